This is an optimization exercise on Yosys and OpenROAD, whose aim is small area and a short achievable clock period, not a production implementation. At most, simulation tests tie the RTL to the original design; equivalence was not proved. Order is by start time. A run may have started before the one above it ended, and the first run may already hold edits. The series may have gaps, and a smaller design here may also do less where the tests do not look. The RTL of run 4 was laid out without a check of its function. Power is estimated from default activity; no workload was simulated.

==> flow/design.v <==
module dab_conv (
    input  wire         clk,
    input  wire         rst,
    input  wire         in_valid,
    input  wire         in_expand,    
    input  wire [511:0] in_data,      
    input  wire [2:0]   in_nbias,     
    input  wire [3:0]   in_exp,       
    input  wire [3:0]   in_sh,        
    output reg          out_valid,
    output reg  [511:0] out_data,     
    output reg  [3:0]   out_exp,      
    output reg          out_ovf       
);
    reg         s1_valid;
    reg         s1_expand;
    reg [511:0] s1_data;
    reg [2:0]   s1_nbias;
    reg [3:0]   s1_exp;
    reg [3:0]   s1_sh;
    always @(posedge clk) begin
        if (rst)
            s1_valid <= 1'b0;
        else
            s1_valid <= in_valid;
        s1_expand <= in_expand;
        s1_data   <= in_data;
        s1_nbias  <= in_nbias;
        s1_exp    <= in_exp;
        s1_sh     <= in_sh;
    end
    reg [14:0] mag [0:31];
    integer i;
    always @* begin
        for (i = 0; i < 32; i = i + 1) begin
            if (s1_data[16*i+15])
                mag[i] = ~s1_data[16*i +: 15];
            else
                mag[i] = s1_data[16*i +: 15];
        end
    end
    reg [14:0] max_l1 [0:15];
    reg [14:0] max_l2 [0:7];
    reg [14:0] max_l3 [0:3];
    reg [14:0] max_l4 [0:1];
    reg [14:0] max_mag;
    always @* begin
        for (i = 0; i < 16; i = i + 1)
            max_l1[i] = (mag[2*i] > mag[2*i+1]) ? mag[2*i] : mag[2*i+1];
        for (i = 0; i < 8; i = i + 1)
            max_l2[i] = (max_l1[2*i] > max_l1[2*i+1]) ? max_l1[2*i] : max_l1[2*i+1];
        for (i = 0; i < 4; i = i + 1)
            max_l3[i] = (max_l2[2*i] > max_l2[2*i+1]) ? max_l2[2*i] : max_l2[2*i+1];
        for (i = 0; i < 2; i = i + 1)
            max_l4[i] = (max_l3[2*i] > max_l3[2*i+1]) ? max_l3[2*i] : max_l3[2*i+1];
        max_mag = (max_l4[0] > max_l4[1]) ? max_l4[0] : max_l4[1];
    end
    reg [3:0] bitlen;
    always @* begin
        bitlen = 4'd0;
        for (i = 0; i < 15; i = i + 1)
            if (max_mag[i])
                bitlen = i + 1;
    end
    wire [3:0] pack_e = (bitlen > 4'd7) ? (bitlen - 4'd7) : 4'd0;
    reg [255:0] pack_mant;
    reg signed [15:0] px;
    reg signed [15:0] pshift;
    always @* begin
        for (i = 0; i < 32; i = i + 1) begin
            px     = s1_data[16*i +: 16];
            pshift = px >>> pack_e;
            pack_mant[8*i +: 8] = pshift[7:0];
        end
    end
    reg [511:0] exp_data;
    reg         exp_ovf;
    reg signed [22:0] ex;
    reg signed [22:0] ey;
    always @* begin
        exp_ovf = 1'b0;
        for (i = 0; i < 32; i = i + 1) begin
            ex = {{15{s1_data[8*i+7]}}, s1_data[8*i +: 8]};
            ey = (ex <<< s1_exp) >>> s1_sh;
            exp_data[16*i +: 16] = ey[15:0];
            if (ey > 23'sd32767 || ey < -23'sd32768)
                exp_ovf = 1'b1;
        end
    end
    always @(posedge clk) begin
        if (rst)
            out_valid <= 1'b0;
        else
            out_valid <= s1_valid;
        if (s1_expand) begin
            out_data <= exp_data;
            out_exp  <= 4'd0;
            out_ovf  <= exp_ovf;
        end else begin
            out_data <= {256'd0, pack_mant};
            out_exp  <= pack_e + {1'b0, s1_nbias};
            out_ovf  <= 1'b0;
        end
    end
endmodule
==> flow/run.sh <==
#!/bin/bash
# synth_recipe.tcl (not shown) runs the flow's synth.tcl, then flattens the netlist and writes it again
# the make line also repeats each setting of config.mk as NAME=value (left out here)
make -C /OpenROAD-flow-scripts/flow DESIGN_CONFIG=/design/flow/config.mk WORK_HOME=/design/flow/orfs CLKGATE_MAP_FILE= SYNTH_SCRIPT=/design/flow/synth_recipe.tcl finish
==> flow/config.mk <==
export PLATFORM = sky130hd
export DESIGN_NAME = dab_conv
export DESIGN_NICKNAME = dab_conv
export VERILOG_FILES = /design/flow/design.v
export SDC_FILE = /design/flow/constraint.sdc
export NUM_CORES = 4
export LEC_CHECK = 0
export CAP_MARGIN = 20
export CORE_MARGIN = 2
export CORE_UTILIZATION = 25
export PLACE_DENSITY = 0.35
export SLEW_MARGIN = 20
==> flow/constraint.sdc <==
create_clock -name core_clock -period 16.0 [get_ports {clk}]
set_input_delay 3.2000 -clock core_clock [delete_from_list [all_inputs] [get_ports {clk}]]
set_output_delay 3.2000 -clock core_clock [all_outputs]
set_load 0.01 [all_outputs]
==> results of run 1 <==
==> synthesized netlist by cell type, types with 234 or more instances <==
cell type  instances  share of area [%]
xnor2_1          358                2.9
dfxtp_1         1043                 20
a211oi_1         341                2.4
xor2_1           276                2.3
clkbuf_1         987                3.5
o21ai_0         1086                5.1
ha_1             321                3.8
buf_1            236               0.83
nand2_1         1517                5.3
a21oi_1         1338                6.3
inv_1            234               0.82
mux2i_1         1503                 14
nor2_1          1596                5.6
mux2_2           418                4.4
==> metal layers <==
metal	GRT usage, %	share of wire (%)
met2	55.11	45
met5	0	0.079
met3	5.774	6.5
met1	40.90	40
met4	24.98	8.5
==> registers in the layout, indices dropped and copies added, names as in the netlist <==
name	flops
s1_expand	1
out_data	512
s1_data	512
s1_nbias	3
out_ovf	1
s1_exp	4
s1_valid	1
out_valid	1
out_exp	4
s1_sh	4
==> logic make-up (layout without fill, tap and decap cells) <==
logic type	Yosys count	in the layout	synth area share [%]
AO/OA/AOI/OAI	4332	4332	25.36
XOR/XNOR	642	642	5.318
adder cells (fa/ha/maj)	366	366	4.194
buffers and inverters	1685	2427	6.438
flip-flops	1043	1043	19.54
multiplexers	2121	2122	22.62
other	0	88	0
AND/OR/NAND/NOR	4074	4074	16.53
==> metrics by stage <==
| step | instances | TNS (ns) | setup slack [ns] | hold WS (ns) |
|---|---|---|---|---|
| global route | 20749 | 0 | 0.03807 | 0.4708 |
| floorplan | 14263 | 0 | 0.4328 | 0.4138 |
| finish | 20781 | 0 | 0.5087 | 0.4426 |
| detailed placement | 20422 | -20.94 | -0.4298 | 0.4297 |
| CTS | 20687 | 0 | 0.005102 | 0.4446 |
| global placement | 20421 | -116.62 | -0.8420 | 0.4213 |
==> timing repair <==
action                                  in CTS  in global routing
endpoints found under the setup margin     218                260
setup buffers                                0                  3
cloned                                       0                  1
hold buffers                                 0                  0
pin swaps                                    0                  2
resized for setup                           16                 73
==> cell usage in the layout (no fill, tap or decap), types with 59 or more instances in the layout <==
master,synthesis,final
a211oi_1,341,335
a21o_1,123,122
a21oi_1,1338,1326
a221oi_1,122,117
a22o_1,104,104
a22oi_1,92,92
a31oi_1,132,131
and2_1,59,59
buf_12,0,98
buf_4,49,770
clkbuf_16,0,152
clkdlybuf4s50_1,0,1044
dfxtp_1,1043,1010
diode_2,0,88
ha_1,321,320
inv_1,234,229
mux2_2,418,418
mux2i_1,1503,1497
mux4_2,192,192
nand2_1,1517,1498
nand2b_1,60,59
nand3_1,199,197
nand4_1,80,80
nor2_1,1596,1577
nor2b_1,141,140
nor3_1,116,106
o211ai_1,181,181
o21a_1,63,63
o21ai_0,1086,1071
o221ai_1,70,70
o22ai_1,208,208
o31ai_1,64,61
xnor2_1,358,358
xor2_1,276,276
==> worst max path at each step <==
stage / start / to / cells past startpoint
3_5_place_dp: s1_data[511] / out_data[156] / 65
2_1_floorplan: s1_data[207] / out_exp[3] / 71
6_report: s1_data[223] / out_data[32] / 53
4_1_cts: s1_data[223] / out_data[91] / 69
3_3_place_gp: s1_data[511] / out_data[156] / 65
5_1_grt: s1_data[223] / out_data[0] / 70
==> final cells by class <==
type,instances,area [um2],area share (%)
Clock inverter,67,817.0,0.6168
Timing Repair Buffer,1918,18270,13.79
Sequential cell,1043,20950,15.82
Antenna cell,88,220.2,0.1663
Inverter,244,978.4,0.7387
Clock buffer,198,4217,3.183
Tap cell,5687,7116,5.372
Multi-Input combinational cell,11536,79890,60.31
==> worst max-delay path: cells and delay by family (launching register included) <==
| kind | cells | cell delay (ns) |
|---|---|---|
| XOR/XNOR | 1 | 0.12 |
| AO/OA/AOI/OAI | 22 | 6.51 |
| buffers and inverters | 8 | 1.95 |
| flip-flops | 1 | 0.50 |
| adder cells (fa/ha/maj) | 5 | 1.41 |
| AND/OR/NAND/NOR | 14 | 3.31 |
| multiplexers | 3 | 1.46 |
==> impl_metrics.yaml, run 1 <==
min_path:
  hp-start: "s1_valid"
  min_to: "out_valid"
  hold_class: "reg2reg"
  worstHoldPathCells: 1
cells_and_area:
  fillers: 46419
  fin_area_um2: 132500
  nets: 15740
  drive_gt1_share_pct: 13.26
  syn2layout_area_growth_pct: 23.95
  fin_util_pct: 31.06
place:
  place_congestion: 1.009
  dp_hpwl_um: 608100
  placed_cell_area_um2: 126800
  io_buffers: 1044
detailed_routing:
  wl_um: 771200
  wl_per_cell_um: 37.11
  dr.pass1.iters: 7
  final_antenna_net_count: 0
  remaining_drc_errors: 0
  drt-initial-drc-count: 12761
  drt-vias-per-instance: 5.742
  num_vias: 119318
synth:
  synthArstFlopShare_pct: 0
  synth.avg_cell_area_um2: 7.492
  ys_seq_area_share_pct: 19.54
  synth_cells: 14263
  ys_warn_count: 6
  synth_edf_count: 0
  synth-seq-cells: 1043
  syn_area_um2: 106900
  syn_nets: 15112
  synthFlopType: "dfxtp_1"
  ys_types: 128
worst_setup_path:
  rrSetupSlack_ns: 0.51
  r2r_start: "s1_data[223]"
  cp_slowest_stage_delay_ns: 0.88
  crit_path_end_kind: "flop"
  path_max_fanout: 25
  worstPathArrival_ns: 16.29
  reg2reg_to: "out_data[32]"
  reg2reg_depth: 53
  path_common_cell: "a21oi_1"
  critical_path_class: "reg2reg"
  startpoint_type: "flop"
  cp_data_required_time_ns: 16.80
  slowest_stage: "o21ai_0"
sta:
  clock.fmax_ghz: 0.06455
  hold_viol: 0
  rsz0062_at_grt: "no"
  worst_pin_slew_ns: 1.326
  setup_viol: 0
  slew_viol_final: 0
  layout_min_cycle_time_ns: 15.49
  relSlewSlack_pct: 10.70
  min_period_over_period_pct: 96.82
  worst_clock_skew_ns: 0.1111
floorplan:
  start_util_pct: 25.06
  row_count: 240
  core_um2: 426400
  pin_count: 1045
  die_width_um: 657.8
  die_area_um2: 432700
  chipHeight_um: 657.8
outcome:
  status: "timing/DRC/antenna clean"
grt:
  grt_pass1_wl_um: 1032000
  grt_start_max_net_pins: 165
  antenna_found_initial: 102
  track_usage_pct: 34.15
  grt_pass1_vias: 116421
  grt_overflow: 0
cts:
  cts-htree-levels: 4
  tritoncts: "built"
  clock-sinks: 1043
  root_buffer: "clkbuf_16"
  clk_pin_slew_ns: 0.06
  cts_buffer_depth: 4
  cts_made_buffers: 148
  clock_latency_ns: 0.97
run:
  max_cap_violations: 0
Power of run 1 is not shown: default switching activity piles up to over one toggle a cycle in this logic, so the estimate is an artifact.
==> run 2: changes to the inputs <==
==> flow/design.v (replaced) <==
module dab_conv (
    input  wire         clk,
    input  wire         rst,
    input  wire         in_valid,
    input  wire         in_expand,    
    input  wire [511:0] in_data,      
    input  wire [2:0]   in_nbias,     
    input  wire [3:0]   in_exp,       
    input  wire [3:0]   in_sh,        
    output reg          out_valid,
    output reg  [511:0] out_data,     
    output reg  [3:0]   out_exp,      
    output reg          out_ovf       
);
    reg         s1_valid;
    reg         s1_expand;
    reg [511:0] s1_data;
    reg [2:0]   s1_nbias;
    reg [3:0]   s1_exp;
    reg [3:0]   s1_sh;
    always @(posedge clk) begin
        if (rst)
            s1_valid <= 1'b0;
        else
            s1_valid <= in_valid;
        s1_expand <= in_expand;
        s1_data   <= in_data;
        s1_nbias  <= in_nbias;
        s1_exp    <= in_exp;
        s1_sh     <= in_sh;
    end
    integer i, j, k;
    reg [14:7] big;
    always @* begin
        big = 8'd0;
        for (k = 0; k < 32; k = k + 1)
            for (j = 7; j < 15; j = j + 1)
                big[j] = big[j] | (s1_data[16*k+j] ^ s1_data[16*k+15]);
    end
    reg [3:0] pack_e;
    always @* begin
        pack_e = 4'd0;
        for (j = 7; j < 15; j = j + 1)
            if (big[j])
                pack_e = j - 6;
    end
    reg [8:0] psel;
    always @* begin
        for (j = 0; j < 9; j = j + 1)
            psel[j] = !s1_expand && (pack_e == j);
    end
    reg [15:0] eh, shh;
    always @* begin
        for (j = 0; j < 16; j = j + 1) begin
            eh[j]  = (s1_exp == j);
            shh[j] = (s1_sh == j);
        end
    end
    reg [30:0] xsel;    
    reg [30:0] xge;     
    always @* begin
        xsel = 31'd0;
        for (i = 0; i < 16; i = i + 1)
            for (j = 0; j < 16; j = j + 1)
                xsel[i - j + 15] = xsel[i - j + 15] | (eh[i] & shh[j]);
        for (j = 0; j < 31; j = j + 1)
            xsel[j] = xsel[j] & s1_expand;
        xge[30] = xsel[30];
        for (j = 29; j >= 0; j = j - 1)
            xge[j] = xge[j + 1] | xsel[j];
    end
    reg [6:0] nz;
    always @* begin
        nz = 7'd0;
        for (k = 0; k < 32; k = k + 1)
            for (j = 0; j < 7; j = j + 1)
                nz[j] = nz[j] | (s1_data[8*k+j] ^ s1_data[8*k+7]);
    end
    reg ovf;
    always @* begin
        ovf = 1'b0;
        for (j = 0; j < 7; j = j + 1)
            ovf = ovf | (nz[j] & xge[30-j]);
    end
    reg [511:0] res;
    reg [7:0]   m;
    reg [15:0]  x;
    always @* begin
        res = 512'd0;
        for (k = 0; k < 32; k = k + 1) begin
            m = s1_data[8*k +: 8];
            for (j = 0; j < 16; j = j + 1) begin
                res[16*k+j] = m[7] & s1_expand & !xge[j + 9];
                for (i = 0; i < 7; i = i + 1)
                    res[16*k+j] = res[16*k+j] | (m[i] & xsel[j - i + 15]);
            end
        end
        for (k = 0; k < 32; k = k + 1) begin
            x = s1_data[16*k +: 16];
            res[8*k+7] = res[8*k+7] | (x[15] & !s1_expand);
            for (i = 0; i < 7; i = i + 1)
                for (j = 0; j < 9; j = j + 1)
                    res[8*k+i] = res[8*k+i] | (x[i+j] & psel[j]);
        end
    end
    always @(posedge clk) begin
        if (rst)
            out_valid <= 1'b0;
        else
            out_valid <= s1_valid;
        out_data <= res;
        out_exp  <= s1_expand ? 4'd0 : pack_e + {1'b0, s1_nbias};
        out_ovf  <= ovf;
    end
endmodule
--- a/flow/config.mk
+++ b/flow/config.mk
@@ -7,6 +7,6 @@
 export LEC_CHECK = 0
 export CAP_MARGIN = 20
 export CORE_MARGIN = 2
-export CORE_UTILIZATION = 25
-export PLACE_DENSITY = 0.35
+export CORE_UTILIZATION = 50
+export PLACE_DENSITY = 0.6
 export SLEW_MARGIN = 20
==> run 2 against run 1 <==
Against the previous run:
- the flow now stops in 5_1_grt
- synthesized cell count down 47%
- synthesized area is 41% lower
==> impl_metrics.yaml, run 2 <==
floorplan:
  start_util_pct: 50.30
  pin_count: 1045
  chipHeight_um: 359.4
  row_count: 130
  die_width_um: 359.4
synth:
  ys_warn_count: 1
  syn_area_um2: 63160
  netlist_top_cells_count: "1043 x dfxtp_1, 913 x clkbuf_1, 786 x nand2_1"
  synth-seq-cells: 1043
  synthFlopType: "dfxtp_1"
  synth_cells: 7569
  syn_nets: 8099
  yosys-top-cells-area: "dfxtp_1 33%, a222oi_1 9.6%, a22oi_1 8.7%, a221oi_1 5.7%, clkbuf_1 5.4%"
  yosysMostFrequentCell: "dfxtp_1"
  ys_types: 102
  yosys.area.top_type: "dfxtp_1"
  ys_seq_area_share_pct: 33.06
  synth_top_area_share_pct: 33.06
  synth.avg_cell_area_um2: 8.345
  synth_edf_count: 0
  synthArstFlopShare_pct: 0
cts:
  cts_buffer_depth: 3
  clock-sinks: 1043
  cts_setup_buffers: 0
  cts.repair.resized: 0
  cts-htree-levels: 3
  cts_made_buffers: 106
  cts-hold-fix-buffers: 0
  root_buffer: "clkbuf_16"
place:
  place_congestion: 1.190
  dp_hpwl_um: 314600
  dp_slack_ns: 9.767
  io_buffers: 1044
grt:
  grt_pass1_vias: 89591
  grt_start_max_net_pins: 170
  grt_pass1_wl_um: 744900
  grt_overflow: 7
  track_usage_pct: 79.59
outcome:
  error_line: "[ERROR GRT-0116] Global routing finished with congestion. Check the congestion regions in the DRC Viewer."
  lastStage: "5_1_grt"
  status: "did not finish"
-- run 2: changes by cell type after synthesis, sizes merged, moves of 319 or more --
cell / delta
mux2i: -1465
ha: -319
nand2: -731
mux2: -422
a21oi: -1093
a22oi: +639
nor2: -1445
a222oi: +602
o21ai: -935
-- run 2: worst min path at each step --
stage / startpoint / endpoint / cells past startpoint
CTS: s1_valid / out_valid / 1
detailed placement: s1_data[496] / out_data[248] / 2
global placement: s1_valid / out_valid / 1
floorplan: s1_data[496] / out_data[248] / 2
-- run 2: layer usage --
metal  overflow  GRT usage [%]
met5          1          46.17
met4          5          77.51
met3          0          68.89
met2          1          92.94
met1          0          78.94
-- run 2: cell families after synthesis --
group | share of synthesized area [%]
multiplexers | 0.6715
XOR/XNOR | 5.144
AO/OA/AOI/OAI | 39.08
adder cells (fa/ha/maj) | 0.07131
flip-flops | 33.06
AND/OR/NAND/NOR | 13.13
buffers and inverters | 8.847
-- run 2: per-stage QoR --
| stage | utilization (%) | cell area, um2 | instances |
|---|---|---|---|
| 2_1_floorplan | - | 63160 | 7569 |
| 3_3_place_gp | 58.69 | 73700 | 9342 |
| 3_5_place_dp | 58.72 | 73740 | 9344 |
| 4_1_cts | 61.69 | 77460 | 9538 |
==> run 3: changes to the inputs <==
--- a/flow/design.v
+++ b/flow/design.v
@@ -49,25 +49,20 @@
         for (j = 0; j < 9; j = j + 1)
             psel[j] = !s1_expand && (pack_e == j);
     end
-    reg [15:0] eh, shh;
+    wire [4:0] dp = {1'b1, s1_exp} - {1'b0, s1_sh};    
+    reg [3:0]  bsel;
+    reg [7:0]  asel;
+    reg [15:0] sg;      
+    reg [6:0]  ovge;    
     always @* begin
-        for (j = 0; j < 16; j = j + 1) begin
-            eh[j]  = (s1_exp == j);
-            shh[j] = (s1_sh == j);
-        end
-    end
-    reg [30:0] xsel;    
-    reg [30:0] xge;     
-    always @* begin
-        xsel = 31'd0;
-        for (i = 0; i < 16; i = i + 1)
-            for (j = 0; j < 16; j = j + 1)
-                xsel[i - j + 15] = xsel[i - j + 15] | (eh[i] & shh[j]);
-        for (j = 0; j < 31; j = j + 1)
-            xsel[j] = xsel[j] & s1_expand;
-        xge[30] = xsel[30];
-        for (j = 29; j >= 0; j = j - 1)
-            xge[j] = xge[j + 1] | xsel[j];
+        for (j = 0; j < 4; j = j + 1)
+            bsel[j] = s1_expand && (dp[1:0] == j);
+        for (j = 0; j < 8; j = j + 1)
+            asel[j] = s1_expand && (dp[4:2] == j);
+        for (j = 0; j < 16; j = j + 1)
+            sg[j] = s1_expand && (4 * dp[4:2] < j + 6);
+        for (j = 0; j < 7; j = j + 1)
+            ovge[j] = s1_expand && (dp >= 31 - j);
     end
     reg [6:0] nz;
     always @* begin
@@ -80,19 +75,28 @@
     always @* begin
         ovf = 1'b0;
         for (j = 0; j < 7; j = j + 1)
-            ovf = ovf | (nz[j] & xge[30-j]);
+            ovf = ovf | (nz[j] & ovge[j]);
     end
     reg [511:0] res;
     reg [7:0]   m;
+    reg [10:0]  z;
     reg [15:0]  x;
+    integer a;
     always @* begin
         res = 512'd0;
         for (k = 0; k < 32; k = k + 1) begin
             m = s1_data[8*k +: 8];
+            for (j = 0; j < 11; j = j + 1) begin
+                z[j] = 1'b0;
+                for (i = 0; i < 4; i = i + 1)
+                    if (j >= i)
+                        z[j] = z[j] | (bsel[i] & m[(j - i > 7) ? 7 : (j - i)]);
+            end
             for (j = 0; j < 16; j = j + 1) begin
-                res[16*k+j] = m[7] & s1_expand & !xge[j + 9];
-                for (i = 0; i < 7; i = i + 1)
-                    res[16*k+j] = res[16*k+j] | (m[i] & xsel[j - i + 15]);
+                res[16*k+j] = m[7] & sg[j];
+                for (a = 0; a < 8; a = a + 1)
+                    if (j - 4 * (a - 4) >= 0 && j - 4 * (a - 4) <= 10)
+                        res[16*k+j] = res[16*k+j] | (asel[a] & z[j - 4 * (a - 4)]);
             end
         end
         for (k = 0; k < 32; k = k + 1) begin
--- a/flow/config.mk
+++ b/flow/config.mk
@@ -7,6 +7,6 @@
 export LEC_CHECK = 0
 export CAP_MARGIN = 20
 export CORE_MARGIN = 2
-export CORE_UTILIZATION = 50
-export PLACE_DENSITY = 0.6
+export CORE_UTILIZATION = 40
+export PLACE_DENSITY = 0.5
 export SLEW_MARGIN = 20
==> run 3 against run 2 <==
Against the previous run:
- now clean on timing, DRC and antenna
- synthesized cell count shrank 16%
- synthesized area shrank 11%
==> impl_metrics.yaml, run 3 <==
grt:
  track_usage_pct: 55.02
  grt_pass1_wl_um: 544800
  antenna_found_initial: 62
  grt_start_max_net_pins: 157
  grt_overflow: 0
  grt_pass1_vias: 61608
synth:
  syn_nets: 6912
  synthArstFlopShare_pct: 0
  synth-seq-cells: 1043
  synth_edf_count: 0
  yosys.area.top_type: "dfxtp_1"
  netlist_top_cells_count: "1043 x dfxtp_1, 679 x nand2_1, 547 x clkbuf_1"
  synthFlopType: "dfxtp_1"
  ys_warn_count: 1
  ys_types: 79
  synth_top_area_share_pct: 37.18
  yosys-top-cells-area: "dfxtp_1 37%, mux2i_1 4.9%, a221oi_1 4.6%, nand2_1 4.5%, xor2_1 4.2%"
  synth.avg_cell_area_um2: 8.807
  syn_area_um2: 56150
  synth_cells: 6376
  yosysMostFrequentCell: "dfxtp_1"
  ys_seq_area_share_pct: 37.18
place:
  dp_hpwl_um: 289100
  io_buffers: 1044
  dp_cells: 8664
  place_congestion: 1.082
cts:
  clock_latency_ns: 0.80
  cts.repair.resized: 0
  tritoncts: "built"
  cts-htree-levels: 3
  cts-hold-fix-buffers: 0
  cts_buffer_depth: 3
  root_buffer: "clkbuf_16"
  cts_setup_buffers: 0
  cts_made_buffers: 112
  clk_pin_slew_ns: 0.07
  clock-sinks: 1043
floorplan:
  die_area_um2: 143400
  die_width_um: 378.7
  pin_count: 1045
  row_count: 137
  core_um2: 139400
  start_util_pct: 40.29
  chipHeight_um: 378.7
detailed_routing:
  num_vias: 67820
  drt-initial-drc-count: 15528
  wl_um: 413400
  final_antenna_net_count: 0
  drt-vias-per-instance: 7.609
  remaining_drc_errors: 0
  wl_per_cell_um: 46.38
  dr.pass1.iters: 14
min_path:
  hp-start: "s1_data[384]"
  min_to: "out_data[192]"
  hold_class: "reg2reg"
  worstHoldPathCells: 2
worst_setup_path:
  crit_path_end_kind: "flop"
  worstPathArrival_ns: 7.07
  cp_slowest_stage_delay_ns: 1.02
  reg2reg_depth: 10
  cp_data_required_time_ns: 16.69
  critical_path_class: "reg2reg"
  r2r_start: "s1_data[172]"
  worstSetupStartpoint: "s1_data[172]"
  crit_chain: "xor2_1 > nor4_1 > nand4_1 > nor4_2 > and4_4 > and2_4 > buf_4 > buf_4 > a222oi_1 > o211ai_1"
  reg2reg_to: "out_data[121]"
  cp.depth: 10
  rrSetupSlack_ns: 9.62
  path_buf_inv: 2
  slowest_stage: "nor4_2"
  path_common_cell: "buf_4"
  startpoint_type: "flop"
  path_max_fanout: 61
  critical-path-top-delay-family: "simple AND/OR/NAND/NOR gates"
sta:
  hold_viol: 0
  worst_clock_skew_ns: 0.04775
  clock.fmax_ghz: 0.1568
  tns_ns: 0
  worst_pin_slew_ns: 1.425
  min_period_over_period_pct: 39.86
  relSlewSlack_pct: 4.902
  rsz0062_at_grt: "no"
  layout_min_cycle_time_ns: 6.378
  slew_viol_final: 0
  setup_viol: 0
cells_and_area:
  finalNonFillerCells: 8913
  syn2layout_area_growth_pct: 27.91
  final_cell_mix: "1044 x clkdlybuf4s50_1, 1041 x dfxtp_1, 671 x nand2_1"
  fillers: 13023
  drive_gt1_share_pct: 9.830
  final_common_cell: "clkdlybuf4s50_1"
  nets: 7440
  top_regs: "out_data: 512 flops, s1_data: 512 flops"
power_and_ir_drop:
  leakagePower_nw: 27.16
  peakVddDrop_mv: 0.09500
  power.density_nw_per_um2: 114.8
run:
  max_cap_violations: 0
outcome:
  status: "timing/DRC/antenna clean"
-- run 3: changes by cell type after synthesis, sizes merged, moves of 79 or more --
cell / before / now
a222oi: 604 / 125
clkbuf: 917 / 549
a22oi: 732 / 208
nand2: 787 / 679
o2111ai: 109 / 30
o221ai: 8 / 110
a221oi: 415 / 298
nor2: 151 / 257
nand3: 307 / 189
mux2i: 39 / 275
mux2: 3 / 109
-- run 3: where the power goes --
group / switching (mW) / total (mW) / internal (mW) / leakage [nW]
clock: 1.21 / 2.84 / 1.62 / 1.95
combinational: 1.43 / 2.26 / 0.829 / 16.5
sequential: 0.320 / 3.15 / 2.83 / 8.75
-- run 3: kinds of logic (layout without fill, tap and decap cells) --
family | after synthesis | in the layout | share of synthesized area, %
xor gates and xnor gates | 375 | 375 | 5.849
DFF | 1043 | 1043 | 37.18
adders and majority gates | 9 | 9 | 0.2273
muxes | 427 | 427 | 8.812
and+or+nand+nor | 1501 | 1501 | 12.25
buffers and inverters | 948 | 1571 | 6.856
other | 0 | 38 | 0
AOI/OAI and AO/OA | 2073 | 2073 | 28.82
-- run 3: worst reg2reg max path: cells and delay by family, from the launching register on --
kind / cells / cell delay (ns)
AND/OR/NAND/NOR: 5 / 2.96
buffers and inverters: 2 / 1.70
flip-flops: 1 / 0.99
AO/OA/AOI/OAI: 2 / 0.45
XOR/XNOR: 1 / 0.17
-- run 3: metrics by stage --
stage | setup WS [ns] | hold slack, ns | power [mW] | instance area [um2] | util, %
after floorplan | 12.43 | 0.4138 | 3.984 | 56150 | -
after global placement | 10.26 | 0.4260 | 5.266 | 67680 | 48.57
after detailed placement | 10.21 | 0.4377 | 5.266 | 67700 | 48.58
after CTS | 10.16 | 0.4542 | 8.056 | 71700 | 51.45
after global routing | 9.783 | 0.4682 | 8.314 | 71740 | 51.48
final | 9.622 | 0.4505 | 8.243 | 71830 | 51.54
-- run 3: cell type report --
cell class | instances | area (um2) | share of cell area, %
multi-input combinational | 4385 | 31830 | 44.32
sequential | 1043 | 20890 | 29.08
timing repair buffer | 1298 | 12430 | 17.30
clock buffer | 153 | 3228 | 4.494
tap | 1876 | 2347 | 3.268
clock inverter | 56 | 765.7 | 1.066
inverter | 64 | 241.5 | 0.3362
antenna | 38 | 95.09 | 0.1324
-- run 3: layer usage --
metal | routed length [um] | part of all wire [%] | up-vias | track usage, %
li1 | - | - | 25341 | -
met1 | 139200 | 34 | 32398 | 62.65
met2 | 159000 | 38 | 7613 | 74.99
met3 | 68610 | 17 | 2414 | 28.92
met4 | 45590 | 11 | 54 | 45.75
met5 | 930 | 0.22 | - | 3.774
-- run 3: worst max-delay path by stage --
stage                    end  slack (ns)
4_1_cts        out_data[179]       10.16
3_3_place_gp   out_data[237]       10.26
6_report       out_data[121]        9.62
2_1_floorplan     out_exp[2]       12.43
5_1_grt        out_data[237]        9.78
3_5_place_dp   out_data[110]       10.21
==> run 4: changes to the inputs <==
==> flow/design.v (replaced) <==
module dab_conv (
    input  wire         clk,
    input  wire         rst,
    input  wire         in_valid,
    input  wire         in_expand,    
    input  wire [511:0] in_data,      
    input  wire [2:0]   in_nbias,     
    input  wire [3:0]   in_exp,       
    input  wire [3:0]   in_sh,        
    output reg          out_valid,
    output reg  [511:0] out_data,     
    output reg  [3:0]   out_exp,      
    output reg          out_ovf       
);
    integer i, j, k, a;
    reg [14:7] big;
    always @* begin
        big = 8'd0;
        for (k = 0; k < 32; k = k + 1)
            for (j = 7; j < 15; j = j + 1)
                big[j] = big[j] | (in_data[16*k+j] ^ in_data[16*k+15]);
    end
    reg [3:0] pack_e;
    always @* begin
        pack_e = 4'd0;
        for (j = 7; j < 15; j = j + 1)
            if (big[j])
                pack_e = j - 6;
    end
    reg [8:0] psel;
    always @* begin
        for (j = 0; j < 9; j = j + 1)
            psel[j] = !in_expand && (pack_e == j);
    end
    reg [255:0] d1;
    reg [15:0]  x;
    always @* begin
        for (k = 0; k < 32; k = k + 1) begin
            x = in_data[16*k +: 16];
            d1[8*k+7] = in_expand ? in_data[8*k+7] : x[15];
            for (i = 0; i < 7; i = i + 1) begin
                d1[8*k+i] = in_expand & in_data[8*k+i];
                for (j = 0; j < 9; j = j + 1)
                    d1[8*k+i] = d1[8*k+i] | (x[i+j] & psel[j]);
            end
        end
    end
    wire [4:0] dp = {1'b1, in_exp} - {1'b0, in_sh};
    reg [6:0] nz;
    reg       ovf;
    always @* begin
        nz = 7'd0;
        for (k = 0; k < 32; k = k + 1)
            for (j = 0; j < 7; j = j + 1)
                nz[j] = nz[j] | (in_data[8*k+j] ^ in_data[8*k+7]);
        ovf = 1'b0;
        for (j = 0; j < 7; j = j + 1)
            ovf = ovf | (nz[j] & (dp >= 31 - j));
        ovf = ovf & in_expand;
    end
    reg         r_valid;
    reg         r_expand;
    reg [255:0] r_data;
    reg [4:0]   r_aux;     
    reg [2:0]   r_nbias;
    reg         r_ovf;
    always @(posedge clk) begin
        if (rst)
            r_valid <= 1'b0;
        else
            r_valid <= in_valid;
        r_expand <= in_expand;
        r_data   <= d1;
        r_aux    <= in_expand ? dp : {1'b0, pack_e};
        r_nbias  <= in_nbias;
        r_ovf    <= ovf;
    end
    reg [3:0]  bsel;
    reg [7:0]  asel;
    reg [15:0] sg;      
    always @* begin
        for (j = 0; j < 4; j = j + 1)
            bsel[j] = r_expand && (r_aux[1:0] == j);
        for (j = 0; j < 8; j = j + 1)
            asel[j] = r_expand && (r_aux[4:2] == j);
        for (j = 0; j < 16; j = j + 1)
            sg[j] = r_expand && (4 * r_aux[4:2] < j + 6);
    end
    reg [511:0] res;
    reg [7:0]   m;
    reg [10:0]  z;
    always @* begin
        for (k = 0; k < 32; k = k + 1) begin
            m = r_data[8*k +: 8];
            for (j = 0; j < 11; j = j + 1) begin
                z[j] = 1'b0;
                for (i = 0; i < 4; i = i + 1)
                    if (j >= i)
                        z[j] = z[j] | (bsel[i] & m[(j - i > 7) ? 7 : (j - i)]);
            end
            for (j = 0; j < 16; j = j + 1) begin
                res[16*k+j] = m[7] & sg[j];
                for (a = 0; a < 8; a = a + 1)
                    if (j - 4 * (a - 4) >= 0 && j - 4 * (a - 4) <= 10)
                        res[16*k+j] = res[16*k+j] | (asel[a] & z[j - 4 * (a - 4)]);
            end
        end
        for (k = 0; k < 256; k = k + 1)
            res[k] = res[k] | (r_data[k] & !r_expand);
    end
    always @* begin
        out_valid = r_valid;
        out_data  = res;
        out_exp   = r_expand ? 4'd0 : r_aux[3:0] + {1'b0, r_nbias};
        out_ovf   = r_ovf;
    end
endmodule
==> flow/flow/run.sh (new file) <==
#!/bin/bash
set -euo pipefail
MARGIN=$(cat flow/margin.txt)
bash standard.sh synth > synth.log 2>&1
bash standard.sh "BUFFER_PORTS_ARGS=-buffer_cell sky130_fd_sc_hd__buf_2" \
    "SETUP_SLACK_MARGIN=$MARGIN" finish > layout.log 2>&1
==> flow/flow/margin.txt (new file) <==
10.5
==> flow/standard.sh (new file) <==
#!/bin/bash
# synth_recipe.tcl (not shown) runs the flow's synth.tcl, then flattens the netlist and writes it again
# the make line also repeats each setting of config.mk as NAME=value (left out here)
make -C /OpenROAD-flow-scripts/flow DESIGN_CONFIG=/design/flow/config.mk WORK_HOME=/design/flow/orfs CLKGATE_MAP_FILE= SYNTH_SCRIPT=/design/flow/synth_recipe.tcl "${@:-finish}"
removed: flow/run.sh
==> run 4 against run 3 <==
Against the previous run:
- the run now fails in 5_1_grt
- synthesized cell count is 11% lower
- synthesized area is 28% lower
==> impl_metrics.yaml, run 4 <==
synth:
  yosys-top-cells-area: "dfxtp_1 13%, a22oi_1 8.3%, nand2_1 6.9%, a221oi_1 6.9%, clkbuf_1 5.6%"
  synth-compound-area-share_pct: 44.54
  synthFlopType: "dfxtp_1"
  synth_xor_area_share_pct: 8.017
  yosysMostFrequentCell: "nand2_1"
  yosys.area.top_type: "dfxtp_1"
  synth_top_area_share_pct: 13.15
  synth_cells: 5645
  yosys.area_share.simple_pct: 15.53
  synth-seq-cells: 267
  synth.avg_cell_area_um2: 7.200
  syn_nets: 6181
  ys_warn_count: 1
  synth.area.mux_share_pct: 9.667
  netlist_top_cells_count: "752 x nand2_1, 610 x clkbuf_1, 449 x a22oi_1"
  synthArstFlopShare_pct: 0
  synth_comb_area_leader: "compound AO/OA/AOI/OAI gates"
  synth_fa_ha_area_share_pct: 0.3140
  synth_edf_count: 0
  ys_seq_area_share_pct: 13.15
  ys_types: 64
  syn_area_um2: 40640
grt:
  grt_pass1_vias: 75512
  grt_pass1_wl_um: 675000
  grt_overflow: 998
  grt_start_max_net_pins: 92
  track_usage_pct: 89.43
floorplan:
  start_util_pct: 40.46
  pin_count: 1045
  row_count: 116
  chipHeight_um: 322.8
  die_width_um: 322.8
cts:
  cts-hold-fix-buffers: 0
  cts-htree-levels: 1
  cts_made_buffers: 30
  cts_buffer_depth: 3
  root_buffer: "clkbuf_16"
  clock-sinks: 267
place:
  io_buffers: 1044
  dp_slack_ns: 7.510
  place_congestion: 1.140
  dp_cells: 7328
  dp_hpwl_um: 249700
outcome:
  error_line: "[ERROR GRT-0116] Global routing finished with congestion. Check the congestion regions in the DRC Viewer."
  lastStage: "5_1_grt"
  status: "did not finish"
run 4: cell count changes after synthesis, moves of 91 or more:
cell	delta
dfxtp_1	-776
a22oi_1	+241
o21ai_0	+190
and3_1	+155
nand3_1	-109
xor2_1	-96
xnor2_1	+93
a222oi_1	+91
run 4: metrics by stage:
stage,hold WS [ns],area (um2)
CTS,2.688,64110
detailed placement,3.305,45530
global placement,3.307,45530
floorplan,3.228,41460
run 4: cell families after synthesis:
kind of cell             after synthesis
XOR/XNOR                             372
AND/OR/NAND/NOR                     1393
flip-flops                           267
adder cells (fa/ha/maj)                9
AO/OA/AOI/OAI                       2368
buffers and inverters                864
multiplexers                         372
run 4: metal layers:
metal,overflow,global-route usage [%]
met5,18,69.44
met4,331,88.19
met3,124,83.59
met2,440,97.89
met1,85,88.34
run 4: worst max path at each step:
stage	from	to	slack, ns	depth (start not counted)
detailed placement	in_data[191]	r_data[125]	7.51	12
floorplan	in_data[79]	r_data[38]	10.28	14
CTS	r_aux[0]	out_data[125]	9.90	11
global placement	in_data[191]	r_data[122]	7.70	12
run 4: timing repair:
| item | 4_1_cts |
|---|---|
| setup endpoints to repair | 750 |
| pin swaps | 685 |
| setup buffers | 426 |
| cloned | 225 |
| gates resized for setup | 1844 |
==> run 5: changes to the inputs <==
==> flow/design.v (replaced) <==
module dab_conv (
    input  wire         clk,
    input  wire         rst,
    input  wire         in_valid,
    input  wire         in_expand,    
    input  wire [511:0] in_data,      
    input  wire [2:0]   in_nbias,     
    input  wire [3:0]   in_exp,       
    input  wire [3:0]   in_sh,        
    output reg          out_valid,
    output reg  [511:0] out_data,     
    output reg  [3:0]   out_exp,      
    output reg          out_ovf       
);
    integer i, j, k, a;
    reg [14:7] big;
    reg [6:0]  nz;
    always @* begin
        big = 8'd0;
        for (k = 0; k < 32; k = k + 1)
            for (j = 7; j < 15; j = j + 1)
                big[j] = big[j] | (in_data[16*k+j] ^ in_data[16*k+15]);
        nz = 7'd0;
        for (k = 0; k < 32; k = k + 1)
            for (j = 0; j < 7; j = j + 1)
                nz[j] = nz[j] | (in_data[8*k+j] ^ in_data[8*k+7]);
    end
    reg         s1_valid;
    reg         s1_expand;
    reg [511:0] s1_data;
    reg [2:0]   s1_nbias;
    reg [3:0]   s1_exp;
    reg [3:0]   s1_sh;
    reg [14:7]  s1_big;
    reg [6:0]   s1_nz;
    always @(posedge clk) begin
        if (rst)
            s1_valid <= 1'b0;
        else
            s1_valid <= in_valid;
        s1_expand <= in_expand;
        s1_data   <= in_data;
        s1_nbias  <= in_nbias;
        s1_exp    <= in_exp;
        s1_sh     <= in_sh;
        s1_big    <= big;
        s1_nz     <= nz;
    end
    reg [8:1] th;
    reg [3:0] s1_e;
    always @* begin
        th[8] = s1_big[14];
        for (j = 7; j >= 1; j = j - 1)
            th[j] = th[j + 1] | s1_big[j + 6];
        s1_e[3] = th[8];
        s1_e[2] = th[4] & !th[8];
        s1_e[1] = (th[2] & !th[4]) | (th[6] & !th[8]);
        s1_e[0] = (th[1] & !th[2]) | (th[3] & !th[4]) | (th[5] & !th[6]) | (th[7] & !th[8]);
    end
    wire       pk = !s1_expand;
    wire [2:0] pb = {pk & (th[2] & !th[3] | th[5] & !th[6] | th[8]),
                     pk & (th[1] & !th[2] | th[4] & !th[5] | th[7] & !th[8]),
                     pk & (!th[1] | th[3] & !th[4] | th[6] & !th[7])};
    wire [2:0] pa = {pk & th[6], pk & th[3] & !th[6], pk & !th[3]};
    wire [4:0] s1_dp = {1'b1, s1_exp} - {1'b0, s1_sh};
    reg        s1_ovf;
    always @* begin
        s1_ovf = 1'b0;
        for (j = 0; j < 7; j = j + 1)
            s1_ovf = s1_ovf | (s1_nz[j] & (s1_dp >= 31 - j));
        s1_ovf = s1_ovf & s1_expand;
    end
    reg [3:0]  bsel;
    reg [7:0]  asel;
    reg [15:0] sg;      
    always @* begin
        for (j = 0; j < 4; j = j + 1)
            bsel[j] = s1_expand && (s1_dp[1:0] == j);
        for (j = 0; j < 8; j = j + 1)
            asel[j] = s1_expand && (s1_dp[4:2] == j);
        for (j = 0; j < 16; j = j + 1)
            sg[j] = s1_expand && (4 * s1_dp[4:2] < j + 6);
    end
    reg [511:0] res;
    reg [7:0]   m;
    reg [10:0]  z;
    reg [15:0]  x;
    reg [12:0]  zp;
    always @* begin
        res = 512'd0;
        for (k = 0; k < 32; k = k + 1) begin
            m = s1_data[8*k +: 8];
            for (j = 0; j < 11; j = j + 1) begin
                z[j] = 1'b0;
                for (i = 0; i < 4; i = i + 1)
                    if (j >= i)
                        z[j] = z[j] | (bsel[i] & m[(j - i > 7) ? 7 : (j - i)]);
            end
            for (j = 0; j < 16; j = j + 1) begin
                res[16*k+j] = m[7] & sg[j];
                for (a = 0; a < 8; a = a + 1)
                    if (j - 4 * (a - 4) >= 0 && j - 4 * (a - 4) <= 10)
                        res[16*k+j] = res[16*k+j] | (asel[a] & z[j - 4 * (a - 4)]);
            end
        end
        for (k = 0; k < 32; k = k + 1) begin
            x = s1_data[16*k +: 16];
            for (j = 0; j < 13; j = j + 1) begin
                zp[j] = 1'b0;
                for (i = 0; i < 3; i = i + 1)
                    zp[j] = zp[j] | (pb[i] & x[j + i]);
            end
            for (j = 0; j < 7; j = j + 1)
                for (i = 0; i < 3; i = i + 1)
                    res[8*k+j] = res[8*k+j] | (pa[i] & zp[j + 3*i]);
            res[8*k+7] = res[8*k+7] | (pk & x[15]);
        end
    end
    always @(posedge clk) begin
        if (rst)
            out_valid <= 1'b0;
        else
            out_valid <= s1_valid;
        out_data <= res;
        out_exp  <= s1_expand ? 4'd0 : s1_e + {1'b0, s1_nbias};
        out_ovf  <= s1_ovf;
    end
endmodule
==> flow/flow/run.sh (replaced) <==
#!/bin/bash
# Standard ORFS layout (standard.sh, standard synthesis) with changes
# to how the layout is made only:
#  - ports get buf_2 buffers instead of the default pick (a delay cell);
#  - flow/cts_args.txt sets the clock tree's sink clustering.
set -euo pipefail
MARGIN=$(cat flow/margin.txt)
CTS=$(cat flow/cts_args.txt)
bash standard.sh synth > synth.log 2>&1
bash standard.sh "BUFFER_PORTS_ARGS=-buffer_cell sky130_fd_sc_hd__buf_2" \
    "SETUP_SLACK_MARGIN=$MARGIN" "CTS_ARGS=$CTS" finish > layout.log 2>&1
==> flow/flow/cts_args.txt (new file) <==
-sink_clustering_enable -repair_clock_nets -dont_use_dummy_load
==> flow/flow/margin.txt (replaced) <==
11.45
==> run 5 against run 4 <==
Against the previous run:
- synthesized area increased by 29%
- the run now finishes clean
- synthesized cell count increased by 6.7%
==> impl_metrics.yaml, run 5 <==
outcome:
  status: "timing/DRC/antenna clean"
cells_and_area:
  drive_gt1_share_pct: 22.67
  nets: 7215
  top_regs: "out_data: 512 flops, s1_data: 512 flops, s1_big: 8 flops"
  final_cell_mix: "1043 x buf_2, 993 x dfxtp_1, 713 x nand2_1"
  final_common_cell: "buf_2"
  syn2layout_area_growth_pct: 17.47
grt:
  grt_pass1_vias: 55179
  grt_overflow: 0
  track_usage_pct: 51.32
  grt_start_max_net_pins: 173
  antenna_found_initial: 51
  grt_pass1_wl_um: 481500
synth:
  ys_types: 89
  yosys.area.top_type: "dfxtp_1"
  syn_area_um2: 52530
  yosysMostFrequentCell: "dfxtp_1"
  synth_top_area_share_pct: 40.32
  synth_edf_count: 0
  yosys-top-cells-area: "dfxtp_1 40%, xnor2_1 6.2%, nand2_1 5.2%, a222oi_1 4.9%, a21oi_1 3.7%"
  synthFlopType: "dfxtp_1"
  synth-seq-cells: 1058
  synth.avg_cell_area_um2: 8.717
  netlist_top_cells_count: "1058 x dfxtp_1, 721 x nand2_1, 413 x nor2_1"
  synthArstFlopShare_pct: 0
  ys_seq_area_share_pct: 40.32
  ys_warn_count: 1
  synth_cells: 6026
  syn_nets: 6562
sta:
  setup_viol: 0
  layout_min_cycle_time_ns: 4.733
  min_period_over_period_pct: 29.58
  rsz0062_at_grt: "yes"
  holdWs_ns: 0.4548
  worst_pin_slew_ns: 1.309
  worst_slack_ns: 11.27
  slew_viol_final: 0
  worst_clock_skew_ns: 0.05698
  tns_ns: 0
  clock.fmax_ghz: 0.2113
  relSlewSlack_pct: 12.18
  hold_viol: 0
worst_setup_path:
  critical_path_class: "reg2reg"
  crit_chain: "inv_1 > ha_4 > inv_1 > fa_4 > xor2_4 > buf_4 > o21ai_2 > nor2_4 > buf_6 > nand2_4 > buf_6 > o21ai_0"
  crit_path_end_kind: "flop"
  slowest_stage: "o21ai_0"
  path_max_fanout: 35
  worstPathArrival_ns: 5.26
  cp_slowest_stage_delay_ns: 0.93
  startpoint_type: "flop"
  cp_data_required_time_ns: 16.53
floorplan:
  die_width_um: 366.4
  row_count: 132
  die_area_um2: 134200
  pin_count: 1045
  start_util_pct: 40.41
  core_um2: 130000
  chipHeight_um: 366.4
detailed_routing:
  wl_um: 365200
  dr.pass1.iters: 17
  wl_per_cell_um: 43.22
  num_vias: 61706
  drt-vias-per-instance: 7.302
  remaining_drc_errors: 0
  final_antenna_net_count: 0
  drt-initial-drc-count: 14603
power_and_ir_drop:
  power.density_nw_per_um2: 122.8
  peakVddDrop_mv: 0.07496
  leakagePower_nw: 25.07
place:
  place_congestion: 1.082
  dp_hpwl_um: 275200
  dp_slack_ns: 10.75
  io_buffers: 1044
cts:
  clock-sinks: 1058
  root_buffer: "clkbuf_16"
  cts-htree-levels: 3
  clk_pin_slew_ns: 0.07
  tritoncts: "built"
  clock_latency_ns: 0.76
  cts_buffer_depth: 3
  cts_made_buffers: 112
  cts-hold-fix-buffers: 0
min_path:
  hold_class: "reg2reg"
run:
  max_cap_violations: 0
## run 5: cell count changes after synthesis, sizes merged, moves of 169 or more
cell / change
a21oi: +206
a221oi: -247
a22oi: -193
clkbuf: -296
dfxtp: +791
nor2: +226
o21ai: -274
xnor2: +171
xor2: -169
## run 5: final timing paths
kind	endpoint	cells after the start	slack, ns	startpoint
hold reg to reg	out_valid	1	0.45	s1_valid
setup / recovery	out_data[231]	12	11.27	s1_exp[0]
setup reg to reg	out_data[231]	12	11.27	s1_exp[0]
hold / removal	out_valid	1	0.45	s1_valid
## run 5: power by group
part	leakage [nW]	internal, mW	switching [mW]
sequential	8.88	2.90	0.334
combinational	14.8	0.625	1.45
clock	1.38	1.21	1.05
## run 5: cell families (layout without fill, tap and decap cells)
| group | Yosys count | after routing | synth area share (%) |
|---|---|---|---|
| muxes | 221 | 221 | 4.502 |
| AOI/OAI and AO/OA | 2028 | 2028 | 28.85 |
| xor gates and xnor gates | 374 | 374 | 6.265 |
| and+or+nand+nor | 1688 | 1688 | 14.39 |
| buffers and inverters | 648 | 1299 | 5.429 |
| DFF | 1058 | 1058 | 40.32 |
| adders and majority gates | 9 | 9 | 0.2430 |
| other | 0 | 31 | 0 |
## run 5: critical path, delay by kind of cell (launching register included)
family          cells  cell delay (ns)
compound gates      2             1.21
xor+xnor            1             0.19
fa+ha+maj           2             0.74
buf+inv             5             1.38
flops               1             0.31
simple gates        2             0.58
## run 5: timing repair
item | in CTS | in global routing
setup buffers | 0 | 1
resized for setup | 85 | 23
pin swaps | 0 | 1
endpoints found under the setup margin | 270 | 145
## run 5: layout make-up
| type | count | area [um2] |
|---|---|---|
| fillers | 12787 | 68280 |
| multi-input cells | 4320 | 28860 |
| flip-flops and latches | 1058 | 21290 |
| repair buffers | 1177 | 6454 |
| clock buffers | 112 | 2803 |
| well taps | 1742 | 2180 |
| diodes | 31 | 77.57 |
| inverters | 10 | 42.54 |
## run 5: metrics by stage
step | instances | utilization [%] | area, um2 | power [mW]
5_1_grt | 8420 | 47.41 | 61630 | 7.663
4_1_cts | 8416 | 47.32 | 61500 | 7.392
2_1_floorplan | 6026 | - | 52530 | 4.085
3_5_place_dp | 8304 | 45.04 | 58540 | 5.167
3_3_place_gp | 8297 | 44.96 | 58440 | 5.173
6_report | 8450 | 47.47 | 61700 | 7.578
## run 5: routing by layer
metal | track usage (%) | part of all wire (%) | vias to the layer above
li1 | - | - | 24059
met1 | 65.66 | 38 | 29900
met2 | 65.71 | 37 | 6466
met3 | 30.26 | 19 | 1229
met4 | 27.86 | 7.1 | 52
met5 | 2.137 | 0.21 | -
==> run 6: changes to the inputs <==
==> flow/flow/cts_args.txt (replaced) <==
-sink_clustering_enable -repair_clock_nets -sink_clustering_size 25 -sink_clustering_max_diameter 60 -dont_use_dummy_load
--- a/flow/config.mk
+++ b/flow/config.mk
@@ -7,6 +7,6 @@
 export LEC_CHECK = 0
 export CAP_MARGIN = 20
 export CORE_MARGIN = 2
-export CORE_UTILIZATION = 40
-export PLACE_DENSITY = 0.5
+export CORE_UTILIZATION = 36
+export PLACE_DENSITY = 0.42
 export SLEW_MARGIN = 20
==> run 6 against run 5 <==
Against the previous run:
- still clean on timing, DRC and antenna
- cell area barely moved
- first-iteration DRC count fell by 14%
- sequential share of layout area fell by 0.050 points
- worst hold slack got worse by 0.0070 ns
- sequential power barely moved
- critical path depth fell by 3
- global-route usage fell by 3.8 points
- count of clock-buffer cells in the layout fell by 14
- largest cell class unchanged
==> impl_metrics.yaml, run 6 <==
outcome:
  status: "timing/DRC/antenna clean"
floorplan:
  die_area_um2: 149000
  row_count: 140
  start_util_pct: 36.17
  pin_count: 1045
  core_um2: 145200
  chipHeight_um: 386.0
  die_width_um: 386.0
synth:
  ys_warn_count: 1
  syn_area_um2: 52530
  ys_seq_area_share_pct: 40.32
  synth_top_area_share_pct: 40.32
  yosys.area.top_type: "dfxtp_1"
  netlist_top_cells_count: "1058 x dfxtp_1, 721 x nand2_1, 413 x nor2_1"
  ys_types: 89
  synth.avg_cell_area_um2: 8.717
  syn_nets: 6562
  synth_edf_count: 0
  yosys-top-cells-area: "dfxtp_1 40%, xnor2_1 6.2%, nand2_1 5.2%, a222oi_1 4.9%, a21oi_1 3.7%"
  yosysMostFrequentCell: "dfxtp_1"
  synth-seq-cells: 1058
  synth_cells: 6026
  synthFlopType: "dfxtp_1"
  synthArstFlopShare_pct: 0
cts:
  clock-sinks: 1058
  clk_pin_slew_ns: 0.07
  cts-htree-levels: 3
  cts-hold-fix-buffers: 0
  root_buffer: "clkbuf_16"
  cts_made_buffers: 98
  tritoncts: "built"
  cts_buffer_depth: 3
  clock_latency_ns: 0.77
worst_setup_path:
  cp_data_required_time_ns: 16.57
  rrSetupSlack_ns: 11.38
  critical-path-top-delay-family: "compound AO/OA/AOI/OAI gates"
  cp_slowest_stage_delay_ns: 0.97
  worstPathArrival_ns: 5.19
  critical_path_class: "reg2reg"
  crit_chain: "nor2_2 > a221oi_4 > nor2_4 > buf_4 > buf_4 > a222oi_1 > nor2_1 > nor3_1 > o221ai_1"
  startpoint_type: "flop"
  crit_path_end_kind: "flop"
  path_common_cell: "buf_4"
  path_buf_inv: 2
  path_max_fanout: 72
  slowest_stage: "dfxtp_1"
cells_and_area:
  syn2layout_area_growth_pct: 17.48
  top_regs: "out_data: 512 flops, s1_data: 512 flops, s1_big: 8 flops"
  drive_gt1_share_pct: 22.51
  seq_area_um2: 21260
  final_common_cell: "buf_2"
  nets: 7216
  fin_util_pct: 42.50
  final_cell_mix: "1044 x buf_2, 1010 x dfxtp_1, 712 x nand2_1"
  multi_input_area_um2: 28970
  fillers: 14689
detailed_routing:
  num_vias: 60258
  drt-initial-drc-count: 12543
  drt-vias-per-instance: 6.990
  remaining_drc_errors: 0
  final_antenna_net_count: 0
  dr.pass1.iters: 15
  wl_um: 373200
  wl_per_cell_um: 43.29
run:
  max_cap_violations: 0
min_path:
  hold_class: "reg2reg"
grt:
  grt_pass1_wl_um: 485400
  grt_pass1_vias: 53660
  grt_overflow: 0
  grt_start_max_net_pins: 169
  antenna_found_initial: 69
  track_usage_pct: 47.48
place:
  place_congestion: 1.056
  io_buffers: 1044
  dp_hpwl_um: 283100
sta:
  hold_viol: 0
  setup_viol: 0
  relSlewSlack_pct: 12.43
  worst_clock_skew_ns: 0.1077
  tns_ns: 0
  min_period_over_period_pct: 28.89
  slew_viol_final: 0
  worst_pin_slew_ns: 1.306
  rsz0062_at_grt: "yes"
  clock.fmax_ghz: 0.2164
  layout_min_cycle_time_ns: 4.622
power_and_ir_drop:
  leakagePower_nw: 25.01
  peakVddDrop_mv: 0.08564
  power.density_nw_per_um2: 120.1
run 6: cell types whose count changed in the layout (fill, tap and decap cells not counted), moves of 4 or more:
cell	previous run	this run
clkbuf_16	112	98
diode_2	31	25
dfxtp_2	53	39
nor4_1	19	15
buf_4	104	119
dfxtp_1	993	1010
run 6: area by class of cell:
| class | instances | share of cell area (%) |
|---|---|---|
| timing repair buffer | 1191 | 10.57 |
| clock buffer | 98 | 3.974 |
| inverter | 10 | 0.07299 |
| antenna | 25 | 0.1014 |
| multi-input combinational | 4321 | 46.94 |
| tap | 1917 | 3.887 |
| sequential | 1058 | 34.46 |
run 6: power by group:
group	total (mW)	switching (mW)	internal, mW
combinational	2.11	1.48	0.629
clock	2.09	1.02	1.07
sequential	3.21	0.313	2.89
total	7.41	2.82	4.59
run 6: final timing paths:
path / start / endpoint / depth (start not counted)
max: s1_big[12] / out_data[134] / 9
min: s1_valid / out_valid / 1
min reg2reg: s1_valid / out_valid / 1
max reg2reg: s1_big[12] / out_data[134] / 9
run 6: per-layer routing:
| metal | vias up | track usage, % | routed length, um | part of all wire [%] |
|---|---|---|---|---|
| met1 | 29582 | 64.75 | 149400 | 40 |
| met4 | 46 | 24.56 | 23090 | 6.2 |
| li1 | 24064 | - | - | - |
| met5 | - | 0 | 345 | 0.092 |
| met2 | 5645 | 61.12 | 139200 | 37 |
| met3 | 921 | 21.93 | 61170 | 16 |
run 6: stage by stage:
stage                     total power, mW  worst slack [ns]  area [um2]  std cells  hold WS, ns
after floorplan                     4.085             11.67       52530       6026       0.4083
after global placement              5.209             8.922       58710       8479       0.4191
after detailed placement            5.202             10.57       58800       8485       0.4322
after CTS                           7.259             11.34       61500       8587       0.4490
after global routing                7.514             11.32       61650       8597       0.4604
final                               7.409             11.38       61710       8620       0.4479
run 6: cell families after synthesis:
| group | after synthesis | synth area share [%] |
|---|---|---|
| AOI/OAI and AO/OA | 2028 | 28.85 |
| and+or+nand+nor | 1688 | 14.39 |
| DFF | 1058 | 40.32 |
| buffers and inverters | 648 | 5.429 |
| xor gates and xnor gates | 374 | 6.265 |
| muxes | 221 | 4.502 |
| adders and majority gates | 9 | 0.2430 |
run 6: worst register-to-register path: cells and delay by family (launching register included):
family / cells / cell delay, ns
flops: 1 / 0.97
simple gates: 4 / 0.99
compound gates: 3 / 1.64
buf+inv: 2 / 0.86
run 6: what timing repair did:
action	CTS	global route
pin swaps	3	2
resized for setup	79	23
setup buffers	3	4
cloned	1	0
endpoints found under the setup margin	447	186
==> run 7: changes to the inputs <==
--- a/flow/design.v
+++ b/flow/design.v
@@ -25,12 +25,21 @@
             for (j = 0; j < 7; j = j + 1)
                 nz[j] = nz[j] | (in_data[8*k+j] ^ in_data[8*k+7]);
     end
+    wire [4:0] dp = {1'b1, in_exp} - {1'b0, in_sh};
+    reg [3:0]  bsel;
+    reg [7:0]  asel;
+    always @* begin
+        for (j = 0; j < 4; j = j + 1)
+            bsel[j] = in_expand && (dp[1:0] == j);
+        for (j = 0; j < 8; j = j + 1)
+            asel[j] = in_expand && (dp[4:2] == j);
+    end
     reg         s1_valid;
     reg         s1_expand;
     reg [511:0] s1_data;
     reg [2:0]   s1_nbias;
-    reg [3:0]   s1_exp;
-    reg [3:0]   s1_sh;
+    reg [3:0]   s1_bsel;
+    reg [7:0]   s1_asel;
     reg [14:7]  s1_big;
     reg [6:0]   s1_nz;
     always @(posedge clk) begin
@@ -41,8 +50,8 @@
         s1_expand <= in_expand;
         s1_data   <= in_data;
         s1_nbias  <= in_nbias;
-        s1_exp    <= in_exp;
-        s1_sh     <= in_sh;
+        s1_bsel   <= bsel;
+        s1_asel   <= asel;
         s1_big    <= big;
         s1_nz     <= nz;
     end
@@ -62,24 +71,28 @@
                      pk & (th[1] & !th[2] | th[4] & !th[5] | th[7] & !th[8]),
                      pk & (!th[1] | th[3] & !th[4] | th[6] & !th[7])};
     wire [2:0] pa = {pk & th[6], pk & th[3] & !th[6], pk & !th[3]};
-    wire [4:0] s1_dp = {1'b1, s1_exp} - {1'b0, s1_sh};
+    reg [31:0] dge;     
     reg        s1_ovf;
     always @* begin
+        for (j = 0; j < 32; j = j + 1) begin
+            dge[j] = 1'b0;
+            for (a = 0; a < 8; a = a + 1)
+                for (i = 0; i < 4; i = i + 1)
+                    if (4 * a + i >= j)
+                        dge[j] = dge[j] | (s1_asel[a] & s1_bsel[i]);
+        end
         s1_ovf = 1'b0;
         for (j = 0; j < 7; j = j + 1)
-            s1_ovf = s1_ovf | (s1_nz[j] & (s1_dp >= 31 - j));
-        s1_ovf = s1_ovf & s1_expand;
+            s1_ovf = s1_ovf | (s1_nz[j] & dge[31 - j]);
     end
-    reg [3:0]  bsel;
-    reg [7:0]  asel;
     reg [15:0] sg;      
     always @* begin
-        for (j = 0; j < 4; j = j + 1)
-            bsel[j] = s1_expand && (s1_dp[1:0] == j);
-        for (j = 0; j < 8; j = j + 1)
-            asel[j] = s1_expand && (s1_dp[4:2] == j);
-        for (j = 0; j < 16; j = j + 1)
-            sg[j] = s1_expand && (4 * s1_dp[4:2] < j + 6);
+        for (j = 0; j < 16; j = j + 1) begin
+            sg[j] = 1'b0;
+            for (a = 0; a < 8; a = a + 1)
+                if (4 * a < j + 6)
+                    sg[j] = sg[j] | s1_asel[a];
+        end
     end
     reg [511:0] res;
     reg [7:0]   m;
@@ -94,13 +107,13 @@
                 z[j] = 1'b0;
                 for (i = 0; i < 4; i = i + 1)
                     if (j >= i)
-                        z[j] = z[j] | (bsel[i] & m[(j - i > 7) ? 7 : (j - i)]);
+                        z[j] = z[j] | (s1_bsel[i] & m[(j - i > 7) ? 7 : (j - i)]);
             end
             for (j = 0; j < 16; j = j + 1) begin
                 res[16*k+j] = m[7] & sg[j];
                 for (a = 0; a < 8; a = a + 1)
                     if (j - 4 * (a - 4) >= 0 && j - 4 * (a - 4) <= 10)
-                        res[16*k+j] = res[16*k+j] | (asel[a] & z[j - 4 * (a - 4)]);
+                        res[16*k+j] = res[16*k+j] | (s1_asel[a] & z[j - 4 * (a - 4)]);
             end
         end
         for (k = 0; k < 32; k = k + 1) begin
==> run 7 against run 6 <==
Against the previous run:
- still clean
- combinational power decreased by about 10%
- register-to-register slack improved by 0.06 ns
- utilization fell by 0.39 points
- sequential share of layout area shrank 0.16 points
- via count grew 0.60%
- non-clock buffer count shrank 43
- total power decreased by 0.76%
- die area up 2.2%
- critical path depth decreased by 4
- cell count increased by 0.67%
==> impl_metrics.yaml, run 7 <==
outcome:
  status: "timing/DRC/antenna clean"
sta:
  relSlewSlack_pct: 3.967
  layout_min_cycle_time_ns: 4.610
  worst_slack_ns: 11.39
  clock.fmax_ghz: 0.2169
  tns_ns: 0
  rsz0062_at_grt: "yes"
  slew_viol_final: 0
  setup_viol: 0
  hold_viol: 0
  min_period_over_period_pct: 28.81
  worst_pin_slew_ns: 1.440
  worst_clock_skew_ns: 0.08921
place:
  dp_hpwl_um: 258300
  dp_cells: 8562
  dp_slack_ns: 10.55
  place_congestion: 1.000
  io_buffers: 1044
cts:
  cts_made_buffers: 105
  tritoncts: "built"
  root_buffer: "clkbuf_16"
  clk_pin_slew_ns: 0.07
  cts-hold-fix-buffers: 0
  cts_buffer_depth: 3
  clock_latency_ns: 0.75
  clock-sinks: 1062
  cts-htree-levels: 3
power_and_ir_drop:
  netSwitchingPower_mw: 2.669
  power.density_nw_per_um2: 118.1
  seqPwrFrac_pct: 44.7
  swShare_pct: 36.31
  power.internal_mw: 4.683
  peakVddDrop_mv: 0.08171
  comb_power_share_pct: 25.8
  leakagePower_nw: 26.01
  power_frac_clock_pct: 29.5
cells_and_area:
  drive_gt1_share_pct: 19.93
  finalNonFillerCells: 8678
  final_cell_mix: "1044 x buf_2, 1040 x nand2_1, 1020 x dfxtp_1"
  nets: 7276
  syn2layout_area_growth_pct: 15.94
  top_regs: "out_data: 512 flops, s1_data: 512 flops"
  final_common_cell: "buf_2"
min_path:
  min_to: "out_valid"
  hold_class: "reg2reg"
  hp-start: "s1_valid"
  worstHoldPathCells: 1
grt:
  grt_start_max_net_pins: 195
  grt_overflow: 0
  track_usage_pct: 44.39
  antenna_found_initial: 43
  grt_pass1_vias: 55250
  grt_pass1_wl_um: 476200
synth:
  synthArstFlopShare_pct: 0
  synth_top_area_share_pct: 39.60
  synthFlopType: "dfxtp_1"
  synth-seq-cells: 1062
  yosysMostFrequentCell: "dfxtp_1"
  synth_cells: 6259
  yosys.area.top_type: "dfxtp_1"
  netlist_top_cells_count: "1062 x dfxtp_1, 1042 x nand2_1, 656 x clkbuf_1"
  syn_area_um2: 53680
  syn_nets: 6795
  ys_warn_count: 1
  ys_types: 48
  synth_edf_count: 0
  yosys-top-cells-area: "dfxtp_1 40%, a222oi_1 8.4%, nand2_1 7.3%, a22oi_1 6.1%, xnor2_1 6.0%"
  synth.avg_cell_area_um2: 8.577
  ys_seq_area_share_pct: 39.60
floorplan:
  row_count: 141
  chipHeight_um: 390.2
  pin_count: 1045
  die_area_um2: 152200
  die_width_um: 390.2
  start_util_pct: 36.31
  core_um2: 147800
detailed_routing:
  num_vias: 60620
  drt-initial-drc-count: 12471
  wl_per_cell_um: 41.01
  final_antenna_net_count: 0
  wl_um: 355800
  dr.pass1.iters: 17
  drt-vias-per-instance: 6.985
  remaining_drc_errors: 0
worst_setup_path:
  critical_path_class: "in2reg"
  crit_path_end_kind: "flop"
  startpoint_type: "input port"
  r2r_start: "s1_big[14]"
  cp_data_required_time_ns: 16.54
  path_max_fanout: 9
  worstPathArrival_ns: 5.15
  reg2reg_depth: 8
  rrSetupSlack_ns: 11.44
  reg2reg_to: "out_data[138]"
run:
  max_cap_violations: 0
-- run 7: power groups by stage --
stage / logic (mW) / registers [mW] / clock network, mW
global placement: 1.82 / 3.31 / 0
finish: 1.89 / 3.29 / 2.17
global route: 1.94 / 3.28 / 2.28
floorplan: 0.829 / 3.22 / 0
CTS: 1.83 / 3.26 / 2.19
detailed placement: 1.82 / 3.31 / 0
-- run 7: worst max-delay path by stage --
stage	start	cells past startpoint	slack, ns	endpoint
2_1_floorplan	in_data[223]	5	11.67	s1_big[10]
3_3_place_gp	in_data[335]	5	10.31	s1_big[10]
3_5_place_dp	in_data[95]	5	10.55	s1_big[7]
4_1_cts	out_data[124]	1	11.45	out_data[124]
5_1_grt	s1_big[14]	8	11.44	out_data[137]
6_report	in_data[447]	5	11.39	s1_big[14]
-- run 7: area by class of cell --
type	instances	area (um2)
Inverter	119	454.2
Sequential cell	1062	21350
Multi-Input combinational cell	4304	29250
Antenna cell	10	25.02
Tap cell	1930	2415
Clock buffer	105	2628
Timing Repair Buffer	1148	6121
Fill cell	14912	85600
-- run 7: worst max-delay path, stage by stage --
cell and delay [ns]:
buf_2 0.19, xnor2_1 0.54, nand4_1 0.45, nor4_1 0.64
nand2_1 0.12
-- run 7: logic make-up after synthesis --
logic type | synth area share [%]
flip-flops | 39.60
buffers and inverters | 6.400
adder cells (fa/ha/maj) | 0.2377
XOR/XNOR | 6.086
AO/OA/AOI/OAI | 35.67
AND/OR/NAND/NOR | 12.00
-- run 7: timing repair --
action,in CTS,in global routing
setup buffers,0,0
endpoints found under the setup margin,29,18
gates resized for setup,30,7
-- run 7: per-stage QoR --
stage                     util [%]  hold slack (ns)  instance area (um2)  power [mW]
final                        42.10           0.4497                62240       7.352
after global placement       40.16           0.4243                59380       5.133
after floorplan                  -           0.4138                53680       4.050
after global routing         42.09           0.4808                62220       7.504
after CTS                    42.05           0.4520                62160       7.278
after detailed placement     40.24           0.4465                59490       5.132
-- run 7: metal layers --
metal	vias to the layer above	wire, um	GRT usage (%)
met5	-	153	0.1276
met4	24	35600	35.84
met1	29601	131900	54.71
met3	1111	37360	9.805
li1	24886	-	-
met2	4998	150900	66.52
==> run 8: changes to the inputs <==
==> flow/flow/cts_args.txt (replaced) <==
-sink_clustering_enable -repair_clock_nets -sink_clustering_size 30 -sink_clustering_max_diameter 70 -dont_use_dummy_load
--- a/flow/config.mk
+++ b/flow/config.mk
@@ -7,6 +7,6 @@
 export LEC_CHECK = 0
 export CAP_MARGIN = 20
 export CORE_MARGIN = 2
-export CORE_UTILIZATION = 36
-export PLACE_DENSITY = 0.42
+export CORE_UTILIZATION = 40
+export PLACE_DENSITY = 0.48
 export SLEW_MARGIN = 20
==> run 8 against run 7 <==
Against the previous run:
- sequential share of layout area is 0.49 points higher
- routed wire length is 2.8% lower
- utilization is 4.0 points higher
- clock skew is 0.0074 ns higher
- worst hold slack better by 0.0040 ns
- cell count is 2.2% lower
- synthesized cell count stayed put
- sequential power hardly changed
- critical path type is now reg2reg
- critical endpoint is now out_data[187]
==> impl_metrics.yaml, run 8 <==
outcome:
  status: "timing/DRC/antenna clean"
grt:
  grt_start_max_net_pins: 180
  grt_overflow: 0
  antenna_found_initial: 28
  track_usage_pct: 47.67
  grt_pass1_wl_um: 462800
  grt_pass1_vias: 54682
synth:
  yosysMostFrequentCell: "dfxtp_1"
  synth.avg_cell_area_um2: 8.577
  synth_fa_ha_area_share_pct: 0.2377
  synth-compound-area-share_pct: 35.67
  synth.area.mux_share_pct: 0
  yosys.area.top_type: "dfxtp_1"
  yosys.area_share.simple_pct: 12.00
  synthArstFlopShare_pct: 0
  synth_edf_count: 0
  ys_types: 48
  syn_nets: 6795
  synth_cells: 6259
  ys_warn_count: 1
  synth_xor_area_share_pct: 6.086
  synth-seq-cells: 1062
  synth_top_area_share_pct: 39.60
  ys_seq_area_share_pct: 39.60
  netlist_top_cells_count: "1062 x dfxtp_1, 1042 x nand2_1, 656 x clkbuf_1"
  synthFlopType: "dfxtp_1"
  synth_comb_area_leader: "compound AO/OA/AOI/OAI gates"
  yosys-top-cells-area: "dfxtp_1 40%, a222oi_1 8.4%, nand2_1 7.3%, a22oi_1 6.1%, xnor2_1 6.0%"
  syn_area_um2: 53680
worst_setup_path:
  startpoint_type: "flop"
  worstSetupStartpoint: "s1_big[11]"
  critical_path_class: "reg2reg"
  crit_chain: "nor3_4 > nand3_4 > nand2_4 > buf_4 > a222oi_1 > o2111ai_1"
  critical-path-top-delay-family: "simple AND/OR/NAND/NOR gates"
  path_buf_inv: 1
  cp_slowest_stage_delay_ns: 0.91
  cp_data_required_time_ns: 16.60
  worstPathArrival_ns: 5.21
  slowest_stage: "nor3_4"
  r2r_start: "s1_big[11]"
  path_max_fanout: 50
  crit_path_end_kind: "flop"
cells_and_area:
  final_cell_mix: "1045 x buf_2, 1040 x nand2_1, 1024 x dfxtp_1"
  syn2layout_area_growth_pct: 14.35
  final_common_cell: "buf_2"
  finalNonFillerCells: 8491
  nets: 7245
  top_regs: "out_data: 512 flops, s1_data: 512 flops"
  drive_gt1_share_pct: 19.64
  fin_area_um2: 61390
power_and_ir_drop:
  netSwitchingPower_mw: 2.604
  comb_power_share_pct: 26.5
  swShare_pct: 37.14
  power.density_nw_per_um2: 114.2
  leakagePower_nw: 25.65
  power.internal_mw: 4.408
  finalPower_mw: 7.012
  seqPwrFrac_pct: 47.2
  power_frac_clock_pct: 26.3
  peakVddDrop_mv: 0.08042
cts:
  cts-htree-levels: 3
  cts_made_buffers: 79
  cts_buffer_depth: 3
  cts-hold-fix-buffers: 0
  clock-sinks: 1062
  clock_latency_ns: 0.75
  root_buffer: "clkbuf_16"
  clk_pin_slew_ns: 0.11
  cts_setup_buffers: 0
  tritoncts: "built"
sta:
  tns_ns: 0
  worst_clock_skew_ns: 0.09665
  worst_slack_ns: 11.40
  worst_pin_slew_ns: 1.277
  clock.fmax_ghz: 0.2172
  hold_viol: 0
  layout_min_cycle_time_ns: 4.605
  slew_viol_final: 0
  min_period_over_period_pct: 28.78
  setup_viol: 0
  rsz0062_at_grt: "no"
  relSlewSlack_pct: 14.73
floorplan:
  chipHeight_um: 370.3
  row_count: 134
  die_area_um2: 137200
  start_util_pct: 40.28
  die_width_um: 370.3
  pin_count: 1045
  core_um2: 133300
place:
  dp_cells: 8395
  dp_hpwl_um: 246300
  placed_cell_area_um2: 59200
  place_congestion: 1.038
  dp_slack_ns: 10.18
  io_buffers: 1044
detailed_routing:
  drt-initial-drc-count: 14112
  num_vias: 61411
  remaining_drc_errors: 0
  wl_um: 346000
  drt-vias-per-instance: 7.232
  dr.pass1.iters: 13
  wl_per_cell_um: 40.75
  final_antenna_net_count: 0
min_path:
  hp-start: "s1_valid"
  hold_class: "reg2reg"
run:
  max_cap_violations: 0
==> run 8: cell counts after synthesis <==
No cell type changed its count.
==> run 8: final timing paths <==
check                                endpoint  cells after the start  slack (ns)
worst max-delay path            out_data[187]                      6       11.40
worst min-delay path                out_valid                      1        0.45
worst max register to register  out_data[187]                      6       11.40
worst min register to register      out_valid                      1        0.45
==> run 8: logic make-up after synthesis <==
group                    after synthesis
AO/OA/AOI/OAI                       2488
AND/OR/NAND/NOR                     1434
flip-flops                          1062
buffers and inverters                893
XOR/XNOR                             373
adder cells (fa/ha/maj)                9
==> run 8: repair_timing <==
item                                   in CTS  in global routing
gates resized for setup                    35                 11
setup endpoints to repair                  25                126
gates cloned                                0                  1
pin swaps                                   0                  1
endpoints found under the hold margin       0                  0
==> run 8: worst register-to-register path: cells and delay by family (launching register included) <==
| family | cells | cell delay, ns |
|---|---|---|
| AOI/OAI and AO/OA | 2 | 0.73 |
| DFF | 1 | 0.48 |
| and+or+nand+nor | 3 | 2.49 |
| buffers and inverters | 1 | 0.78 |
==> run 8: area by class of cell <==
| cell class | instances | area (um2) |
|---|---|---|
| Tap cell | 1768 | 2212 |
| Inverter | 119 | 454.2 |
| Antenna cell | 16 | 40.04 |
| Multi-Input combinational cell | 4305 | 29330 |
| Fill cell | 13267 | 71900 |
| Sequential cell | 1062 | 21350 |
| Clock buffer | 79 | 1977 |
| Timing Repair Buffer | 1142 | 6021 |
==> run 8: layer usage <==
metal  global-route usage, %  wire length (um)  share of wire [%]
met1                   58.91            125500                 36
met2                   69.61            142800                 41
met3                   13.78             43060                 12
met4                   36.68             34430                 10
met5                 0.06993               154              0.045
==> run 8: through the flow <==
step	hold WS [ns]	utilization (%)
2_1_floorplan	0.4138	-
3_3_place_gp	0.4223	44.35
3_5_place_dp	0.4305	44.42
4_1_cts	0.4542	45.96
5_1_grt	0.4579	46.03
6_report	0.4537	46.06
==> run 8: power groups by stage <==
stage / sequential (mW) / combinational (mW) / clock (mW)
3_5_place_dp: 3.33 / 1.77 / 0
6_report: 3.31 / 1.86 / 1.84
5_1_grt: 3.30 / 1.90 / 1.94
4_1_cts: 3.28 / 1.77 / 1.85
3_3_place_gp: 3.33 / 1.77 / 0
2_1_floorplan: 3.22 / 0.829 / 0

-- separate check: timing with driven ports --
In the flow no input, the clock included, has a driving cell. The finished layouts below were timed again as built, in two steps. Step 1: set_driving_cell puts a clkbuf_16 on clk and a buf_2 on each other input, an assumption about the parent block. Step 2 times the ports against the registers' clock, not the clock port: input delays grow and output delays shrink by t, the midpoint of the rising clock arrivals with the driver on. Three values: no drivers, after step 1, after step 2; two values: the first two.
| run | t, ns | setup slack, ns | clock arrival spread, ns | pins driven straight from the clock port |
|---|---|---|---|---|
| run 1 | 1.052 | 0.509 / 0.509 / 0.509 | 0.111 / 0.111 | 1 |
| run 3 | 0.867 | 9.622 / 9.622 / 9.622 | 0.049 / 0.049 | 1 |
| run 5 | 0.830 | 11.267 / 11.267 / 10.767 | 0.058 / 0.058 | 1 |
| run 6 | 0.810 | 11.378 / 11.342 / 10.689 | 0.116 / 0.116 | 1 |
| run 7 | 0.796 | 11.390 / 11.367 / 10.652 | 0.099 / 0.099 | 1 |
| run 8 | 0.791 | 11.395 / 11.337 / 10.688 | 0.097 / 0.096 | 1 |
After both steps every run listed still meets setup and hold. The setup slack of run 7, which loses most, moves by -0.023 ns with the drivers and by -0.738 ns with both steps.
